This is an optimization exercise on Yosys and OpenROAD, whose aim is small area, a short achievable clock period and few clock cycles, not a production implementation. The RTL was checked by simulation tests, not by an equivalence proof against the original design. Order is by start time. A run may have started before the one above it ended, and the first run may already hold edits. The series may have gaps, and a smaller design here may also do less where the tests do not look.

## run.sh

```bash
#!/bin/bash
# synth_recipe.tcl (not shown) runs the flow's synth.tcl, then flattens the netlist and writes it again
# the make line also repeats each setting of config.mk as NAME=value (left out here)
make -C /OpenROAD-flow-scripts/flow DESIGN_CONFIG=/design/flow/config.mk WORK_HOME=/design/flow/orfs CLKGATE_MAP_FILE= SYNTH_SCRIPT=/design/flow/synth_recipe.tcl finish
```

## constraint.sdc

```tcl
create_clock -name core_clock -period 10.0 [get_ports {clk}]
set_input_delay 2.0000 -clock core_clock [delete_from_list [all_inputs] [get_ports {clk}]]
set_output_delay 2.0000 -clock core_clock [all_outputs]
set_load 0.01 [all_outputs]
```

## config.mk

```make
export PLATFORM = sky130hd
export DESIGN_NAME = cvu
export DESIGN_NICKNAME = cvu
export VERILOG_FILES = /design/flow/design.v
export SDC_FILE = /design/flow/constraint.sdc
export NUM_CORES = 4
export LEC_CHECK = 0
export CAP_MARGIN = 20
export CORE_MARGIN = 2
export CORE_UTILIZATION = 40
export SLEW_MARGIN = 20
```

## design.v

```verilog
module cvu (
    input  wire        clk,
    input  wire        rst,           
    input  wire        req_valid,
    output wire        req_ready,
    input  wire        req_we,
    input  wire [5:0]  req_addr,      
    input  wire [31:0] req_wdata,
    output reg         rsp_valid,
    output reg  [31:0] rsp_rdata
);
    localparam A_PG_ID     = 6'h00, A_PG_REV    = 6'h01, A_PG_CAP    = 6'h02;
    localparam A_PG_CTRL   = 6'h03, A_PG_STAT   = 6'h04, A_PG_EVRAW  = 6'h05;
    localparam A_PG_EVMASK = 6'h06, A_PG_EVOUT  = 6'h07, A_PG_EVSET  = 6'h08;
    localparam A_PG_INJSEL = 6'h09, A_PG_INJARM = 6'h0A, A_PG_FAULT  = 6'h0B;
    localparam A_PG_FCNT   = 6'h0C, A_PG_OWNER  = 6'h0D, A_PG_LOCK   = 6'h0E;
    localparam A_CFG       = 6'h10, A_POLY_LO   = 6'h11, A_POLY_HI   = 6'h12;
    localparam A_INIT_LO   = 6'h13, A_INIT_HI   = 6'h14, A_XOR_LO    = 6'h15;
    localparam A_XOR_HI    = 6'h16, A_ACFG      = 6'h17, A_CTRL      = 6'h18;
    localparam A_DIN1      = 6'h19, A_DIN2      = 6'h1A, A_DIN4      = 6'h1B;
    localparam A_EXP_LO    = 6'h1C, A_EXP_HI    = 6'h1D, A_RES_LO    = 6'h1E;
    localparam A_RES_HI    = 6'h1F, A_STAT      = 6'h20, A_CNT       = 6'h21;
    localparam A_ACNT      = 6'h22;
    localparam [31:0] PG_ID_VAL  = 32'h0525_0100;
    localparam [31:0] PG_REV_VAL = 32'h0000_0100;
    localparam [2:0] ST_STOPPED = 3'd1, ST_RUNNING = 3'd3;
    localparam EV_WRQ_REJECT = 0, EV_CMD_IGNORED = 1, EV_STATE_DONE = 2;
    localparam EV_START_FAIL = 3, EV_MISMATCH = 8, EV_DONE = 9, EV_ABANDONED = 10;
    localparam [31:0] EV_IMPL = 32'h0000_073F;
    localparam [2:0] AL_OK = 3'd0, AL_REPEAT = 3'd1, AL_SKIP = 3'd2;
    localparam [2:0] AL_SHORT = 3'd3, AL_FIRST = 3'd4, AL_NONE = 3'd7;
    reg  [2:0]  pg_state;
    reg  [31:0] ev_raw;
    reg  [31:0] ev_mask;
    reg  [15:0] pg_fault;
    reg         pg_lock;
    reg  [31:0] cfg;
    reg  [63:0] poly;
    reg  [63:0] init;
    reg  [63:0] xorout;
    reg  [7:0]  maxgap;
    reg  [63:0] expect_v;
    reg  [63:0] result;
    reg         st_open;
    reg         st_match;
    reg  [2:0]  st_alive;
    reg  [7:0]  st_aval;
    reg  [15:0] st_bytes;
    reg  [15:0] cnt_frames;
    reg  [15:0] cnt_mism;
    reg  [15:0] cnt_rep;
    reg  [15:0] cnt_skip;
    reg         have_prev;      
    reg  [7:0]  prev_alive;
    reg  [7:0]  cap_byte;       
    reg  [63:0] crc;            
    reg  [31:0] dbuf;
    reg  [2:0]  dleft;
    wire busy = (dleft != 3'd0);
    assign req_ready = !busy;
    wire [6:0] cfg_width  = cfg[6:0];
    wire       cfg_refin  = cfg[8];
    wire       cfg_refout = cfg[9];
    wire       cfg_mode   = cfg[12];
    wire [1:0] cfg_alive  = cfg[17:16];
    wire       cfg_ahi    = cfg[20];
    wire [7:0] cfg_apos   = cfg[31:24];
    localparam [31:0] CFG_MASK = 32'hFF13_137F;
    localparam [31:0] CFG_RESET = 32'h0000_0320;
    function [63:0] rev64(input [63:0] x);
        integer i;
        begin
            for (i = 0; i < 64; i = i + 1)
                rev64[i] = x[63 - i];
        end
    endfunction
    function [15:0] sat_inc(input [15:0] x);
        sat_inc = (x == 16'hFFFF) ? x : x + 16'd1;
    endfunction
    function [63:0] crc_byte(input [63:0] r, input [7:0] d,
                             input [63:0] p, input refin);
        integer i;
        reg b, fb;
        begin
            for (i = 0; i < 8; i = i + 1) begin
                b  = refin ? d[i] : d[7 - i];
                fb = r[63] ^ b;
                r  = {r[62:0], 1'b0} ^ (fb ? p : 64'd0);
            end
            crc_byte = r;
        end
    endfunction
    wire [6:0]  lshift     = 7'd64 - cfg_width;
    wire [63:0] poly_al    = poly << lshift[5:0];
    wire [63:0] init_al    = cfg_refout ? rev64(init) : (init << lshift[5:0]);
    wire [63:0] crc_out    = cfg_refout ? rev64(crc) : (crc >> lshift[5:0]);
    wire [63:0] end_result = crc_out ^ xorout;
    wire [63:0] high_mask  = (cfg_width >= 7'd64) ? 64'd0 : (~64'd0 << cfg_width[5:0]);
    wire cfg_ok = (cfg_width != 7'd0) && (cfg_width <= 7'd64) && (poly != 64'd0) &&
                  ((poly & high_mask) == 64'd0) && ((init & high_mask) == 64'd0) &&
                  ((xorout & high_mask) == 64'd0) && (cfg_alive != 2'd3);
    wire [7:0] alive_v    = (cfg_alive == 2'd2) ? cap_byte :
                            (cfg_ahi ? {4'd0, cap_byte[7:4]} : {4'd0, cap_byte[3:0]});
    wire [7:0] alive_diff = (cfg_alive == 2'd2) ? (alive_v - prev_alive) :
                            {4'd0, alive_v[3:0] - prev_alive[3:0]};
    wire [7:0] maxgap_eff = (maxgap == 8'd0) ? 8'd1 : maxgap;
    wire       alive_short = (st_bytes < ({8'd0, cfg_apos} + 16'd1));
    reg  [2:0] alive_code;
    always @(*) begin
        if (cfg_alive == 2'd0)      alive_code = AL_NONE;
        else if (alive_short)       alive_code = AL_SHORT;
        else if (!have_prev)        alive_code = AL_FIRST;
        else if (alive_diff == 8'd0) alive_code = AL_REPEAT;
        else if (alive_diff > maxgap_eff) alive_code = AL_SKIP;
        else                        alive_code = AL_OK;
    end
    wire alive_bad = (alive_code == AL_REPEAT) || (alive_code == AL_SKIP) ||
                     (alive_code == AL_SHORT);
    wire res_match = (end_result == expect_v);
    wire mismatch  = cfg_mode && (!res_match || alive_bad);
    wire alive_acc = ((alive_code == AL_FIRST) || (alive_code == AL_OK)) &&
                     (!cfg_mode || res_match);
    reg [31:0] rdata;
    always @(*) begin
        case (req_addr)
            A_PG_ID:     rdata = PG_ID_VAL;
            A_PG_REV:    rdata = PG_REV_VAL;
            A_PG_STAT:   rdata = {29'd0, pg_state};
            A_PG_EVRAW:  rdata = ev_raw;
            A_PG_EVMASK: rdata = ev_mask;
            A_PG_EVOUT:  rdata = ev_raw & ev_mask;
            A_PG_FAULT:  rdata = {16'd0, pg_fault};
            A_PG_LOCK:   rdata = {31'd0, pg_lock};
            A_CFG:       rdata = cfg;
            A_POLY_LO:   rdata = poly[31:0];
            A_POLY_HI:   rdata = poly[63:32];
            A_INIT_LO:   rdata = init[31:0];
            A_INIT_HI:   rdata = init[63:32];
            A_XOR_LO:    rdata = xorout[31:0];
            A_XOR_HI:    rdata = xorout[63:32];
            A_ACFG:      rdata = {24'd0, maxgap};
            A_EXP_LO:    rdata = expect_v[31:0];
            A_EXP_HI:    rdata = expect_v[63:32];
            A_RES_LO:    rdata = result[31:0];
            A_RES_HI:    rdata = result[63:32];
            A_STAT:      rdata = {st_bytes, st_aval, 3'd0, st_alive, st_match, st_open};
            A_CNT:       rdata = {cnt_mism, cnt_frames};
            A_ACNT:      rdata = {cnt_skip, cnt_rep};
            default:     rdata = 32'd0;
        endcase
    end
    wire acc     = req_valid && req_ready;
    wire acc_wr  = acc && req_we;
    wire stopped = (pg_state == ST_STOPPED);
    wire running = (pg_state == ST_RUNNING);
    task clear_k;
        begin
            pg_state   <= ST_STOPPED;
            ev_raw     <= 32'd0;
            ev_mask    <= 32'd0;
            pg_fault   <= 16'd0;
            cfg        <= CFG_RESET;
            poly       <= 64'h0000_0000_04C1_1DB7;
            init       <= 64'h0000_0000_FFFF_FFFF;
            xorout     <= 64'h0000_0000_FFFF_FFFF;
            maxgap     <= 8'd1;
            expect_v   <= 64'd0;
            result     <= 64'd0;
            st_open    <= 1'b0;
            st_match   <= 1'b0;
            st_alive   <= 3'd0;
            st_aval    <= 8'd0;
            st_bytes   <= 16'd0;
            cnt_frames <= 16'd0;
            cnt_mism   <= 16'd0;
            cnt_rep    <= 16'd0;
            cnt_skip   <= 16'd0;
            have_prev  <= 1'b0;
            prev_alive <= 8'd0;
            cap_byte   <= 8'd0;
            crc        <= 64'd0;
            dleft      <= 3'd0;
            dbuf       <= 32'd0;
        end
    endtask
    always @(posedge clk) begin
        rsp_valid <= 1'b0;
        if (rst) begin
            clear_k;
            pg_lock   <= 1'b0;
            rsp_rdata <= 32'd0;
        end else if (busy) begin
            crc      <= crc_byte(crc, dbuf[7:0], poly_al, cfg_refin);
            if (st_bytes == {8'd0, cfg_apos})
                cap_byte <= dbuf[7:0];
            st_bytes <= sat_inc(st_bytes);
            dbuf     <= {8'd0, dbuf[31:8]};
            dleft    <= dleft - 3'd1;
        end else if (acc && !req_we) begin
            rsp_valid <= 1'b1;
            rsp_rdata <= rdata;
        end else if (acc_wr) begin
            case (req_addr)
                A_PG_CTRL: begin
                    if (req_wdata[2]) begin                        
                        if (stopped) begin
                            clear_k;
                            ev_raw <= 32'd1 << EV_STATE_DONE;
                        end else
                            ev_raw[EV_CMD_IGNORED] <= 1'b1;
                    end else if (req_wdata[1]) begin               
                        if (running) begin
                            pg_state <= ST_STOPPED;
                            ev_raw[EV_STATE_DONE] <= 1'b1;
                            if (st_open) begin
                                st_open <= 1'b0;
                                ev_raw[EV_ABANDONED] <= 1'b1;
                            end
                        end else
                            ev_raw[EV_CMD_IGNORED] <= 1'b1;
                    end else if (req_wdata[0]) begin               
                        if (stopped) begin
                            if (cfg_ok) begin
                                pg_state  <= ST_RUNNING;
                                have_prev <= 1'b0;
                                ev_raw[EV_STATE_DONE] <= 1'b1;
                            end else begin
                                if (pg_fault == 16'd0)
                                    pg_fault <= 16'h0003;
                                ev_raw[EV_START_FAIL] <= 1'b1;
                            end
                        end else
                            ev_raw[EV_CMD_IGNORED] <= 1'b1;
                    end
                end
                A_PG_EVRAW:  ev_raw  <= ev_raw & ~req_wdata;
                A_PG_EVMASK: ev_mask <= req_wdata & EV_IMPL;
                A_PG_EVSET:  ev_raw  <= ev_raw | (req_wdata & EV_IMPL);
                A_PG_LOCK:   if (req_wdata[0]) pg_lock <= 1'b1;
                A_CFG, A_POLY_LO, A_POLY_HI, A_INIT_LO, A_INIT_HI,
                A_XOR_LO, A_XOR_HI, A_ACFG: begin
                    if (stopped) begin
                        case (req_addr)
                            A_CFG:     cfg           <= req_wdata & CFG_MASK;
                            A_POLY_LO: poly[31:0]    <= req_wdata;
                            A_POLY_HI: poly[63:32]   <= req_wdata;
                            A_INIT_LO: init[31:0]    <= req_wdata;
                            A_INIT_HI: init[63:32]   <= req_wdata;
                            A_XOR_LO:  xorout[31:0]  <= req_wdata;
                            A_XOR_HI:  xorout[63:32] <= req_wdata;
                            default:   maxgap        <= req_wdata[7:0];
                        endcase
                    end else
                        ev_raw[EV_WRQ_REJECT] <= 1'b1;
                end
                A_EXP_LO: expect_v[31:0]  <= req_wdata;
                A_EXP_HI: expect_v[63:32] <= req_wdata;
                A_CTRL: begin
                    if (req_wdata[2]) begin                        
                        clear_k;
                    end else if (req_wdata[1]) begin               
                        if (st_open) begin
                            st_open    <= 1'b0;
                            result     <= end_result;
                            st_match   <= cfg_mode && res_match;
                            st_alive   <= alive_code;
                            if (cfg_alive != 2'd0 && alive_code != AL_SHORT)
                                st_aval <= alive_v;
                            if (alive_acc) begin
                                have_prev  <= 1'b1;
                                prev_alive <= alive_v;
                            end
                            cnt_frames <= sat_inc(cnt_frames);
                            if (mismatch)
                                cnt_mism <= sat_inc(cnt_mism);
                            if (alive_code == AL_REPEAT)
                                cnt_rep <= sat_inc(cnt_rep);
                            if (alive_code == AL_SKIP || alive_code == AL_SHORT)
                                cnt_skip <= sat_inc(cnt_skip);
                            ev_raw[EV_DONE] <= 1'b1;
                            if (mismatch)
                                ev_raw[EV_MISMATCH] <= 1'b1;
                        end else
                            ev_raw[EV_CMD_IGNORED] <= 1'b1;
                    end else if (req_wdata[0]) begin               
                        if (running) begin
                            if (st_open)
                                ev_raw[EV_ABANDONED] <= 1'b1;
                            st_open  <= 1'b1;
                            st_bytes <= 16'd0;
                            crc      <= init_al;
                        end else
                            ev_raw[EV_CMD_IGNORED] <= 1'b1;
                    end
                end
                A_DIN1, A_DIN2, A_DIN4: begin
                    if (st_open) begin
                        dbuf  <= req_wdata;
                        dleft <= (req_addr == A_DIN1) ? 3'd1 :
                                 (req_addr == A_DIN2) ? 3'd2 : 3'd4;
                    end else
                        ev_raw[EV_CMD_IGNORED] <= 1'b1;
                end
                default: ;
            endcase
        end
    end
endmodule
```

==> results.sh, run 1 <==
export IMPL_cp_data_required_time_ns=10.58
export IMPL_dr_pass1_iters=8
export IMPL_cts_resized=0
export IMPL_hp_class="flip-flop to flip-flop"
export IMPL_fillers=13167
export IMPL_critPathKind="flip-flop to flip-flop"
export IMPL_status="no timing/DRC/antenna violations"
export IMPL_finalSetupTns_ns=0
export IMPL_final_cell_mix="nor2_1 (918), nand2_1 (866), dfxtp_1 (633)"
export IMPL_final_common_cell="nor2_1"
export IMPL_boundaryPins=76
export IMPL_finalCriticalPeriod_ns=8.28
export IMPL_async_flop_share=0
export IMPL_wirelength_mm=307
export IMPL_htree_levels=3
export IMPL_drive_gt1_frac=0.119
export IMPL_dp_hpwl_mm=222
export IMPL_synth_fp_nets=6839
export IMPL_wl_met2_mm=122
export IMPL_clkLatencyLatePin_ns=0.74
export IMPL_fin_crit_sh=0.828
export IMPL_drt_iter0_drc=11101
export IMPL_dieHeight_microns=367
export IMPL_cts_sinks=635
export IMPL_ys_seq_area_frac=0.242
export IMPL_worst_pin_slew_ns=1.33
export IMPL_coreArea_sq_um=131000
export IMPL_synth_area_sq_um=52600
export IMPL_drc_errors=0
export IMPL_wl_met1_mm=112
export IMPL_ys_warn_count=1
export IMPL_cts_path_max_buffers=3
export IMPL_portBuffers=75
export IMPL_synth_cell_types=98
export IMPL_clk_pin_slew_worst_paths_ns=0.06
export IMPL_top_layer="met5"
export IMPL_max_slew_margin=0.105
export IMPL_syn_area_per_cell_sq_um=7.79
export IMPL_slowest_delay_ns=0.88
export IMPL_cap_viol_max_count=0
export IMPL_cts_buffers=76
export IMPL_grt_setup_unrepaired="no"
export IMPL_arrival_ns=8.86
export IMPL_hold_violations=0
export IMPL_antenna_found_initial=17
export IMPL_grt_overflow_total=0
export IMPL_max_freq_ghz=0.121
export IMPL_cp_num_buf_inv=1
export IMPL_worst_clock_skew_ns=0.0597
export IMPL_vias=58585
export IMPL_initial_utilization=0.402
export IMPL_grt_start_max_net_pins=141
export IMPL_start_kind="flip-flop"
export IMPL_cts_tree="built"
export IMPL_holdBufCountCts=0
export IMPL_area_growth_pct=10.2
export IMPL_wire_per_inst_microns=36.7
export IMPL_die_area_sq_um=134000
export IMPL_synth_edff_count=0
export IMPL_first_global_vias=52661
export IMPL_ys_seq_elements=635
export IMPL_drv_slew=0
export IMPL_multi_input_area_sq_um=37700
export IMPL_synthFlopType="dfxtp_1"
export IMPL_clockRootBuffer="clkbuf_16"
export IMPL_cp_slowest_cell="ha_4"
export IMPL_layout_nets=6616
export IMPL_gp_congestion=1.10
export IMPL_synth_cells=6760
export IMPL_setup_viol=0
export IMPL_vias_per_cell=7.00
export IMPL_post_cts_setup_buffers=0
export IMPL_met3WireLength_mm=43.0
export IMPL_row_count=133
export IMPL_critPathMaxFanout=63
export IMPL_ff_latch_area_sq_um=12700
export IMPL_ant_nets=0
export IMPL_hold_slack_ns=0.451
export IMPL_crit_top_cell="mux2_2"
export IMPL_die_x_microns=367
export IMPL_track_usage=0.438
export IMPL_critPathTopFamily="compound AO/OA/AOI/OAI gates"
export IMPL_crit_path_cell_trace="clkinv_2, ha_4, mux2_2, mux2_2, mux4_2, a2111oi_4, or2_2, nor4_1, nor3_1, xnor3_1, or3_1, a211oi_2, a211o_1, nand2_1, a32o_1, a211oi_1, xor2_1, a2111oi_0"
export IMPL_grt_pass1_wl_mm=424
export IMPL_end_kind="flip-flop"
==> Yosys cell counts, drive strengths merged (22+ instances only) <==
cell type / n / area [sq um]
dfxtp: 635 / 12700
nor4: 40 / 265
a311oi: 23 / 201
a221oi: 43 / 407
a22o: 31 / 272
clkbuf: 463 / 1740
buf: 135 / 692
a211o: 92 / 806
nand4: 93 / 582
nand2b: 22 / 138
a2111oi: 34 / 373
ha: 36 / 450
nor2: 945 / 3560
a222oi: 40 / 400
and3b: 23 / 201
nand2: 871 / 3270
inv: 63 / 236
a21oi: 417 / 2090
a211oi: 58 / 445
o211ai: 35 / 263
nor3: 117 / 591
a22oi: 340 / 2550
xnor2: 551 / 4860
or3: 40 / 250
mux4: 186 / 4190
and3: 41 / 257
mux2i: 215 / 2150
mux2: 150 / 1690
xor2: 117 / 1020
o21ai: 264 / 1320
o22ai: 35 / 219
a31oi: 28 / 190
and2: 36 / 225
nand3: 262 / 1310
==> routing by layer <==
metal  GRT usage  vias up
met5           0        -
met1       0.549    28211
li1            -    24035
met4       0.330       10
met3       0.145     1268
met2       0.619     5061
==> registers in the layout (all words and copies together) (netlist names), 8 cells and up <==
register,flops
cnt_skip,16
rsp_rdata,32
crc,64
init,64
maxgap,8
poly,64
cnt_mism,16
result,64
xorout,64
cnt_rep,16
st_aval,8
prev_alive,8
cnt_frames,16
dbuf,32
cap_byte,8
ev_raw,32
cfg,21
st_bytes,16
expect_v,64
ev_mask,9
==> final timing paths <==
kind,from,end,slack [ns],depth (start not counted)
worst max-delay path,cfg[0],crc[55],1.72,18
worst min-delay path,dbuf[29],dbuf[29],0.45,2
worst max register to register,cfg[0],crc[55],1.72,18
worst min register to register,dbuf[29],dbuf[29],0.45,2
==> per-stage QoR <==
step	cells	instance area (sq um)	worst slack [ns]	util
after floorplan	6760	52600	1.40	-
after global placement	8208	55200	2.02	0.422
after detailed placement	8212	55300	1.94	0.422
after CTS	8348	57900	1.91	0.442
after global routing	8351	57900	1.29	0.442
final	8365	58000	1.72	0.443
==> cell families (layout without fill, tap and decap cells) <==
group	Yosys count	count (layout)	synth area share
AOI/OAI and AO/OA	1618	1618	0.210
xor gates and xnor gates	696	696	0.124
adders and majority gates	37	37	0.00894
buffers and inverters	663	498	0.0508
DFF	635	635	0.242
muxes	551	551	0.153
other	0	15	0
and+or+nand+nor	2560	2560	0.212
==> worst reg2reg max path, stage by stage (launching register included) <==
cell and delay, ns:
dfxtp_4 0.53, clkinv_2 0.14, ha_4 0.88, mux2_2 0.49, mux2_2 0.31, mux4_2 0.50, a2111oi_4 0.78, or2_2 0.60
nor4_1 0.20, nor3_1 0.31, xnor3_1 0.39, or3_1 0.36, a211oi_2 0.41, a211o_1 0.37, nand2_1 0.58, a32o_1 0.46
a211oi_1 0.31, xor2_1 0.11, a2111oi_0 0.43
==> layout make-up <==
type | count | area share
Sequential cell | 635 | 0.219
Inverter | 65 | 0.00436
Clock buffer | 105 | 0.0371
Tap cell | 1755 | 0.0379
Antenna cell | 15 | 0.000647
Clock inverter | 31 | 0.00874
Multi-Input combinational cell | 5462 | 0.649
Timing Repair Buffer | 297 | 0.0425
Testbench counts, summed over its fixed seeds: cycles 139,154.
Power of run 1 is not shown: the default activity estimate is doubtful for this run.
==> inputs of run 2 (changes only) <==
==> design.v (replaced) <==
module cvu (
    input  wire        clk,
    input  wire        rst,           
    input  wire        req_valid,
    output wire        req_ready,
    input  wire        req_we,
    input  wire [5:0]  req_addr,      
    input  wire [31:0] req_wdata,
    output reg         rsp_valid,
    output reg  [31:0] rsp_rdata
);
    localparam A_PG_ID     = 6'h00, A_PG_REV    = 6'h01;
    localparam A_PG_CTRL   = 6'h03, A_PG_STAT   = 6'h04, A_PG_EVRAW  = 6'h05;
    localparam A_PG_EVMASK = 6'h06, A_PG_EVOUT  = 6'h07, A_PG_EVSET  = 6'h08;
    localparam A_PG_FAULT  = 6'h0B, A_PG_LOCK   = 6'h0E;
    localparam A_CFG       = 6'h10, A_POLY_LO   = 6'h11, A_POLY_HI   = 6'h12;
    localparam A_INIT_LO   = 6'h13, A_INIT_HI   = 6'h14, A_XOR_LO    = 6'h15;
    localparam A_XOR_HI    = 6'h16, A_ACFG      = 6'h17, A_CTRL      = 6'h18;
    localparam A_DIN1      = 6'h19, A_DIN2      = 6'h1A, A_DIN4      = 6'h1B;
    localparam A_EXP_LO    = 6'h1C, A_EXP_HI    = 6'h1D, A_RES_LO    = 6'h1E;
    localparam A_RES_HI    = 6'h1F, A_STAT      = 6'h20, A_CNT       = 6'h21;
    localparam A_ACNT      = 6'h22;
    localparam [31:0] PG_ID_VAL  = 32'h0525_0100;
    localparam [31:0] PG_REV_VAL = 32'h0000_0100;
    localparam EV_WRQ_REJECT = 0, EV_CMD_IGNORED = 1, EV_STATE_DONE = 2;
    localparam EV_START_FAIL = 3, EV_MISMATCH = 8, EV_DONE = 9, EV_ABANDONED = 10;
    localparam [10:0] EV_IMPL = 11'h73F;
    localparam [2:0] AL_OK = 3'd0, AL_REPEAT = 3'd1, AL_SKIP = 3'd2;
    localparam [2:0] AL_SHORT = 3'd3, AL_FIRST = 3'd4, AL_NONE = 3'd7;
    reg         pg_run;         
    reg  [10:0] ev_raw;
    reg  [10:0] ev_mask;
    reg         pg_fault;       
    reg         pg_lock;
    reg  [7:0]  cfg_apos;
    reg         cfg_ahi;
    reg  [1:0]  cfg_alive;
    reg         cfg_mode;
    reg         cfg_refout;
    reg         cfg_refin;
    reg  [6:0]  cfg_width;
    reg  [5:0]  sh_s;           
    reg  [63:0] poly;
    reg  [63:0] init;
    reg  [63:0] xorout;
    reg  [7:0]  maxgap;
    reg  [63:0] expect_v;
    reg  [63:0] result;
    reg         st_open;
    reg         st_match;
    reg  [2:0]  st_alive;
    reg  [7:0]  st_aval;
    reg  [15:0] st_bytes;
    reg  [15:0] cnt_frames;
    reg  [15:0] cnt_mism;
    reg  [15:0] cnt_rep;
    reg  [15:0] cnt_skip;
    reg         have_prev;      
    reg  [7:0]  prev_alive;
    reg  [7:0]  cap_byte;       
    reg  [63:0] crc;            
    reg  [63:0] pal;            
    reg  [31:0] nu;             
    reg  [4:0]  mu_cnt;         
    reg  [31:0] dbuf;           
    reg  [2:0]  dlen;           
    reg         dvalid;
    reg         end_pend;       
    reg         end2;           
    reg         e2_bad;         
    reg         e2_ok;          
    reg         kpend;          
    reg         kpend_srst;
    wire mu_ready = mu_cnt[4] & mu_cnt[0];
    wire stall    = end_pend | kpend | (dvalid & ~mu_ready);
    assign req_ready = ~stall;
    localparam [31:0] CFG_MASK = 32'hFF13_137F;
    function [63:0] rev64(input [63:0] x);
        integer i;
        begin
            for (i = 0; i < 64; i = i + 1)
                rev64[i] = x[63 - i];
        end
    endfunction
    function [15:0] sat_inc(input [15:0] x);
        sat_inc = (x == 16'hFFFF) ? x : x + 16'd1;
    endfunction
    wire [63:0] sh_in  = end_pend ? crc : (pg_run ? rev64(init) : rev64(poly));
    wire [5:0]  sh_amt = (pg_run & cfg_refout) ? 6'd0 : sh_s;
    wire [63:0] sh_r   = sh_in >> sh_amt;
    wire        sh_rev = end_pend ? cfg_refout : (pg_run ? ~cfg_refout : 1'b1);
    wire [63:0] sh_out = sh_rev ? rev64(sh_r) : sh_r;
    function mu_bit(input [31:0] v, input [63:0] p);
        integer d;
        reg acc;
        begin
            acc = 1'b0;
            for (d = 1; d <= 31; d = d + 1)
                acc = acc ^ (p[64 - d] & v[d - 1]);
            mu_bit = acc;
        end
    endfunction
    wire        mu_a  = mu_bit(nu, pal);
    wire [31:0] nu_a  = {nu[30:0], mu_a};
    wire        mu_b  = mu_bit(nu_a, pal);
    wire [31:0] nu_b  = {nu_a[30:0], mu_b};
    reg [31:0] eng_c;
    reg [31:0] eng_f;
    reg [63:0] eng_u;
    reg [63:0] eng_base;
    integer j, k, m;
    always @(*) begin
        for (j = 0; j < 32; j = j + 1) begin
            if (dlen[2])
                eng_c[j] = crc[63 - j];
            else if (dlen[1])
                eng_c[j] = (j >= 16) ? crc[79 - j] : 1'b0;
            else
                eng_c[j] = (j >= 24) ? crc[87 - j] : 1'b0;
            eng_c[j] = eng_c[j] ^ dbuf[j];
        end
        for (k = 0; k < 32; k = k + 1) begin
            eng_f[k] = eng_c[k];
            for (j = 1; j <= k; j = j + 1)
                eng_f[k] = eng_f[k] ^ (nu[31 - j] & eng_c[k - j]);
        end
        for (m = 0; m < 64; m = m + 1) begin
            eng_u[m] = 1'b0;
            for (j = 0; j < 32; j = j + 1)
                if (m - 31 + j >= 0 && m - 31 + j <= 63)
                    eng_u[m] = eng_u[m] ^ (eng_f[j] & pal[m - 31 + j]);
        end
        if (dlen[2])
            eng_base = {crc[31:0], 32'd0};
        else if (dlen[1])
            eng_base = {crc[47:0], 16'd0};
        else
            eng_base = {crc[55:0], 8'd0};
    end
    wire [63:0] crc_next = eng_base ^ eng_u;
    reg [63:0] high_mask;           
    integer h;
    always @(*) begin
        for (h = 0; h < 64; h = h + 1)
            high_mask[h] = (h >= cfg_width);
    end
    wire cfg_ok = (cfg_width != 7'd0) && (cfg_width <= 7'd64) && (poly != 64'd0) &&
                  (((poly | init | xorout) & high_mask) == 64'd0) && (cfg_alive != 2'd3);
    wire [7:0] alive_v    = (cfg_alive == 2'd2) ? cap_byte :
                            (cfg_ahi ? {4'd0, cap_byte[7:4]} : {4'd0, cap_byte[3:0]});
    wire [7:0] alive_diff = (cfg_alive == 2'd2) ? (alive_v - prev_alive) :
                            {4'd0, alive_v[3:0] - prev_alive[3:0]};
    wire [7:0] maxgap_eff = (maxgap == 8'd0) ? 8'd1 : maxgap;
    wire       alive_short = (st_bytes < ({8'd0, cfg_apos} + 16'd1));
    reg  [2:0] alive_code;
    always @(*) begin
        if (cfg_alive == 2'd0)      alive_code = AL_NONE;
        else if (alive_short)       alive_code = AL_SHORT;
        else if (!have_prev)        alive_code = AL_FIRST;
        else if (alive_diff == 8'd0) alive_code = AL_REPEAT;
        else if (alive_diff > maxgap_eff) alive_code = AL_SKIP;
        else                        alive_code = AL_OK;
    end
    wire alive_bad = (alive_code == AL_REPEAT) || (alive_code == AL_SKIP) ||
                     (alive_code == AL_SHORT);
    wire alive_okc = (alive_code == AL_FIRST) || (alive_code == AL_OK);
    wire [63:0] end_result = sh_out ^ xorout;
    wire res_match = (result == expect_v);
    wire mismatch  = cfg_mode && (!res_match || e2_bad);
    wire alive_acc = e2_ok && (!cfg_mode || res_match);
    wire mism2     = end2 & mismatch;
    wire [10:0] ev_eff       = ev_raw | {mism2, 8'd0};
    wire        st_match_eff = end2 ? (cfg_mode & res_match) : st_match;
    wire [15:0] cnt_mism_eff = mism2 ? sat_inc(cnt_mism) : cnt_mism;
    wire end_go    = end_pend & ~dvalid;
    reg [31:0] din_bits;
    integer b;
    always @(*) begin
        for (b = 0; b < 32; b = b + 1)
            din_bits[b] = cfg_refin ? req_wdata[b] : req_wdata[(b & ~7) + 7 - (b & 7)];
    end
    wire is_din1 = (req_addr == A_DIN1);
    wire is_din2 = (req_addr == A_DIN2);
    wire [31:0] din_al = is_din1 ? {din_bits[7:0], 24'd0} :
                         is_din2 ? {din_bits[15:0], 16'd0} : din_bits;
    wire [2:0]  din_n  = is_din1 ? 3'd1 : is_din2 ? 3'd2 : 3'd4;
    wire [16:0] bytes_p1  = {1'b0, st_bytes} + 17'd1;
    wire [16:0] bytes_p2  = {1'b0, st_bytes} + 17'd2;
    wire [16:0] bytes_p4  = {1'b0, st_bytes} + 17'd4;
    wire [15:0] bytes_s1  = bytes_p1[16] ? 16'hFFFF : bytes_p1[15:0];
    wire [15:0] bytes_s2  = bytes_p2[16] ? 16'hFFFF : bytes_p2[15:0];
    wire [15:0] bytes_s4  = bytes_p4[16] ? 16'hFFFF : bytes_p4[15:0];
    wire [15:0] bytes_new = is_din1 ? bytes_s1 : is_din2 ? bytes_s2 : bytes_s4;
    wire [8:0]  cap_d     = {1'b0, cfg_apos} - {1'b0, st_bytes[7:0]};
    wire        cap_hit   = (st_bytes[15:8] == 8'd0) && !cap_d[8] && (cap_d[7:2] == 6'd0) &&
                            ({1'b0, cap_d[1:0]} < din_n);
    wire [7:0]  cap_val   = req_wdata[{cap_d[1:0], 3'b000} +: 8];
    reg [31:0] rdata;
    always @(*) begin
        case (req_addr)
            A_PG_ID:     rdata = PG_ID_VAL;
            A_PG_REV:    rdata = PG_REV_VAL;
            A_PG_STAT:   rdata = {30'd0, pg_run, 1'b1};
            A_PG_EVRAW:  rdata = {21'd0, ev_eff};
            A_PG_EVMASK: rdata = {21'd0, ev_mask};
            A_PG_EVOUT:  rdata = {21'd0, ev_eff & ev_mask};
            A_PG_FAULT:  rdata = {30'd0, pg_fault, pg_fault};
            A_PG_LOCK:   rdata = {31'd0, pg_lock};
            A_CFG:       rdata = {cfg_apos, 3'd0, cfg_ahi, 2'd0, cfg_alive, 3'd0, cfg_mode,
                                  2'd0, cfg_refout, cfg_refin, 1'b0, cfg_width};
            A_POLY_LO:   rdata = poly[31:0];
            A_POLY_HI:   rdata = poly[63:32];
            A_INIT_LO:   rdata = init[31:0];
            A_INIT_HI:   rdata = init[63:32];
            A_XOR_LO:    rdata = xorout[31:0];
            A_XOR_HI:    rdata = xorout[63:32];
            A_ACFG:      rdata = {24'd0, maxgap};
            A_EXP_LO:    rdata = expect_v[31:0];
            A_EXP_HI:    rdata = expect_v[63:32];
            A_RES_LO:    rdata = result[31:0];
            A_RES_HI:    rdata = result[63:32];
            A_STAT:      rdata = {st_bytes, st_aval, 3'd0, st_alive, st_match_eff, st_open};
            A_CNT:       rdata = {cnt_mism_eff, cnt_frames};
            A_ACNT:      rdata = {cnt_skip, cnt_rep};
            default:     rdata = 32'd0;
        endcase
    end
    wire acc     = req_valid & ~stall;
    wire acc_wr  = acc & req_we;
    wire acc_rd  = acc & ~req_we;
    task clear_k;
        begin
            pg_run     <= 1'b0;
            ev_raw     <= 11'd0;
            ev_mask    <= 11'd0;
            pg_fault   <= 1'b0;
            cfg_apos   <= 8'd0;
            cfg_ahi    <= 1'b0;
            cfg_alive  <= 2'd0;
            cfg_mode   <= 1'b0;
            cfg_refout <= 1'b1;
            cfg_refin  <= 1'b1;
            cfg_width  <= 7'd32;
            sh_s       <= 6'd32;
            poly       <= 64'h0000_0000_04C1_1DB7;
            init       <= 64'h0000_0000_FFFF_FFFF;
            xorout     <= 64'h0000_0000_FFFF_FFFF;
            maxgap     <= 8'd1;
            expect_v   <= 64'd0;
            result     <= 64'd0;
            st_open    <= 1'b0;
            st_match   <= 1'b0;
            st_alive   <= 3'd0;
            st_aval    <= 8'd0;
            st_bytes   <= 16'd0;
            cnt_frames <= 16'd0;
            cnt_mism   <= 16'd0;
            cnt_rep    <= 16'd0;
            cnt_skip   <= 16'd0;
            have_prev  <= 1'b0;
            dvalid     <= 1'b0;
            end_pend   <= 1'b0;
            end2       <= 1'b0;
            kpend      <= 1'b0;
            mu_cnt     <= 5'd0;
        end
    endtask
    always @(posedge clk) begin
        if (!pg_run)
            pal <= sh_out;
        if (mu_cnt[4:1] == 4'd0)
            nu <= {30'd0, 1'b1, pal[63]};
        else if (!mu_ready)
            nu <= nu_b;
        if (acc_wr && st_open && (req_addr == A_DIN1 || req_addr == A_DIN2 ||
                                  req_addr == A_DIN4)) begin
            dbuf <= din_al;
            dlen <= din_n;
            if (cap_hit)
                cap_byte <= cap_val;
        end
        if (acc_wr && pg_run && req_addr == A_CTRL && req_wdata[2:0] == 3'b001)
            crc <= sh_out;
        else if (dvalid && mu_ready)
            crc <= crc_next;
        if (end2 && alive_acc)
            prev_alive <= alive_v;
        if (acc_rd)
            rsp_rdata <= rdata;
    end
    always @(posedge clk) begin
        rsp_valid <= 1'b0;
        if (rst) begin
            clear_k;
            pg_lock <= 1'b0;
        end else begin
            if (!mu_ready)
                mu_cnt <= mu_cnt + 5'd1;
            if (dvalid && mu_ready)
                dvalid <= 1'b0;
            ev_raw <= ev_eff;
            end2   <= 1'b0;
            if (end2) begin
                st_match <= cfg_mode && res_match;
                if (mismatch)
                    cnt_mism <= sat_inc(cnt_mism);
                if (alive_acc)
                    have_prev <= 1'b1;
            end
            if (end_go) begin
                end_pend   <= 1'b0;
                end2       <= 1'b1;
                e2_bad     <= alive_bad;
                e2_ok      <= alive_okc;
                st_open    <= 1'b0;
                result     <= end_result;
                st_alive   <= alive_code;
                if (cfg_alive != 2'd0 && alive_code != AL_SHORT)
                    st_aval <= alive_v;
                cnt_frames <= sat_inc(cnt_frames);
                if (alive_code == AL_REPEAT)
                    cnt_rep <= sat_inc(cnt_rep);
                if (alive_code == AL_SKIP || alive_code == AL_SHORT)
                    cnt_skip <= sat_inc(cnt_skip);
                ev_raw[EV_DONE] <= 1'b1;
            end
            if (kpend) begin
                clear_k;
                if (kpend_srst)
                    ev_raw <= 11'd1 << EV_STATE_DONE;
            end
            if (acc_rd) begin
                rsp_valid <= 1'b1;
            end else if (acc_wr) begin
                case (req_addr)
                    A_PG_CTRL: begin
                        if (req_wdata[2]) begin                        
                            if (!pg_run) begin
                                kpend      <= 1'b1;
                                kpend_srst <= 1'b1;
                            end else
                                ev_raw[EV_CMD_IGNORED] <= 1'b1;
                        end else if (req_wdata[1]) begin               
                            if (pg_run) begin
                                pg_run <= 1'b0;
                                dvalid <= 1'b0;
                                ev_raw[EV_STATE_DONE] <= 1'b1;
                                if (st_open) begin
                                    st_open <= 1'b0;
                                    ev_raw[EV_ABANDONED] <= 1'b1;
                                end
                            end else
                                ev_raw[EV_CMD_IGNORED] <= 1'b1;
                        end else if (req_wdata[0]) begin               
                            if (!pg_run) begin
                                if (cfg_ok) begin
                                    pg_run    <= 1'b1;
                                    have_prev <= 1'b0;
                                    ev_raw[EV_STATE_DONE] <= 1'b1;
                                end else begin
                                    pg_fault <= 1'b1;
                                    ev_raw[EV_START_FAIL] <= 1'b1;
                                end
                            end else
                                ev_raw[EV_CMD_IGNORED] <= 1'b1;
                        end
                    end
                    A_PG_EVRAW:  ev_raw  <= ev_eff & ~req_wdata[10:0];
                    A_PG_EVMASK: ev_mask <= req_wdata[10:0] & EV_IMPL;
                    A_PG_EVSET:  ev_raw  <= ev_eff | (req_wdata[10:0] & EV_IMPL);
                    A_PG_LOCK:   if (req_wdata[0]) pg_lock <= 1'b1;
                    A_CFG, A_POLY_LO, A_POLY_HI, A_INIT_LO, A_INIT_HI,
                    A_XOR_LO, A_XOR_HI, A_ACFG: begin
                        if (!pg_run) begin
                            case (req_addr)
                                A_CFG: begin
                                    cfg_apos   <= req_wdata[31:24];
                                    cfg_ahi    <= req_wdata[20];
                                    cfg_alive  <= req_wdata[17:16];
                                    cfg_mode   <= req_wdata[12];
                                    cfg_refout <= req_wdata[9];
                                    cfg_refin  <= req_wdata[8];
                                    cfg_width  <= req_wdata[6:0];
                                    sh_s       <= 6'd0 - req_wdata[5:0];
                                    mu_cnt     <= 5'd0;
                                end
                                A_POLY_LO: begin
                                    poly[31:0] <= req_wdata;
                                    mu_cnt     <= 5'd0;
                                end
                                A_POLY_HI: begin
                                    poly[63:32] <= req_wdata;
                                    mu_cnt      <= 5'd0;
                                end
                                A_INIT_LO: init[31:0]    <= req_wdata;
                                A_INIT_HI: init[63:32]   <= req_wdata;
                                A_XOR_LO:  xorout[31:0]  <= req_wdata;
                                A_XOR_HI:  xorout[63:32] <= req_wdata;
                                default:   maxgap        <= req_wdata[7:0];
                            endcase
                        end else
                            ev_raw[EV_WRQ_REJECT] <= 1'b1;
                    end
                    A_EXP_LO: expect_v[31:0]  <= req_wdata;
                    A_EXP_HI: expect_v[63:32] <= req_wdata;
                    A_CTRL: begin
                        if (req_wdata[2]) begin                        
                            kpend      <= 1'b1;
                            kpend_srst <= 1'b0;
                        end else if (req_wdata[1]) begin               
                            if (st_open)
                                end_pend <= 1'b1;
                            else
                                ev_raw[EV_CMD_IGNORED] <= 1'b1;
                        end else if (req_wdata[0]) begin               
                            if (pg_run) begin
                                if (st_open)
                                    ev_raw[EV_ABANDONED] <= 1'b1;
                                st_open  <= 1'b1;
                                st_bytes <= 16'd0;
                                dvalid   <= 1'b0;
                            end else
                                ev_raw[EV_CMD_IGNORED] <= 1'b1;
                        end
                    end
                    A_DIN1, A_DIN2, A_DIN4: begin
                        if (st_open) begin
                            dvalid   <= 1'b1;
                            st_bytes <= bytes_new;
                        end else
                            ev_raw[EV_CMD_IGNORED] <= 1'b1;
                    end
                    default: ;
                endcase
            end
        end
    end
endmodule
--- a/config.mk
+++ b/config.mk
@@ -7,5 +7,6 @@
 export LEC_CHECK = 0
 export CAP_MARGIN = 20
 export CORE_MARGIN = 2
-export CORE_UTILIZATION = 40
+export CORE_UTILIZATION = 55
+export SETUP_SLACK_MARGIN = 4
 export SLEW_MARGIN = 20
==> results.sh, run 2 <==
export IMPL_status="no timing/DRC/antenna violations"
export IMPL_ys_seq_area_frac=0.229
export IMPL_grt_util_met3=0.206
export IMPL_ff2ff_setup_slack_ns=3.78
export IMPL_yosysMostFrequentCell="nand2_1"
export IMPL_fin_area_sq_um=78100
export IMPL_die_area_sq_um=136000
export IMPL_synth_edff_count=214
export IMPL_wirelength_mm=378
export IMPL_end_kind="flip-flop"
export IMPL_fin_crit_sh=0.622
export IMPL_syn_area_per_cell_sq_um=7.80
export IMPL_fillers=11884
export IMPL_track_usage=0.537
export IMPL_ys_seq_elements=728
export IMPL_hold_violations=0
export IMPL_synth_fp_nets=9450
export IMPL_synth_common_cells="nand2_1 (2402), xnor2_1 (1321), clkbuf_1 (595), dfxtp_1 (514), o21ai_0 (500)"
export IMPL_fin_ws_ns=3.78
export IMPL_multi_input_area_sq_um=52900
export IMPL_initial_utilization=0.555
export IMPL_cts_path_max_buffers=3
export IMPL_drv_slew=0
export IMPL_met2_usage=0.774
export IMPL_holdBufCountCts=0
export IMPL_ff_latch_area_sq_um=16700
export IMPL_row_count=133
export IMPL_hp_class="flip-flop to flip-flop"
export IMPL_clk_pin_slew_worst_paths_ns=0.06
export IMPL_final_cell_mix="nand2_1 (2394), xnor2_1 (1313), dfxtp_1 (510)"
export IMPL_grt_start_max_net_pins=84
export IMPL_boundaryPins=76
export IMPL_dp_hpwl_mm=254
export IMPL_synthTopCellsByArea="xnor2_1 (16%), dfxtp_1 (14%), nand2_1 (12%)"
export IMPL_gp_congestion=1.07
export IMPL_first_global_vias=69362
export IMPL_drive_gt1_frac=0.0805
export IMPL_clkLatencyLatePin_ns=0.77
export IMPL_critPathKind="flip-flop to flip-flop"
export IMPL_drt_iter0_drc=14281
export IMPL_cp_data_required_time_ns=10.46
export IMPL_dieHeight_microns=368
export IMPL_cts_tree="built"
export IMPL_synth_area_sq_um=73000
export IMPL_max_slew_margin=0.0894
export IMPL_finalSetupTns_ns=0
export IMPL_synth_top_area_share=0.158
export IMPL_pre_cts_ws_ns=3.83
export IMPL_clockRootBuffer="clkbuf_16"
export IMPL_antenna_found_initial=34
export IMPL_coreArea_sq_um=132000
export IMPL_arrival_ns=6.68
export IMPL_worst_pin_slew_ns=1.35
export IMPL_critPathMaxFanout=30
export IMPL_drc_errors=0
export IMPL_cts_sinks=728
export IMPL_final_common_cell="nand2_1"
export IMPL_htree_levels=3
export IMPL_worst_clock_skew_ns=0.0516
export IMPL_portBuffers=75
export IMPL_start_kind="flip-flop"
export IMPL_cts_buffers=86
export IMPL_grt_pass1_wl_mm=526
export IMPL_cap_viol_max_count=0
export IMPL_vias=76100
export IMPL_die_x_microns=368
export IMPL_ant_nets=0
export IMPL_wire_per_inst_microns=35.0
export IMPL_grt_overflow_total=0
export IMPL_synth_cells=9363
export IMPL_synth_cell_types=91
export IMPL_fin_util=0.594
export IMPL_grt_busiest_layer="met2"
export IMPL_ys_warn_count=1
export IMPL_area_growth_pct=7.03
export IMPL_grt_setup_unrepaired="yes"
export IMPL_layout_nets=9030
export IMPL_setup_viol=0
export IMPL_max_freq_ghz=0.161
export IMPL_dr_pass1_iters=10
export IMPL_dpl_instance_area_sq_um=74900
export IMPL_finalCriticalPeriod_ns=6.22
export IMPL_synthFlopType="dfxtp_1"
export IMPL_vias_per_cell=7.05
export IMPL_yosysTopAreaCell="xnor2_1"
export IMPL_async_flop_share=0
export IMPL_use_met1=0.628
[run 2: cell types whose count changed after synthesis, moves of 119 or more]
cell / change
nand2_1: +1533
xnor2_1: +773
nor2_1: -471
xor2_1: +335
o21ai_0: +268
xnor3_1: +217
edfxtp_1: +214
a22oi_1: -196
a22o_1: +150
clkbuf_1: +132
mux4_2: -130
dfxtp_1: -121
nand3_1: -119
[run 2: critical path: stages, from the launching register on]
cell      delay (ns)
edfxtp_1        0.91
and3b_1         0.70
o21ai_1         0.14
xor2_1          0.20
xnor3_1         0.42
xnor2_1         0.61
xnor3_4         0.62
buf_4           0.60
nand2_1         0.14
xnor2_1         0.22
xnor2_1         0.15
xnor3_1         0.59
xnor2_1         0.31
xnor2_1         0.18
o21ai_1         0.08
[run 2: layer usage]
layer | share of wire | vias to the layer above
met5 | 0.000063 | -
met4 | 0.11 | 4
met3 | 0.16 | 2194
met2 | 0.40 | 7301
met1 | 0.33 | 35745
li1 | - | 30856
[run 2: final cells by class]
class	instances	share of cell area
clock inverters	39	0.00477
well taps	1755	0.0281
inverters	103	0.00498
clock buffers	120	0.0323
flip-flops and latches	728	0.214
multi-input cells	7663	0.676
diodes	28	0.000897
repair buffers	361	0.0385
[run 2: path summary, 6_finish.rpt]
kind                            cells after the start  startpoint  endpoint
worst max-delay path                               14     crc[56]   crc[60]
worst min-delay path                                2      nu[11]    nu[11]
worst max register to register                     14     crc[56]   crc[60]
worst min register to register                      2      nu[11]    nu[11]
[run 2: what timing repair did]
| action | 4_1_cts | 5_1_grt |
|---|---|---|
| setup buffers | 0 | 10 |
| pin swaps | 0 | 4 |
| endpoints found under the setup margin | 18 | 74 |
| gates resized for setup | 11 | 21 |
| gates cloned | 0 | 0 |
[run 2: kinds of logic after synthesis]
kind of cell	synth area share
compound gates	0.150
mux	0.0691
xor+xnor	0.290
buf+inv	0.0537
simple gates	0.200
flops	0.229
fa+ha+maj	0.00805
[run 2: through the flow]
stage,std cells,hold slack [ns]
after floorplan,9363,0.425
after global placement,10595,0.425
after detailed placement,10596,0.431
after CTS,10755,0.438
after global routing,10780,0.470
final,10797,0.437
Testbench counts for the RTL of run 2, summed over its fixed seeds: cycles 44,810.
Power of run 2 is not shown: the default activity estimate is doubtful for this run.
==> inputs of run 3 (changes only) <==
--- a/design.v
+++ b/design.v
@@ -61,7 +61,7 @@
     reg  [63:0] crc;            
     reg  [63:0] pal;            
     reg  [31:0] nu;             
-    reg  [4:0]  mu_cnt;         
+    reg  [3:0]  mu_cnt;         
     reg  [31:0] dbuf;           
     reg  [2:0]  dlen;           
     reg         dvalid;
@@ -71,7 +71,7 @@
     reg         e2_ok;          
     reg         kpend;          
     reg         kpend_srst;
-    wire mu_ready = mu_cnt[4] & mu_cnt[0];
+    wire mu_ready = mu_cnt[3] & mu_cnt[1] & mu_cnt[0];
     wire stall    = end_pend | kpend | (dvalid & ~mu_ready);
     assign req_ready = ~stall;
     localparam [31:0] CFG_MASK = 32'hFF13_137F;
@@ -90,20 +90,19 @@
     wire [63:0] sh_r   = sh_in >> sh_amt;
     wire        sh_rev = end_pend ? cfg_refout : (pg_run ? ~cfg_refout : 1'b1);
     wire [63:0] sh_out = sh_rev ? rev64(sh_r) : sh_r;
-    function mu_bit(input [31:0] v, input [63:0] p);
+    function mu_dot(input [31:0] v, input [63:0] p, input integer d0);
         integer d;
         reg acc;
         begin
             acc = 1'b0;
-            for (d = 1; d <= 31; d = d + 1)
-                acc = acc ^ (p[64 - d] & v[d - 1]);
-            mu_bit = acc;
+            for (d = d0; d <= 31; d = d + 1)
+                acc = acc ^ (p[64 - d] & v[d - d0]);
+            mu_dot = acc;
         end
     endfunction
-    wire        mu_a  = mu_bit(nu, pal);
-    wire [31:0] nu_a  = {nu[30:0], mu_a};
-    wire        mu_b  = mu_bit(nu_a, pal);
-    wire [31:0] nu_b  = {nu_a[30:0], mu_b};
+    wire mu_a = mu_dot(nu, pal, 1);
+    wire mu_b = (pal[63] & mu_a) ^ mu_dot(nu, pal, 2);
+    wire mu_c = (pal[63] & mu_b) ^ (pal[62] & mu_a) ^ mu_dot(nu, pal, 3);
     reg [31:0] eng_c;
     reg [31:0] eng_f;
     reg [63:0] eng_u;
@@ -262,16 +261,16 @@
             end_pend   <= 1'b0;
             end2       <= 1'b0;
             kpend      <= 1'b0;
-            mu_cnt     <= 5'd0;
+            mu_cnt     <= 4'd0;
         end
     endtask
     always @(posedge clk) begin
         if (!pg_run)
             pal <= sh_out;
-        if (mu_cnt[4:1] == 4'd0)
-            nu <= {30'd0, 1'b1, pal[63]};
+        if (mu_cnt == 4'd0)
+            nu <= {30'd0, 1'b1, sh_out[63]};
         else if (!mu_ready)
-            nu <= nu_b;
+            nu <= {nu[28:0], mu_a, mu_b, mu_c};
         if (acc_wr && st_open && (req_addr == A_DIN1 || req_addr == A_DIN2 ||
                                   req_addr == A_DIN4)) begin
             dbuf <= din_al;
@@ -295,7 +294,7 @@
             pg_lock <= 1'b0;
         end else begin
             if (!mu_ready)
-                mu_cnt <= mu_cnt + 5'd1;
+                mu_cnt <= mu_cnt + 4'd1;
             if (dvalid && mu_ready)
                 dvalid <= 1'b0;
             ev_raw <= ev_eff;
@@ -382,15 +381,15 @@
                                     cfg_refin  <= req_wdata[8];
                                     cfg_width  <= req_wdata[6:0];
                                     sh_s       <= 6'd0 - req_wdata[5:0];
-                                    mu_cnt     <= 5'd0;
+                                    mu_cnt     <= 4'd0;
                                 end
                                 A_POLY_LO: begin
                                     poly[31:0] <= req_wdata;
-                                    mu_cnt     <= 5'd0;
+                                    mu_cnt     <= 4'd0;
                                 end
                                 A_POLY_HI: begin
                                     poly[63:32] <= req_wdata;
-                                    mu_cnt      <= 5'd0;
+                                    mu_cnt      <= 4'd0;
                                 end
                                 A_INIT_LO: init[31:0]    <= req_wdata;
                                 A_INIT_HI: init[63:32]   <= req_wdata;
==> config.mk (replaced) <==
export PLATFORM = sky130hd
export DESIGN_NAME = cvu
export DESIGN_NICKNAME = cvu
export VERILOG_FILES = /design/flow/design.v
export SDC_FILE = /design/flow/constraint.sdc
export NUM_CORES = 4
export LEC_CHECK = 0
export CAP_MARGIN = 35
export CORE_MARGIN = 2
export CORE_UTILIZATION = 55
export SETUP_SLACK_MARGIN = 5
export SLEW_MARGIN = 30
==> results.sh, run 3 <==
export IMPL_async_flop_share=0
export IMPL_crit_path_cell_trace="dlygate4sd2_1, nand2b_2, nor2_2, buf_4, buf_4, a22oi_1, o2111ai_1"
export IMPL_arrival_ns=5.44
export IMPL_cp_num_buf_inv=3
export IMPL_critPathMaxFanout=22
export IMPL_cts_sinks=727
export IMPL_final_cell_mix="nand2_1 (2524), xnor2_1 (1440), dfxtp_1 (506)"
export IMPL_grt_pass1_wl_mm=534
export IMPL_antenna_found_initial=41
export IMPL_fin_crit_sh=0.512
export IMPL_synth_common_cells="nand2_1 (2533), xnor2_1 (1491), clkbuf_1 (540), dfxtp_1 (513), nor2_1 (464)"
export IMPL_wire_per_inst_microns=36.5
export IMPL_area_growth_pct=12.4
export IMPL_initial_utilization=0.556
export IMPL_drt_iter0_drc=16799
export IMPL_clockRootBuffer="clkbuf_16"
export IMPL_synth_fp_nets=9385
export IMPL_hold_violations=0
export IMPL_setup_viol=0
export IMPL_portBuffers=75
export IMPL_cp_slowest_cell="a22oi_1"
export IMPL_finalSetupTns_ns=0
export IMPL_drive_gt1_frac=0.114
export IMPL_critPathTopFamily="compound AO/OA/AOI/OAI gates"
export IMPL_syn_area_per_cell_sq_um=7.76
export IMPL_hold_slack_ns=0.456
export IMPL_status="no timing/DRC/antenna violations"
export IMPL_slowest_delay_ns=0.86
export IMPL_layout_nets=9223
export IMPL_cts_buffers=88
export IMPL_dr_pass1_iters=15
export IMPL_grt_start_max_net_pins=83
export IMPL_ys_seq_area_frac=0.231
export IMPL_gp_congestion=1.11
export IMPL_grt_overflow_total=0
export IMPL_die_x_microns=366
export IMPL_worst_clock_skew_ns=0.0673
export IMPL_synth_cells=9296
export IMPL_drv_slew=0
export IMPL_vias=79276
export IMPL_ys_warn_count=1
export IMPL_track_usage=0.550
export IMPL_boundaryPins=76
export IMPL_critPathKind="primary input to flip-flop"
export IMPL_ant_nets=0
export IMPL_cts_path_max_buffers=3
export IMPL_row_count=132
export IMPL_synthFlopType="dfxtp_1"
export IMPL_cp_data_required_time_ns=10.32
export IMPL_final_common_cell="nand2_1"
export IMPL_max_freq_ghz=0.195
export IMPL_clk_pin_slew_worst_paths_ns=0.07
export IMPL_synth_top_area_share=0.181
export IMPL_first_global_vias=69447
export IMPL_synth_edff_count=214
export IMPL_fillers=10956
export IMPL_worst_path_stages=7
export IMPL_coreArea_sq_um=130000
export IMPL_finalCriticalPeriod_ns=5.12
export IMPL_holdBufCountCts=0
export IMPL_drc_errors=0
export IMPL_fin_util=0.624
export IMPL_reg2reg_depth=16
export IMPL_dieHeight_microns=366
export IMPL_vias_per_cell=7.22
export IMPL_worstHoldPathCells=2
export IMPL_yosysMostFrequentCell="nand2_1"
export IMPL_clkLatencyLatePin_ns=0.76
export IMPL_htree_levels=3
export IMPL_yosysTopAreaCell="xnor2_1"
export IMPL_synthTopCellsByArea="xnor2_1 (18%), dfxtp_1 (14%), nand2_1 (13%)"
export IMPL_start_kind="primary input"
export IMPL_ys_seq_elements=727
export IMPL_cap_viol_max_count=0
export IMPL_crit_top_cell="buf_4"
export IMPL_worst_pin_slew_ns=1.13
export IMPL_die_area_sq_um=134000
export IMPL_end_kind="flip-flop"
export IMPL_cts_tree="built"
export IMPL_grt_setup_unrepaired="yes"
export IMPL_dp_hpwl_mm=261
export IMPL_wirelength_mm=400
export IMPL_synth_area_sq_um=72100
export IMPL_hp_class="flip-flop to flip-flop"
export IMPL_synth_cell_types=91
export IMPL_max_slew_margin=0.242
==> run 3: kinds of logic after synthesis <==
kind of cell	Yosys count	synth area share
mux	403	0.0676
flops	727	0.231
buf+inv	903	0.0510
simple gates	3623	0.207
xor+xnor	2117	0.300
compound gates	1475	0.135
fa+ha+maj	48	0.00850
==> run 3: through the flow <==
| step | worst slack, ns | cell area (sq um) | instances |
|---|---|---|---|
| 6_report | 4.88 | 81100 | 10977 |
| 3_3_place_gp | 3.38 | 74300 | 10591 |
| 4_1_cts | 4.98 | 78900 | 10839 |
| 2_1_floorplan | 5.03 | 72100 | 9296 |
| 3_5_place_dp | 3.50 | 74600 | 10608 |
| 5_1_grt | 4.88 | 81000 | 10953 |
==> run 3: path summary, 6_finish.rpt <==
| kind | from | endpoint | slack (ns) |
|---|---|---|---|
| hold / removal | nu[14] | nu[14] | 0.46 |
| setup reg to reg | dlen[2] | crc[44] | 4.92 |
| hold reg to reg | nu[14] | nu[14] | 0.46 |
| setup / recovery | req_addr[1] | rsp_rdata[18] | 4.88 |
==> run 3: final cells by class <==
class | count | area [sq um] | share of cell area
repair buffers | 550 | 5390 | 0.0665
flip-flops and latches | 727 | 16700 | 0.206
diodes | 25 | 62.6 | 0.000772
clock inverters | 42 | 473 | 0.00583
clock buffers | 124 | 2530 | 0.0312
multi-input cells | 7677 | 53400 | 0.658
well taps | 1742 | 2180 | 0.0269
inverters | 90 | 344 | 0.00424
==> run 3: repair_timing <==
item | CTS | global route
pin swaps | 15 | 76
gates cloned | 11 | 23
setup endpoints to repair | 208 | 163
resized for setup | 153 | 179
setup buffers | 54 | 84
==> run 3: metal layers <==
layer / track usage / routed length [microns]
met4: 0.343 / 37700
met2: 0.722 / 145000
met3: 0.273 / 79000
met5: 0 / 1050
met1: 0.709 / 138000
==> run 3: worst register-to-register path, cell delays in order, from the launching register on <==
cell and delay, ns:
edfxtp_1 0.37, buf_6 0.17, buf_4 0.18, a21boi_2 0.32, or2_4 0.38, nand2_1 0.14, xnor2_1 0.26, xnor3_2 0.46
xnor3_4 0.62, buf_8 0.33, nand2_1 0.12, xnor2_1 0.23, xnor2_1 0.15, xnor3_1 0.48, xnor2_2 0.26, xnor2_1 0.18
o21ai_0 0.11
Testbench counts for the RTL of run 3, summed over its fixed seeds: cycles 44,382.
Power of run 3 is not shown: the default activity estimate is doubtful for this run.
--- run 4: outline of the changes from run 3 ---
design.v: 437 -> 3725 lines; modules unchanged: 0
  cvu: edited, 437 -> 3725 lines, shown in part
==> module cvu, changes in run 4, first 52 of 3347 lines <==
@@ -104,10 +104,9 @@
     wire mu_b = (pal[63] & mu_a) ^ mu_dot(nu, pal, 2);
     wire mu_c = (pal[63] & mu_b) ^ (pal[62] & mu_a) ^ mu_dot(nu, pal, 3);
     reg [31:0] eng_c;
-    reg [31:0] eng_f;
-    reg [63:0] eng_u;
+    wire [63:0] eng_u;
     reg [63:0] eng_base;
-    integer j, k, m;
+    integer j;
     always @(*) begin
         for (j = 0; j < 32; j = j + 1) begin
             if (dlen[2])
@@ -118,17 +117,6 @@
                 eng_c[j] = (j >= 24) ? crc[87 - j] : 1'b0;
             eng_c[j] = eng_c[j] ^ dbuf[j];
         end
-        for (k = 0; k < 32; k = k + 1) begin
-            eng_f[k] = eng_c[k];
-            for (j = 1; j <= k; j = j + 1)
-                eng_f[k] = eng_f[k] ^ (nu[31 - j] & eng_c[k - j]);
-        end
-        for (m = 0; m < 64; m = m + 1) begin
-            eng_u[m] = 1'b0;
-            for (j = 0; j < 32; j = j + 1)
-                if (m - 31 + j >= 0 && m - 31 + j <= 63)
-                    eng_u[m] = eng_u[m] ^ (eng_f[j] & pal[m - 31 + j]);
-        end
         if (dlen[2])
             eng_base = {crc[31:0], 32'd0};
         else if (dlen[1])
@@ -136,6 +124,3306 @@
         else
             eng_base = {crc[55:0], 8'd0};
     end
+    wire kw1 = 1'b1 & eng_c[0];
+    wire kw2 = 1'b1 & eng_c[1];
+    wire kw3 = 1'b1 & eng_c[2];
+    wire kw4 = 1'b1 & eng_c[3];
+    wire kw5 = 1'b1 & eng_c[4];
+    wire kw6 = 1'b1 & eng_c[5];
+    wire kw7 = 1'b1 & eng_c[6];
+    wire kw8 = 1'b1 & eng_c[7];
+    wire kw9 = nu[30] & eng_c[0];
+    wire kw10 = nu[30] & eng_c[1];
+    wire kw11 = nu[30] & eng_c[2];
+    wire kw12 = nu[30] & eng_c[3];
+    wire kw13 = nu[30] & eng_c[4];
+    wire kw14 = nu[30] & eng_c[5];
+    wire kw15 = nu[30] & eng_c[6];
+    wire kw16 = nu[30] & eng_c[7];
+    wire kw17 = nu[29] & eng_c[0];
removed: run.sh
==> flow/run.sh (new file) <==
#!/bin/bash
set -euo pipefail
bash standard.sh finish SETUP_SLACK_MARGIN=6 > standard_make.log 2>&1
==> standard.sh (new file) <==
#!/bin/bash
# synth_recipe.tcl (not shown) runs the flow's synth.tcl, then flattens the netlist and writes it again
# the make line also repeats each setting of config.mk as NAME=value (left out here)
make -C /OpenROAD-flow-scripts/flow DESIGN_CONFIG=/design/flow/config.mk WORK_HOME=/design/flow/orfs CLKGATE_MAP_FILE= SYNTH_SCRIPT=/design/flow/synth_recipe.tcl "${@:-finish}"
--- a/config.mk
+++ b/config.mk
@@ -8,5 +8,4 @@
 export CAP_MARGIN = 35
 export CORE_MARGIN = 2
 export CORE_UTILIZATION = 55
-export SETUP_SLACK_MARGIN = 5
 export SLEW_MARGIN = 30
==> results.sh, run 4 <==
export IMPL_boundaryPins=76
export IMPL_gp_congestion=1.09
export IMPL_portBuffers=75
export IMPL_ys_warn_count=1
export IMPL_ys_seq_area_frac=0.248
export IMPL_dp_hpwl_mm=250
export IMPL_clockRootBuffer="clkbuf_16"
export IMPL_row_count=128
export IMPL_ys_seq_elements=725
export IMPL_synth_area_sq_um=67200
export IMPL_cts_path_max_buffers=3
export IMPL_yosysMostFrequentCell="nand2_1"
export IMPL_synth_edff_count=214
export IMPL_async_flop_share=0
export IMPL_cts_sinks=725
export IMPL_lastStage="global routing"
export IMPL_cts_buffers=84
export IMPL_grt_start_max_net_pins=68
export IMPL_syn_area_per_cell_sq_um=7.95
export IMPL_htree_levels=3
export IMPL_status="aborted with a tool error"
export IMPL_synthTopCellsByArea="dfxtp_1 (15%), xnor2_1 (15%), edfxtp_1 (9.6%)"
export IMPL_synth_common_cells="nand2_1 (1491), xnor2_1 (1146), nor2_1 (767), o21ai_0 (539), clkbuf_1 (538)"
export IMPL_synthFlopType="dfxtp_1"
export IMPL_die_x_microns=354
export IMPL_synth_cell_types=89
export IMPL_error="[ERROR GRT-0232] Routing congestion too high. Check the congestion heatmap in the GUI."
export IMPL_synth_top_area_share=0.152
export IMPL_synth_fp_nets=8545
export IMPL_yosysTopAreaCell="dfxtp_1"
export IMPL_synth_cells=8457
export IMPL_holdBufCountCts=0
export IMPL_initial_utilization=0.553
export IMPL_dieHeight_microns=354
==> run 4: cell count changes after synthesis, sizes merged, moves of 52 or more <==
cell	previous run	this run
nand2	2533	1492
xnor2	1494	1154
nor2	464	767
o21ai	336	543
buf	273	130
a22o	146	67
nor3	145	224
nand3	163	232
mux2i	252	304
==> run 4: worst max path at each step <==
stage                 start       to  slack, ns  cells after the start
floorplan           dlen[2]  crc[29]       5.28                     18
global placement    dlen[2]  crc[34]       3.13                     16
detailed placement  dlen[2]  crc[34]       2.97                     16
CTS                 dlen[2]  crc[31]       4.89                     21
==> run 4: logic make-up after synthesis <==
family,share of synthesized area
AND/OR/NAND/NOR,0.193
XOR/XNOR,0.288
AO/OA/AOI/OAI,0.152
buffers and inverters,0.0442
flip-flops,0.248
multiplexers,0.0666
adder cells (fa/ha/maj),0.00879
==> run 4: through the flow <==
step	util	area, sq um	cells	hold slack (ns)	worst slack (ns)
after floorplan	-	68900	8457	0.427	5.28
after global placement	0.580	70400	9712	0.440	3.13
after detailed placement	0.582	70800	9733	0.448	2.97
after CTS	0.685	83200	10409	0.458	4.89
==> run 4: what timing repair did <==
action,CTS
setup endpoints to repair,664
gates resized for setup,910
setup buffers,476
cloned,44
pin swaps,382
Testbench counts for the RTL of run 4, summed over its fixed seeds: cycles 44,382.
==> inputs of run 5 (changes only) <==
==> design.v (replaced) <==
module cvu (
    input  wire        clk,
    input  wire        rst,           
    input  wire        req_valid,
    output wire        req_ready,
    input  wire        req_we,
    input  wire [5:0]  req_addr,      
    input  wire [31:0] req_wdata,
    output reg         rsp_valid,
    output wire [31:0] rsp_rdata
);
    localparam A_PG_ID     = 6'h00, A_PG_REV    = 6'h01;
    localparam A_PG_CTRL   = 6'h03, A_PG_STAT   = 6'h04, A_PG_EVRAW  = 6'h05;
    localparam A_PG_EVMASK = 6'h06, A_PG_EVOUT  = 6'h07, A_PG_EVSET  = 6'h08;
    localparam A_PG_FAULT  = 6'h0B, A_PG_LOCK   = 6'h0E;
    localparam A_CFG       = 6'h10, A_POLY_LO   = 6'h11, A_POLY_HI   = 6'h12;
    localparam A_INIT_LO   = 6'h13, A_INIT_HI   = 6'h14, A_XOR_LO    = 6'h15;
    localparam A_XOR_HI    = 6'h16, A_ACFG      = 6'h17, A_CTRL      = 6'h18;
    localparam A_DIN1      = 6'h19, A_DIN2      = 6'h1A, A_DIN4      = 6'h1B;
    localparam A_EXP_LO    = 6'h1C, A_EXP_HI    = 6'h1D, A_RES_LO    = 6'h1E;
    localparam A_RES_HI    = 6'h1F, A_STAT      = 6'h20, A_CNT       = 6'h21;
    localparam A_ACNT      = 6'h22;
    localparam [31:0] PG_ID_VAL  = 32'h0525_0100;
    localparam [31:0] PG_REV_VAL = 32'h0000_0100;
    localparam EV_WRQ_REJECT = 0, EV_CMD_IGNORED = 1, EV_STATE_DONE = 2;
    localparam EV_START_FAIL = 3, EV_MISMATCH = 8, EV_DONE = 9, EV_ABANDONED = 10;
    localparam [10:0] EV_IMPL = 11'h73F;
    localparam [2:0] AL_OK = 3'd0, AL_REPEAT = 3'd1, AL_SKIP = 3'd2;
    localparam [2:0] AL_SHORT = 3'd3, AL_FIRST = 3'd4, AL_NONE = 3'd7;
    reg         pg_run;         
    reg  [10:0] ev_raw;
    reg  [10:0] ev_mask;
    reg         pg_fault;       
    reg         pg_lock;
    reg  [7:0]  cfg_apos;
    reg         cfg_ahi;
    reg  [1:0]  cfg_alive;
    reg         cfg_mode;
    reg         cfg_refout;
    reg         cfg_refin;
    reg  [6:0]  cfg_width;
    reg  [5:0]  sh_s;           
    reg  [63:0] poly;
    reg  [63:0] init;
    reg  [63:0] xorout;
    reg  [7:0]  maxgap;
    reg  [63:0] expect_v;
    reg  [63:0] result;
    reg         st_open;
    reg         st_match;
    reg  [2:0]  st_alive;
    reg  [7:0]  st_aval;
    reg  [15:0] st_bytes;
    reg  [15:0] cnt_frames;
    reg  [15:0] cnt_mism;
    reg  [15:0] cnt_rep;
    reg  [15:0] cnt_skip;
    reg         have_prev;      
    reg  [7:0]  prev_alive;
    reg  [7:0]  cap_byte;       
    reg  [63:0] crc;            
    reg  [63:0] pal;            
    reg  [31:0] nu;             
    reg  [3:0]  mu_cnt;         
    reg  [31:0] dbuf;           
    reg  [2:0]  dlen;           
    reg         dvalid;
    reg         end_pend;       
    reg         end2;           
    reg         e2_bad;         
    reg         e2_ok;          
    reg         kpend;          
    reg         kpend_srst;
    wire mu_ready = mu_cnt[3] & mu_cnt[1] & mu_cnt[0];
    wire stall    = end_pend | kpend | (dvalid & ~mu_ready);
    assign req_ready = ~stall;
    localparam [31:0] CFG_MASK = 32'hFF13_137F;
    function [63:0] rev64(input [63:0] x);
        integer i;
        begin
            for (i = 0; i < 64; i = i + 1)
                rev64[i] = x[63 - i];
        end
    endfunction
    function [15:0] sat_inc(input [15:0] x);
        sat_inc = (x == 16'hFFFF) ? x : x + 16'd1;
    endfunction
    wire [63:0] sh_in  = end_pend ? crc : (pg_run ? rev64(init) : rev64(poly));
    wire [5:0]  sh_amt = (pg_run & cfg_refout) ? 6'd0 : sh_s;
    wire [63:0] sh_r   = sh_in >> sh_amt;
    wire        sh_rev = end_pend ? cfg_refout : (pg_run ? ~cfg_refout : 1'b1);
    wire [63:0] sh_out = sh_rev ? rev64(sh_r) : sh_r;
    function mu_dot(input [31:0] v, input [63:0] p, input integer d0);
        integer d;
        reg acc;
        begin
            acc = 1'b0;
            for (d = d0; d <= 31; d = d + 1)
                acc = acc ^ (p[64 - d] & v[d - d0]);
            mu_dot = acc;
        end
    endfunction
    wire mu_a = mu_dot(nu, pal, 1);
    wire mu_b = (pal[63] & mu_a) ^ mu_dot(nu, pal, 2);
    wire mu_c = (pal[63] & mu_b) ^ (pal[62] & mu_a) ^ mu_dot(nu, pal, 3);
    reg [31:0] eng_c;
    reg [31:0] eng_f;
    reg [63:0] eng_u;
    reg [63:0] eng_base;
    integer j, k, m;
    always @(*) begin
        for (j = 0; j < 32; j = j + 1) begin
            if (dlen[2])
                eng_c[j] = crc[63 - j];
            else if (dlen[1])
                eng_c[j] = (j >= 16) ? crc[79 - j] : 1'b0;
            else
                eng_c[j] = (j >= 24) ? crc[87 - j] : 1'b0;
            eng_c[j] = eng_c[j] ^ dbuf[j];
        end
        for (k = 0; k < 32; k = k + 1) begin
            eng_f[k] = eng_c[k];
            for (j = 1; j <= k; j = j + 1)
                eng_f[k] = eng_f[k] ^ (nu[31 - j] & eng_c[k - j]);
        end
        for (m = 0; m < 64; m = m + 1) begin
            eng_u[m] = 1'b0;
            for (j = 0; j < 32; j = j + 1)
                if (m - 31 + j >= 0 && m - 31 + j <= 63)
                    eng_u[m] = eng_u[m] ^ (eng_f[j] & pal[m - 31 + j]);
        end
        if (dlen[2])
            eng_base = {crc[31:0], 32'd0};
        else if (dlen[1])
            eng_base = {crc[47:0], 16'd0};
        else
            eng_base = {crc[55:0], 8'd0};
    end
    wire [63:0] crc_next = eng_base ^ eng_u;
    reg [63:0] high_mask;           
    integer h;
    always @(*) begin
        for (h = 0; h < 64; h = h + 1)
            high_mask[h] = (h >= cfg_width);
    end
    wire cfg_ok = (cfg_width != 7'd0) && (cfg_width <= 7'd64) && (poly != 64'd0) &&
                  (((poly | init | xorout) & high_mask) == 64'd0) && (cfg_alive != 2'd3);
    wire [7:0] alive_v    = (cfg_alive == 2'd2) ? cap_byte :
                            (cfg_ahi ? {4'd0, cap_byte[7:4]} : {4'd0, cap_byte[3:0]});
    wire [7:0] alive_diff = (cfg_alive == 2'd2) ? (alive_v - prev_alive) :
                            {4'd0, alive_v[3:0] - prev_alive[3:0]};
    wire [7:0] maxgap_eff = (maxgap == 8'd0) ? 8'd1 : maxgap;
    wire       alive_short = (st_bytes < ({8'd0, cfg_apos} + 16'd1));
    reg  [2:0] alive_code;
    always @(*) begin
        if (cfg_alive == 2'd0)      alive_code = AL_NONE;
        else if (alive_short)       alive_code = AL_SHORT;
        else if (!have_prev)        alive_code = AL_FIRST;
        else if (alive_diff == 8'd0) alive_code = AL_REPEAT;
        else if (alive_diff > maxgap_eff) alive_code = AL_SKIP;
        else                        alive_code = AL_OK;
    end
    wire alive_bad = (alive_code == AL_REPEAT) || (alive_code == AL_SKIP) ||
                     (alive_code == AL_SHORT);
    wire alive_okc = (alive_code == AL_FIRST) || (alive_code == AL_OK);
    wire [63:0] end_result = sh_out ^ xorout;
    wire res_match = (result == expect_v);
    wire mismatch  = cfg_mode && (!res_match || e2_bad);
    wire alive_acc = e2_ok && (!cfg_mode || res_match);
    wire mism2     = end2 & mismatch;
    wire [10:0] ev_eff       = (ev_raw & EV_IMPL) | {mism2, 8'd0};
    wire end_go    = end_pend & ~dvalid;
    reg [31:0] din_bits;
    integer b;
    always @(*) begin
        for (b = 0; b < 32; b = b + 1)
            din_bits[b] = cfg_refin ? req_wdata[b] : req_wdata[(b & ~7) + 7 - (b & 7)];
    end
    wire is_din1 = (req_addr == A_DIN1);
    wire is_din2 = (req_addr == A_DIN2);
    wire [31:0] din_al = is_din1 ? {din_bits[7:0], 24'd0} :
                         is_din2 ? {din_bits[15:0], 16'd0} : din_bits;
    wire [2:0]  din_n  = is_din1 ? 3'd1 : is_din2 ? 3'd2 : 3'd4;
    wire [16:0] bytes_p1  = {1'b0, st_bytes} + 17'd1;
    wire [16:0] bytes_p2  = {1'b0, st_bytes} + 17'd2;
    wire [16:0] bytes_p4  = {1'b0, st_bytes} + 17'd4;
    wire [15:0] bytes_s1  = bytes_p1[16] ? 16'hFFFF : bytes_p1[15:0];
    wire [15:0] bytes_s2  = bytes_p2[16] ? 16'hFFFF : bytes_p2[15:0];
    wire [15:0] bytes_s4  = bytes_p4[16] ? 16'hFFFF : bytes_p4[15:0];
    wire [15:0] bytes_new = is_din1 ? bytes_s1 : is_din2 ? bytes_s2 : bytes_s4;
    wire [8:0]  cap_d     = {1'b0, cfg_apos} - {1'b0, st_bytes[7:0]};
    wire        cap_hit   = (st_bytes[15:8] == 8'd0) && !cap_d[8] && (cap_d[7:2] == 6'd0) &&
                            ({1'b0, cap_d[1:0]} < din_n);
    wire [7:0]  cap_val   = req_wdata[{cap_d[1:0], 3'b000} +: 8];
    reg [5:0]  rd_addr;         
    reg [31:0] rdata;
    assign rsp_rdata = rdata;
    always @(*) begin
        case (rd_addr)
            A_PG_ID:     rdata = PG_ID_VAL;
            A_PG_REV:    rdata = PG_REV_VAL;
            A_PG_STAT:   rdata = {30'd0, pg_run, 1'b1};
            A_PG_EVRAW:  rdata = {21'd0, ev_raw};
            A_PG_EVMASK: rdata = {21'd0, ev_mask};
            A_PG_EVOUT:  rdata = {21'd0, ev_raw & ev_mask};
            A_PG_FAULT:  rdata = {30'd0, pg_fault, pg_fault};
            A_PG_LOCK:   rdata = {31'd0, pg_lock};
            A_CFG:       rdata = {cfg_apos, 3'd0, cfg_ahi, 2'd0, cfg_alive, 3'd0, cfg_mode,
                                  2'd0, cfg_refout, cfg_refin, 1'b0, cfg_width};
            A_POLY_LO:   rdata = poly[31:0];
            A_POLY_HI:   rdata = poly[63:32];
            A_INIT_LO:   rdata = init[31:0];
            A_INIT_HI:   rdata = init[63:32];
            A_XOR_LO:    rdata = xorout[31:0];
            A_XOR_HI:    rdata = xorout[63:32];
            A_ACFG:      rdata = {24'd0, maxgap};
            A_EXP_LO:    rdata = expect_v[31:0];
            A_EXP_HI:    rdata = expect_v[63:32];
            A_RES_LO:    rdata = result[31:0];
            A_RES_HI:    rdata = result[63:32];
            A_STAT:      rdata = {st_bytes, st_aval, 3'd0, st_alive, st_match, st_open};
            A_CNT:       rdata = {cnt_mism, cnt_frames};
            A_ACNT:      rdata = {cnt_skip, cnt_rep};
            default:     rdata = 32'd0;
        endcase
    end
    wire acc     = req_valid & ~stall;
    wire acc_wr  = acc & req_we;
    wire acc_rd  = acc & ~req_we;
    task clear_k;
        begin
            pg_run     <= 1'b0;
            ev_raw     <= 11'd0;
            ev_mask    <= 11'd0;
            pg_fault   <= 1'b0;
            cfg_apos   <= 8'd0;
            cfg_ahi    <= 1'b0;
            cfg_alive  <= 2'd0;
            cfg_mode   <= 1'b0;
            cfg_refout <= 1'b1;
            cfg_refin  <= 1'b1;
            cfg_width  <= 7'd32;
            sh_s       <= 6'd32;
            poly       <= 64'h0000_0000_04C1_1DB7;
            init       <= 64'h0000_0000_FFFF_FFFF;
            xorout     <= 64'h0000_0000_FFFF_FFFF;
            maxgap     <= 8'd1;
            expect_v   <= 64'd0;
            result     <= 64'd0;
            st_open    <= 1'b0;
            st_match   <= 1'b0;
            st_alive   <= 3'd0;
            st_aval    <= 8'd0;
            st_bytes   <= 16'd0;
            cnt_frames <= 16'd0;
            cnt_mism   <= 16'd0;
            cnt_rep    <= 16'd0;
            cnt_skip   <= 16'd0;
            have_prev  <= 1'b0;
            dvalid     <= 1'b0;
            end_pend   <= 1'b0;
            end2       <= 1'b0;
            kpend      <= 1'b0;
            mu_cnt     <= 4'd0;
        end
    endtask
    always @(posedge clk) begin
        if (!pg_run)
            pal <= sh_out;
        if (mu_cnt == 4'd0)
            nu <= {30'd0, 1'b1, sh_out[63]};
        else if (!mu_ready)
            nu <= {nu[28:0], mu_a, mu_b, mu_c};
        if (acc_wr && st_open && (req_addr == A_DIN1 || req_addr == A_DIN2 ||
                                  req_addr == A_DIN4)) begin
            dbuf <= din_al;
            dlen <= din_n;
            if (cap_hit)
                cap_byte <= cap_val;
        end
        if (acc_wr && pg_run && req_addr == A_CTRL && req_wdata[2:0] == 3'b001)
            crc <= sh_out;
        else if (dvalid && mu_ready)
            crc <= crc_next;
        if (end2 && alive_acc)
            prev_alive <= alive_v;
        if (acc_rd)
            rd_addr <= req_addr;
    end
    always @(posedge clk) begin
        rsp_valid <= 1'b0;
        if (rst) begin
            clear_k;
            pg_lock <= 1'b0;
        end else begin
            if (!mu_ready)
                mu_cnt <= mu_cnt + 4'd1;
            if (dvalid && mu_ready)
                dvalid <= 1'b0;
            ev_raw <= ev_eff;
            end2   <= 1'b0;
            if (end2) begin
                st_match <= cfg_mode && res_match;
                if (mismatch)
                    cnt_mism <= sat_inc(cnt_mism);
                if (alive_acc)
                    have_prev <= 1'b1;
            end
            if (end_go) begin
                end_pend   <= 1'b0;
                end2       <= 1'b1;
                e2_bad     <= alive_bad;
                e2_ok      <= alive_okc;
                st_open    <= 1'b0;
                result     <= end_result;
                st_alive   <= alive_code;
                if (cfg_alive != 2'd0 && alive_code != AL_SHORT)
                    st_aval <= alive_v;
                cnt_frames <= sat_inc(cnt_frames);
                if (alive_code == AL_REPEAT)
                    cnt_rep <= sat_inc(cnt_rep);
                if (alive_code == AL_SKIP || alive_code == AL_SHORT)
                    cnt_skip <= sat_inc(cnt_skip);
                ev_raw[EV_DONE] <= 1'b1;
            end
            if (kpend) begin
                clear_k;
                if (kpend_srst)
                    ev_raw <= 11'd1 << EV_STATE_DONE;
            end
            if (acc_rd) begin
                rsp_valid <= 1'b1;
            end else if (acc_wr) begin
                case (req_addr)
                    A_PG_CTRL: begin
                        if (req_wdata[2]) begin                        
                            if (!pg_run) begin
                                kpend      <= 1'b1;
                                kpend_srst <= 1'b1;
                            end else
                                ev_raw[EV_CMD_IGNORED] <= 1'b1;
                        end else if (req_wdata[1]) begin               
                            if (pg_run) begin
                                pg_run <= 1'b0;
                                dvalid <= 1'b0;
                                ev_raw[EV_STATE_DONE] <= 1'b1;
                                if (st_open) begin
                                    st_open <= 1'b0;
                                    ev_raw[EV_ABANDONED] <= 1'b1;
                                end
                            end else
                                ev_raw[EV_CMD_IGNORED] <= 1'b1;
                        end else if (req_wdata[0]) begin               
                            if (!pg_run) begin
                                if (cfg_ok) begin
                                    pg_run    <= 1'b1;
                                    have_prev <= 1'b0;
                                    ev_raw[EV_STATE_DONE] <= 1'b1;
                                end else begin
                                    pg_fault <= 1'b1;
                                    ev_raw[EV_START_FAIL] <= 1'b1;
                                end
                            end else
                                ev_raw[EV_CMD_IGNORED] <= 1'b1;
                        end
                    end
                    A_PG_EVRAW:  ev_raw  <= ev_eff & ~req_wdata[10:0];
                    A_PG_EVMASK: ev_mask <= req_wdata[10:0] & EV_IMPL;
                    A_PG_EVSET:  ev_raw  <= ev_eff | (req_wdata[10:0] & EV_IMPL);
                    A_PG_LOCK:   if (req_wdata[0]) pg_lock <= 1'b1;
                    A_CFG, A_POLY_LO, A_POLY_HI, A_INIT_LO, A_INIT_HI,
                    A_XOR_LO, A_XOR_HI, A_ACFG: begin
                        if (!pg_run) begin
                            case (req_addr)
                                A_CFG: begin
                                    cfg_apos   <= req_wdata[31:24];
                                    cfg_ahi    <= req_wdata[20];
                                    cfg_alive  <= req_wdata[17:16];
                                    cfg_mode   <= req_wdata[12];
                                    cfg_refout <= req_wdata[9];
                                    cfg_refin  <= req_wdata[8];
                                    cfg_width  <= req_wdata[6:0];
                                    sh_s       <= 6'd0 - req_wdata[5:0];
                                    mu_cnt     <= 4'd0;
                                end
                                A_POLY_LO: begin
                                    poly[31:0] <= req_wdata;
                                    mu_cnt     <= 4'd0;
                                end
                                A_POLY_HI: begin
                                    poly[63:32] <= req_wdata;
                                    mu_cnt      <= 4'd0;
                                end
                                A_INIT_LO: init[31:0]    <= req_wdata;
                                A_INIT_HI: init[63:32]   <= req_wdata;
                                A_XOR_LO:  xorout[31:0]  <= req_wdata;
                                A_XOR_HI:  xorout[63:32] <= req_wdata;
                                default:   maxgap        <= req_wdata[7:0];
                            endcase
                        end else
                            ev_raw[EV_WRQ_REJECT] <= 1'b1;
                    end
                    A_EXP_LO: expect_v[31:0]  <= req_wdata;
                    A_EXP_HI: expect_v[63:32] <= req_wdata;
                    A_CTRL: begin
                        if (req_wdata[2]) begin                        
                            kpend      <= 1'b1;
                            kpend_srst <= 1'b0;
                        end else if (req_wdata[1]) begin               
                            if (st_open)
                                end_pend <= 1'b1;
                            else
                                ev_raw[EV_CMD_IGNORED] <= 1'b1;
                        end else if (req_wdata[0]) begin               
                            if (pg_run) begin
                                if (st_open)
                                    ev_raw[EV_ABANDONED] <= 1'b1;
                                st_open  <= 1'b1;
                                st_bytes <= 16'd0;
                                dvalid   <= 1'b0;
                            end else
                                ev_raw[EV_CMD_IGNORED] <= 1'b1;
                        end
                    end
                    A_DIN1, A_DIN2, A_DIN4: begin
                        if (st_open) begin
                            dvalid   <= 1'b1;
                            st_bytes <= bytes_new;
                        end else
                            ev_raw[EV_CMD_IGNORED] <= 1'b1;
                    end
                    default: ;
                endcase
            end
        end
    end
endmodule
==> run.sh (new file) <==
#!/bin/bash
# synth_recipe.tcl (not shown) runs the flow's synth.tcl, then flattens the netlist and writes it again
# the make line also repeats each setting of config.mk as NAME=value (left out here)
make -C /OpenROAD-flow-scripts/flow DESIGN_CONFIG=/design/flow/config.mk WORK_HOME=/design/flow/orfs CLKGATE_MAP_FILE= SYNTH_SCRIPT=/design/flow/synth_recipe.tcl finish
--- a/config.mk
+++ b/config.mk
@@ -7,5 +7,6 @@
 export LEC_CHECK = 0
 export CAP_MARGIN = 35
 export CORE_MARGIN = 2
-export CORE_UTILIZATION = 55
+export CORE_UTILIZATION = 52
+export SETUP_SLACK_MARGIN = 5
 export SLEW_MARGIN = 30
removed: flow/run.sh
removed: standard.sh
==> results.sh, run 5 <==
export IMPL_critPathKind="flip-flop to output port"
export IMPL_crit_top_cell="buf_12"
export IMPL_fin_ws_ns=4.63
export IMPL_grt_overflow_total=0
export IMPL_drv_slew=0
export IMPL_dr_pass1_iters=10
export IMPL_antenna_found_initial=43
export IMPL_vias=77013
export IMPL_synth_edff_count=188
export IMPL_cp_data_required_time_ns=8.00
export IMPL_start_kind="flip-flop"
export IMPL_max_slew_margin=0.246
export IMPL_finalSetupTns_ns=0
export IMPL_grt_setup_unrepaired="yes"
export IMPL_synth_cell_types=97
export IMPL_clockRootBuffer="clkbuf_16"
export IMPL_cap_viol_max_count=0
export IMPL_ys_warn_count=1
export IMPL_cts_sinks=699
export IMPL_area_growth_pct=13.6
export IMPL_dp_cells=10652
export IMPL_r2r_start="dlen[2]"
export IMPL_top_layer="met5"
export IMPL_synth_common_cells="nand2_1 (2498), xnor2_1 (1432), clkbuf_1 (574), dfxtp_1 (511), xor2_1 (462)"
export IMPL_ys_seq_area_frac=0.221
export IMPL_slowest_delay_ns=0.47
export IMPL_syn_area_per_cell_sq_um=7.69
export IMPL_ant_nets=0
export IMPL_dieHeight_microns=375
export IMPL_track_usage=0.520
export IMPL_synth_area_sq_um=71700
export IMPL_vias_per_cell=6.94
export IMPL_htree_levels=3
export IMPL_ys_seq_elements=699
export IMPL_cts_tree="built"
export IMPL_synth_top_area_share=0.175
export IMPL_dp_hpwl_mm=246
export IMPL_final_cell_mix="nand2_1 (2480), xnor2_1 (1409), dfxtp_1 (506)"
export IMPL_portBuffers=75
export IMPL_critPathMaxFanout=4
export IMPL_fin_crit_sh=0.537
export IMPL_row_count=136
export IMPL_coreArea_sq_um=137000
export IMPL_synthFlopType="dfxtp_1"
export IMPL_clk_pin_slew_worst_paths_ns=0.07
export IMPL_die_area_sq_um=141000
export IMPL_setup_viol=0
export IMPL_cp_slowest_cell="a222oi_1"
export IMPL_pre_cts_ws_ns=3.54
export IMPL_clkLatencyLatePin_ns=0.75
export IMPL_worst_pin_slew_ns=1.13
export IMPL_wire_per_inst_microns=35.2
export IMPL_arrival_ns=3.37
export IMPL_ff2ff_setup_slack_ns=4.89
export IMPL_final_common_cell="nand2_1"
export IMPL_worst_clock_skew_ns=0.0664
export IMPL_grt_pass1_wl_mm=529
export IMPL_initial_utilization=0.523
export IMPL_wl_met2_mm=145
export IMPL_die_x_microns=375
export IMPL_finalCriticalPeriod_ns=5.37
export IMPL_drive_gt1_frac=0.127
export IMPL_crit_path_cell_trace="nor2b_4, nand3b_1, buf_6, nor2_4, buf_12, buf_12, a222oi_1, nand3_1, a21oi_4, nand4_1, buf_4"
export IMPL_layout_nets=9297
export IMPL_wl_met1_mm=142
export IMPL_cts_buffers=86
export IMPL_met3WireLength_mm=71.4
export IMPL_synthTopCellsByArea="xnor2_1 (17%), dfxtp_1 (14%), nand2_1 (13%)"
export IMPL_end_kind="output port"
export IMPL_fin_cells=11089
export IMPL_drt_iter0_drc=14548
export IMPL_wirelength_mm=390
export IMPL_crit_start="rd_addr[4]"
export IMPL_worstHoldStart="result[51]"
export IMPL_cts_path_max_buffers=3
export IMPL_synth_cells=9325
export IMPL_status="no timing/DRC/antenna violations"
export IMPL_async_flop_share=0
export IMPL_yosysTopAreaCell="xnor2_1"
export IMPL_gp_congestion=1.06
export IMPL_max_freq_ghz=0.186
export IMPL_holdBufCountCts=0
export IMPL_grt_start_max_net_pins=115
export IMPL_drc_errors=0
export IMPL_first_global_vias=68713
export IMPL_yosysMostFrequentCell="nand2_1"
export IMPL_hold_violations=0
export IMPL_hp_class="flip-flop to flip-flop"
export IMPL_synth_fp_nets=9414
export IMPL_boundaryPins=76
[run 5: cell types whose count changed after synthesis, moves of 75 or more]
cell / previous run / this run
a21oi_1: 416 / 329
a22o_1: 67 / 179
buf_2: 24 / 138
nand2_1: 1491 / 2498
nand3_1: 232 / 157
nor2_1: 767 / 424
nor3_1: 224 / 105
o21ai_0: 539 / 395
xnor2_1: 1146 / 1432
[run 5: critical path, delay by kind of cell (launching register included)]
family	cells	cell delay (ns)
AND/OR/NAND/NOR	5	0.83
AO/OA/AOI/OAI	2	0.71
buffers and inverters	4	0.65
flip-flops	1	0.42
[run 5: cell families (layout without fill, tap and decap cells)]
group                      Yosys count  in the layout  synth area share
AOI/OAI and AO/OA                 1549           1549             0.142
DFF                                699            699             0.221
buffers and inverters              948            882            0.0540
other                                0             22                 0
and+or+nand+nor                   3560           3562             0.207
adders and majority gates           49             49           0.00869
muxes                              404            404            0.0665
xor gates and xnor gates          2116           2128             0.301
[run 5: layout make-up]
class                           count  area, sq um
Fill cell                       12485        55700
Clock buffer                      118         2480
Inverter                          109          417
Multi-Input combinational cell   7692        53800
Timing Repair Buffer              620         6130
Sequential cell                   699        15900
Clock inverter                     35          448
Tap cell                         1794         2240
Antenna cell                       22         55.1
[run 5: path summary, 6_finish.rpt]
path / endpoint / cells after the start
hold reg to reg: result[51] / 2
setup reg to reg: crc[44] / 16
hold / removal: result[51] / 2
setup / recovery: rsp_rdata[5] / 11
[run 5: stage by stage]
| step | hold slack, ns | util | area (sq um) |
|---|---|---|---|
| after floorplan | 0.440 | - | 71700 |
| after global placement | 0.466 | 0.537 | 73700 |
| after detailed placement | 0.470 | 0.539 | 74000 |
| after CTS | 0.479 | 0.576 | 79100 |
| after global routing | 0.499 | 0.594 | 81500 |
| final | 0.478 | 0.594 | 81500 |
[run 5: metal layers]
metal | GRT usage | up-vias
met5 | 0 | -
met4 | 0.304 | 42
met3 | 0.236 | 1878
met2 | 0.694 | 7206
met1 | 0.682 | 36776
li1 | - | 31111
[run 5: repair_timing]
item                       CTS  global route
gates cloned                16            21
pin swaps                   37            91
setup buffers               97           120
setup endpoints to repair  175           173
gates resized for setup    297           226
Testbench counts for the RTL of run 5, summed over its fixed seeds: cycles 44,382.
Power of run 5 is not shown: the default activity estimate is doubtful for this run.
==> inputs of run 6 (changes only) <==
--- a/config.mk
+++ b/config.mk
@@ -7,6 +7,6 @@
 export LEC_CHECK = 0
 export CAP_MARGIN = 35
 export CORE_MARGIN = 2
-export CORE_UTILIZATION = 52
+export CORE_UTILIZATION = 55
 export SETUP_SLACK_MARGIN = 5
 export SLEW_MARGIN = 30
==> results.sh, run 6 <==
export IMPL_synth_cell_types=97
export IMPL_area_growth_pct=13.5
export IMPL_ant_nets=0
export IMPL_initial_utilization=0.554
export IMPL_pre_cts_ws_ns=3.79
export IMPL_syn_area_per_cell_sq_um=7.69
export IMPL_clockRootBuffer="clkbuf_16"
export IMPL_synth_fp_nets=9414
export IMPL_critPathKind="flip-flop to output port"
export IMPL_status="no timing/DRC/antenna violations"
export IMPL_synthMuxAreaShare=0.0665
export IMPL_vias=77730
export IMPL_die_area_sq_um=133000
export IMPL_cp_data_required_time_ns=8.00
export IMPL_synth_adder_area_share=0.00869
export IMPL_setup_viol=0
export IMPL_dp_hpwl_mm=251
export IMPL_cts_buffers=82
export IMPL_grt_setup_unrepaired="yes"
export IMPL_synth_top_area_share=0.175
export IMPL_dieHeight_microns=365
export IMPL_synth_edff_count=188
export IMPL_reg2reg_depth=13
export IMPL_async_flop_share=0
export IMPL_ys_warn_count=1
export IMPL_portBuffers=75
export IMPL_finalCriticalPeriod_ns=5.52
export IMPL_max_freq_ghz=0.181
export IMPL_holdBufCountCts=0
export IMPL_die_x_microns=365
export IMPL_worst_pin_slew_ns=1.18
export IMPL_synth_cells=9325
export IMPL_grt_overflow_total=0
export IMPL_grt_pass1_wl_mm=527
export IMPL_synth_common_cells="nand2_1 (2498), xnor2_1 (1432), clkbuf_1 (574), dfxtp_1 (511), xor2_1 (462)"
export IMPL_ys_seq_elements=699
export IMPL_end_kind="output port"
export IMPL_drt_iter0_drc=15431
export IMPL_gp_congestion=1.09
export IMPL_critPathMaxFanout=5
export IMPL_synthXorXnorAreaFrac=0.301
export IMPL_cap_viol_max_count=0
export IMPL_first_global_vias=67788
export IMPL_yosysTopAreaCell="xnor2_1"
export IMPL_final_common_cell="nand2_1"
export IMPL_boundaryPins=76
export IMPL_cts_tree="built"
export IMPL_wire_per_inst_microns=35.6
export IMPL_synth_compound_area_frac=0.142
export IMPL_row_count=132
export IMPL_final_cell_mix="nand2_1 (2481), xnor2_1 (1405), dfxtp_1 (502)"
export IMPL_drv_slew=0
export IMPL_dr_pass1_iters=13
export IMPL_start_kind="flip-flop"
export IMPL_htree_levels=3
export IMPL_synth_simple_area_share=0.207
export IMPL_ys_seq_area_frac=0.221
export IMPL_coreArea_sq_um=129000
export IMPL_layout_nets=9265
export IMPL_finalSetupTns_ns=0
export IMPL_antenna_found_initial=42
export IMPL_max_slew_margin=0.203
export IMPL_synthFlopType="dfxtp_1"
export IMPL_synthTopCellsByArea="xnor2_1 (17%), dfxtp_1 (14%), nand2_1 (13%)"
export IMPL_drive_gt1_frac=0.125
export IMPL_track_usage=0.553
export IMPL_synth_comb_area_leader="XOR/XNOR gates"
export IMPL_synth_area_sq_um=71700
export IMPL_drc_errors=0
export IMPL_clk_pin_slew_worst_paths_ns=0.06
export IMPL_grt_start_max_net_pins=120
export IMPL_fin_ws_ns=4.48
export IMPL_cts_sinks=699
export IMPL_worstHoldPathCells=2
export IMPL_worst_clock_skew_ns=0.0713
export IMPL_wirelength_mm=391
export IMPL_cts_path_max_buffers=3
export IMPL_fin_crit_sh=0.552
export IMPL_hp_class="flip-flop to flip-flop"
export IMPL_hold_violations=0
export IMPL_yosysMostFrequentCell="nand2_1"
export IMPL_clkLatencyLatePin_ns=0.74
export IMPL_arrival_ns=3.52
export IMPL_vias_per_cell=7.07
[run 6: cell counts after synthesis]
Identical to the previous run, type by type.
[run 6: final timing paths]
kind,start,end,slack [ns]
setup / recovery,rd_addr[2],rsp_rdata[5],4.48
hold / removal,nu[24],nu[27],0.46
setup reg to reg,pg_run,crc[47],4.95
hold reg to reg,nu[24],nu[27],0.46
[run 6: worst max-delay path, stage by stage, from the launching register on]
cell       delay, ns
edfxtp_1        0.53
nand3b_1        0.20
buf_6           0.14
nor2_4          0.07
clkbuf_16       0.16
a222oi_1        0.64
nand3_1         0.18
a21oi_2         0.23
nand4_1         0.37
buf_6           0.27
[run 6: logic make-up (layout without fill, tap and decap cells)]
logic type,after synthesis,count (layout)
AO/OA/AOI/OAI,1549,1550
XOR/XNOR,2116,2120
adder cells (fa/ha/maj),49,49
buffers and inverters,948,857
flip-flops,699,699
multiplexers,404,404
other,0,20
AND/OR/NAND/NOR,3560,3561
[run 6: cell type report]
cell class	instances	area [sq um]
Fill cell	11476	48100
Clock buffer	128	2540
Multi-Input combinational cell	7684	53900
Sequential cell	699	15900
Tap cell	1742	2180
Inverter	109	414
Antenna cell	20	50.0
Timing Repair Buffer	600	6260
Clock inverter	20	209
[run 6: through the flow]
step	cells	utilization	hold slack, ns	instance area, sq um
finish	11002	0.629	0.464	81400
global route	10986	0.629	0.491	81400
CTS	10857	0.612	0.460	79300
detailed placement	10605	0.571	0.452	74000
global placement	10582	0.569	0.440	73600
floorplan	9325	-	0.440	71700
[run 6: metal layers]
metal | up-vias | track usage | wire length, microns
met2 | 7768 | 0.724 | 143000
met5 | - | 0.0218 | 635
met4 | 46 | 0.365 | 37100
met1 | 36620 | 0.703 | 136000
li1 | 31022 | - | -
met3 | 2274 | 0.274 | 74700
[run 6: timing repair]
item                       CTS  global route
resized for setup          389           228
setup endpoints to repair  188           206
pin swaps                   63            85
cloned                      18            18
setup buffers               86           100
Power of run 6 is not shown: the default activity estimate is doubtful for this run.

port drivers added, routing unchanged:
The flow's constraints put no driver on any port. The routed layouts listed below were extracted and timed again, unchanged, in two steps.
Step 1 (the two cells are an assumption about what drives the block):
set clk [get_ports {clk}]
set_driving_cell -lib_cell sky130_fd_sc_hd__clkbuf_16 $clk
set_driving_cell -lib_cell sky130_fd_sc_hd__buf_2 [delete_from_list [all_inputs] $clk]
Step 2 also shifts input and output timing later by t, the mid clock arrival at the registers, as if the neighbouring blocks saw the same clock.
a / b / c = ideal ports / drivers / drivers and shift; a / b = the first two.
run	shift t [ns]	setup WS [ns]	latest minus earliest clock arrival (ns)
run 1	0.791	1.717 / 1.717 / 1.717	0.060 / 0.061
run 2	0.827	3.784 / 3.784 / 3.465	0.060 / 0.061
run 3	0.814	4.883 / 4.922 / 4.136	0.067 / 0.067
run 5	0.796	4.633 / 4.552 / 4.235	0.066 / 0.067
run 6	0.798	4.477 / 4.388 / 4.310	0.072 / 0.072
After both steps setup and hold are still met in every run listed. For run 3, which loses most, drivers alone change the setup slack by +0.039 ns; drivers and shift together by -0.747 ns.
